Context: an optimization exercise on an open-source flow, tuned for small area, a short achievable clock period and few clock cycles. The choices shown serve that exercise and are no tape-out recipe.
Where RTL was checked, it was by simulation tests only, not by an equivalence proof against the original.
The runs stand in the order in which they began. Some may have run side by side, so a run need not build on the results above it, and the first need not be the original design.
Some runs may be left out. An edit can pass the tests and still lose a function that they never use.
No functional check of the RTL was part of run 1.
Power is estimated from default activity; no workload was simulated.

## design.v

```verilog
module wacc8 (
    input  wire         clk,
    input  wire         rst,           
    input  wire         in_valid,
    output wire         in_ready,
    input  wire         in_first,      
    input  wire         in_last,       
    input  wire [2:0]   in_fmt_a,      
    input  wire [2:0]   in_fmt_b,
    input  wire [63:0]  in_a,          
    input  wire [63:0]  in_b,
    input  wire [7:0]   in_scale_a,    
    input  wire [7:0]   in_scale_b,
    input  wire [9:0]   in_anchor,     
    input  wire [127:0] in_init,       
    output wire         out_valid,
    output wire [127:0] out_word,
    output wire         out_ovf,       
    output wire         out_span       
);
    localparam ACC_W = 113;
    reg         ready_q;
    assign in_ready = ready_q;
    wire take = in_valid & ready_q;
    reg         v0, f0, l0;
    reg [2:0]   fa0, fb0;
    reg [63:0]  a0, b0;
    reg [7:0]   sa0, sb0;
    reg [9:0]   anc0;
    reg [114:0] init_q;                
    always @(posedge clk) begin
        ready_q <= rst | ~(take & in_first & in_last);
        v0  <= take & ~rst;
        f0  <= take & in_first;
        l0  <= take & in_last;
        fa0 <= in_fmt_a;
        fb0 <= in_fmt_b;
        a0  <= in_a;
        b0  <= in_b;
        sa0 <= in_scale_a;
        sb0 <= in_scale_b;
        anc0 <= in_anchor;
        if (take & in_first)
            init_q <= {in_init[127:125], in_init[111:0]};
    end
    function [11:0] decode;            
        input [7:0] x;
        input [2:0] fmt;
        reg s, nan, inf;
        reg [4:0] e, q;
        reg [3:0] sig;
        begin
            s = 1'b0; nan = 1'b0; inf = 1'b0; e = 5'd0; q = 5'd0; sig = 4'd0;
            case (fmt)
                3'd1: begin                                
                    s = x[7];
                    e = x[6:2];
                    sig = {1'b0, e != 5'd0, x[1:0]};
                    q = ((e == 5'd0) ? 5'd1 : e) - 5'd1;
                    if (e == 5'd31) begin
                        inf = (x[1:0] == 2'd0);
                        nan = (x[1:0] != 2'd0);
                        sig = 4'd0;
                    end
                end
                3'd2: begin                                
                    s = x[5];
                    e = {3'd0, x[4:3]};
                    sig = {e != 5'd0, x[2:0]};
                    q = ((e == 5'd0) ? 5'd1 : e) + 5'd12;
                end
                3'd3: begin                                
                    s = x[5];
                    e = {2'd0, x[4:2]};
                    sig = {1'b0, e != 5'd0, x[1:0]};
                    q = ((e == 5'd0) ? 5'd1 : e) + 5'd11;
                end
                3'd4: begin                                
                    s = x[3];
                    e = {3'd0, x[2:1]};
                    sig = {2'b0, e != 5'd0, x[0]};
                    q = ((e == 5'd0) ? 5'd1 : e) + 5'd14;
                end
                default: begin                             
                    s = x[7];
                    e = {1'b0, x[6:3]};
                    sig = {e != 5'd0, x[2:0]};
                    q = ((e == 5'd0) ? 5'd1 : e) + 5'd6;
                    if (x[6:0] == 7'h7F) begin
                        nan = 1'b1;
                        sig = 4'd0;
                    end
                end
            endcase
            decode = {nan, inf, s, q, sig};
        end
    endfunction
    localparam BW = 68;                
    reg [BW-1:0] t [0:7];              
    reg          beat_nan, beat_pinf, beat_ninf;
    integer i;
    reg [11:0] da, db;
    reg        za, zb, sp, nz;
    reg [7:0]  pmag;
    reg [5:0]  sh;
    reg [8:0]  pv;
    always @* begin
        beat_nan  = 1'b0;
        beat_pinf = 1'b0;
        beat_ninf = 1'b0;
        for (i = 0; i < 8; i = i + 1) begin
            da = decode(a0[8*i +: 8], fa0);
            db = decode(b0[8*i +: 8], fb0);
            za = (da[3:0] == 4'd0) & ~da[11] & ~da[10];
            zb = (db[3:0] == 4'd0) & ~db[11] & ~db[10];
            sp = da[9] ^ db[9];
            if (da[11] | db[11]) begin
                beat_nan = 1'b1;
            end else if (da[10] | db[10]) begin
                if (za | zb)
                    beat_nan = 1'b1;
                else if (sp)
                    beat_ninf = 1'b1;
                else
                    beat_pinf = 1'b1;
            end
            pmag = da[3:0] * db[3:0];
            sh   = {1'b0, da[8:4]} + {1'b0, db[8:4]};
            pv   = sp ? (9'd0 - {1'b0, pmag}) : {1'b0, pmag};
            t[i] = {{(BW-9){pv[8]}}, pv} << sh;
        end
    end
    function [2*BW-1:0] csa;           
        input [BW-1:0] x, y, z;
        reg [BW-1:0] s, c;
        begin
            s = x ^ y ^ z;
            c = (x & y) | (x & z) | (y & z);
            csa = {c[BW-2:0], 1'b0, s};
        end
    endfunction
    wire [2*BW-1:0] l1a = csa(t[0], t[1], t[2]);
    wire [2*BW-1:0] l1b = csa(t[3], t[4], t[5]);
    wire [2*BW-1:0] l2a = csa(l1a[BW-1:0], l1a[2*BW-1:BW], l1b[BW-1:0]);
    wire [2*BW-1:0] l2b = csa(l1b[2*BW-1:BW], t[6], t[7]);
    wire [2*BW-1:0] l3  = csa(l2a[BW-1:0], l2a[2*BW-1:BW], l2b[BW-1:0]);
    wire [2*BW-1:0] l4  = csa(l3[BW-1:0], l3[2*BW-1:BW], l2b[2*BW-1:BW]);
    wire [BW-1:0] beat_sum = l4[BW-1:0] + l4[2*BW-1:BW];
    reg  [9:0]  anc_q;                 
    wire [9:0]  anc_cur  = f0 ? anc0 : anc_q;
    wire        scale_nan = (sa0 == 8'hFF) | (sb0 == 8'hFF);
    wire [11:0] d = {4'd0, sa0} + {4'd0, sb0} - 12'd223 - {{2{anc_cur[9]}}, anc_cur};
    wire        in_win  = ~d[11] & (d[10:5] == 6'd0);
    wire        use_beat = v0 & ~scale_nan & in_win;
    reg          v1, f1, l1, u1;
    reg [BW-1:0] bs1;
    reg [4:0]    d1;
    reg          nan1, pinf1, ninf1, span1;
    always @(posedge clk) begin
        anc_q <= anc_cur;
        v1    <= v0 & ~rst;
        f1    <= f0;
        l1    <= l0 & ~rst;
        u1    <= use_beat;
        bs1   <= beat_sum;
        d1    <= d[4:0];
        nan1  <= v0 & (scale_nan | (use_beat & beat_nan));
        pinf1 <= use_beat & beat_pinf;
        ninf1 <= use_beat & beat_ninf;
        span1 <= v0 & ~scale_nan & ~in_win;
    end
    reg [ACC_W-1:0] acc_q;
    reg             nan_q, pinf_q, ninf_q, span_q, ovf_q, ov_q;
    reg [9:0]       anc2;
    wire [BW-1:0]    bsu      = bs1 & {BW{u1}};
    wire [ACC_W-1:0] contrib  = {{(ACC_W-BW){bsu[BW-1]}}, bsu} << d1;
    wire [ACC_W-1:0] acc_base = f1 ? {init_q[111], init_q[111:0]} : acc_q;
    wire [ACC_W-1:0] acc_next = acc_base + contrib;
    always @(posedge clk) begin
        acc_q  <= acc_next;
        nan_q  <= (f1 ? init_q[112] : nan_q)  | nan1;
        pinf_q <= (f1 ? init_q[113] : pinf_q) | pinf1;
        ninf_q <= (f1 ? init_q[114] : ninf_q) | ninf1;
        span_q <= (~f1 & span_q) | span1;
        ovf_q  <= acc_next[ACC_W-1] ^ acc_next[ACC_W-2];
        anc2   <= anc_q;
        ov_q   <= v1 & l1 & ~rst;
    end
    assign out_valid = ov_q;
    assign out_word  = {ninf_q, pinf_q, nan_q | ovf_q, 3'd1, anc2, acc_q[111:0]};
    assign out_ovf   = ovf_q;
    assign out_span  = span_q;
endmodule
```

## run.sh

```bash
#!/bin/bash
# synth_recipe.tcl (not shown) runs the flow's synth.tcl, then flattens the netlist and writes it again
# the make line also repeats each setting of config.mk as NAME=value (left out here)
make -C /OpenROAD-flow-scripts/flow DESIGN_CONFIG=/design/flow/config.mk WORK_HOME=/design/flow/orfs CLKGATE_MAP_FILE= SYNTH_SCRIPT=/design/flow/synth_recipe.tcl finish
```

## config.mk

```make
export PLATFORM = sky130hd
export DESIGN_NAME = wacc8
export DESIGN_NICKNAME = wacc8
export VERILOG_FILES = /design/flow/design.v
export SDC_FILE = /design/flow/constraint.sdc
export NUM_CORES = 4
export LEC_CHECK = 0
export CAP_MARGIN = 20
export CORE_MARGIN = 2
export CORE_UTILIZATION = 40
export SLEW_MARGIN = 20
```

## constraint.sdc

```tcl
create_clock -name core_clock -period 36.0 [get_ports {clk}]
set_input_delay 7.2000 -clock core_clock [delete_from_list [all_inputs] [get_ports {clk}]]
set_output_delay 7.2000 -clock core_clock [all_outputs]
set_load 0.01 [all_outputs]
```

==> impl_metrics.ini, run 1 <==
[place]
dp_slack_ns = 22.06
io_buffers = 408
hpwl_mm = 219
globalplace.congestion = 1.10

[final_layout]
regArea_um2 = 11200
layout-drive-gt1-share = 0.0740
syn_to_final_growth_pct = 11.3
nets = 9154
multi_input_area_um2 = 47500
fillers = 15800

[timing]
setup_viol = 0
rsz0062_at_grt = false
clock_skew_ns = 0.0340
max_slew_margin = 0.222
worst_pin_slew_ns = 1.13
drv_slew = 0
hold_violations = 0
finalSetupTns_ns = 0
max_freq_mhz = 71.1
fin_ws_ns = 21.93
fin_crit_sh = 0.391
min_period_ns = 14.07

[drt]
wl_mm = 264
drt-pass1-iter-count = 7
post_drt_wl_per_cell_um = 26.1
drtIter0Drc = 6955
avgViaCountPerCell = 6.03
drc = 0
vias = 61100
ant_nets = 0

[clocking]
clock-sinks = 499
cts_tree = done
ctsResizeCount = 0
cts-root-buf = clkbuf_16
htreeDepth = 2
cts_inserted_buffers = 55
cts_buffer_depth = 3
cts_setup_buffers = 0
postCtsHoldBufs = 0
path_clk_slew_ns = 0.07
clkLatencyLatePin_ns = 0.70

[worst_setup_path]
required_ns = 36.61
cp.arrival_ns = 14.68
critPathCaptureType = flop
cpPeakStageDelay_ns = 0.76
critPathLaunchType = flop
path_class = reg -> reg
crit_fanout = 56
crit_top_cell = fa_1
cp_slowest_cell = a21oi_1

[synth]
yosys_register_bits = 499
syn_area_per_cell_um2 = 7.96
syn_inst = 7968
synth-edff-count = 115
synth_flop_cell = dfxtp_1
synthesis.area_um2 = 63500
async_flop_share = 0
ys_seq_area_frac = 0.176
ys_warn_count = 2
ys_types = 117

[run]
cap_violations = 0

[die]
start_util = 0.402
io_pins = 425
row_count = 146
dieWidth_um = 402
dieArea_um2 = 162000
die_y_um = 402
coreArea_um2 = 158000

[grt]
grt_pass1_wl_mm = 384
globalRouteMet1Util = 0.424
grt_usage = 0.316
met3_usage = 0.0608
grt_pass1_vias = 57900
grt_max_degree = 87
grt_overflow = 0
busiest_layer = met2
antenna_found_initial = 12
grt_use_met2 = 0.478

[run_status]
status = complete, no violations

[worst_hold_path]
holdCritPathClass = reg -> reg
[final timing paths]
check,from,end,slack [ns],cells after the start
setup / recovery,fa0[0],bs1[65],21.93,41
hold / removal,anc_q[6],anc2[6],0.33,0
setup reg to reg,fa0[0],bs1[65],21.93,41
hold reg to reg,anc_q[6],anc2[6],0.33,0
[cells in the mapped netlist (all sizes together), types with 105 or more instances]
cell type	number	area (µm²)
ha	413	5170
o21ai	647	3240
a31oi	105	672
nor3	123	621
a21o	165	1240
inv	602	2260
xor2	126	1100
mux2i	226	2270
mux2	168	1890
nand3	188	941
nor2	818	3080
dfxtp	384	7690
nand2	660	2480
clkbuf	363	1370
buf	204	1280
a21oi	714	3570
xnor2	227	2000
edfxtp	115	3450
fa	443	8870
[cell usage in the layout (no fill, tap or decap), types with 59 or more instances in the layout]
master,netlist,routed
nor2_1,816,812
a21oi_1,714,714
nand2_1,659,659
o21ai_0,617,613
inv_1,597,596
fa_1,443,443
ha_1,413,413
clkdlybuf4s50_1,0,408
dfxtp_1,384,372
mux2i_1,225,225
xnor2_1,226,216
nand3_1,188,188
mux2_2,168,168
a21o_1,164,164
buf_4,122,138
nor3_1,122,122
xor2_1,126,120
edfxtp_1,115,115
a31oi_1,104,104
nor2b_1,73,72
nand4_1,71,71
nand2b_1,68,68
o22ai_1,66,66
a211oi_1,65,65
o21bai_1,61,61
and3_1,60,59
a22oi_1,59,59
[per-stage QoR]
| stage | util | hold slack (ns) | area, µm² | cells |
|---|---|---|---|---|
| after floorplan | - | 0.327 | 63500 | 7969 |
| after global placement | 0.435 | 0.335 | 68700 | 10000 |
| after detailed placement | 0.435 | 0.337 | 68700 | 10000 |
| after CTS | 0.447 | 0.315 | 70600 | 10100 |
| after global routing | 0.447 | 0.315 | 70600 | 10100 |
| final | 0.447 | 0.328 | 70600 | 10100 |
[layer usage]
metal / vias to the layer above / share of wire
met4: 12 / 0.063
met3: 563 / 0.091
met5: - / 0.00031
met2: 3024 / 0.42
li1: 28100 / -
met1: 29400 / 0.42
[cell type report]
class | instances | share of cell area
diodes | 1 | 0.0000354
clock buffers | 69 | 0.0218
clock inverters | 35 | 0.00530
multi-input cells | 6296 | 0.673
repair buffers | 546 | 0.0725
well taps | 2072 | 0.0367
inverters | 607 | 0.0323
flip-flops and latches | 499 | 0.158
[critical path: cells and delay by family, from the launching register on]
kind | cells | cell delay, ns
XOR/XNOR | 2 | 0.59
adder cells (fa/ha/maj) | 8 | 4.05
AO/OA/AOI/OAI | 14 | 4.45
AND/OR/NAND/NOR | 11 | 3.08
flip-flops | 1 | 0.31
multiplexers | 1 | 0.31
buffers and inverters | 5 | 1.09
[logic make-up (layout without fill, tap and decap cells)]
group           count (synthesis)  count (layout)  share of synthesized area
compound gates               2347            2347                      0.230
mux                           437             437                     0.0808
simple gates                 2297            2297                      0.165
fa+ha+maj                     857             857                      0.221
other cells                     2               4                   0.000118
xor+xnor                      355             355                     0.0495
flops                         499             499                      0.176
buf+inv                      1174            1257                     0.0777
[registers in the layout, indices dropped and copies added, names as in the netlist, 8 cells and up]
register  cells
init_q      115
acc_q       113
bs1          68
a0           64
b0           64
anc0         10
anc2         10
anc_q        10
sa0           8
sb0           8
Power of run 1 is not shown: default switching activity piles up to over one toggle a cycle in this logic, so the estimate is an artifact.
==> inputs of run 2 (changes only) <==
==> design.v (replaced) <==
module wacc8 (
    input  wire         clk,
    input  wire         rst,           
    input  wire         in_valid,
    output wire         in_ready,
    input  wire         in_first,      
    input  wire         in_last,       
    input  wire [2:0]   in_fmt_a,      
    input  wire [2:0]   in_fmt_b,
    input  wire [63:0]  in_a,          
    input  wire [63:0]  in_b,
    input  wire [7:0]   in_scale_a,    
    input  wire [7:0]   in_scale_b,
    input  wire [9:0]   in_anchor,     
    input  wire [127:0] in_init,       
    output wire         out_valid,
    output wire [127:0] out_word,
    output wire         out_ovf,       
    output wire         out_span       
);
    localparam ACC_W = 113;
    localparam BW    = 69;             
    function [68:0] add69;
        input [68:0] x, y;
        reg [68:0] p, gg, pp;
        integer l, j;
        begin
            p = x ^ y; gg = x & y; pp = p;
            for (l = 0; l < 7; l = l + 1)
                for (j = (2 << l) - 1; j < 69; j = j + (2 << l)) begin
                    gg[j] = gg[j] | (pp[j] & gg[j - (1 << l)]);
                    pp[j] = pp[j] & pp[j - (1 << l)];
                end
            for (l = 5; l >= 0; l = l - 1)
                for (j = 3 * (1 << l) - 1; j < 69; j = j + (2 << l)) begin
                    gg[j] = gg[j] | (pp[j] & gg[j - (1 << l)]);
                    pp[j] = pp[j] & pp[j - (1 << l)];
                end
            add69 = p ^ {gg[67:0], 1'b0};
        end
    endfunction
    function [112:0] add113;
        input [112:0] x, y;
        reg [112:0] p, gg, pp;
        integer l, j;
        begin
            p = x ^ y; gg = x & y; pp = p;
            for (l = 0; l < 7; l = l + 1)
                for (j = (2 << l) - 1; j < 113; j = j + (2 << l)) begin
                    gg[j] = gg[j] | (pp[j] & gg[j - (1 << l)]);
                    pp[j] = pp[j] & pp[j - (1 << l)];
                end
            for (l = 5; l >= 0; l = l - 1)
                for (j = 3 * (1 << l) - 1; j < 113; j = j + (2 << l)) begin
                    gg[j] = gg[j] | (pp[j] & gg[j - (1 << l)]);
                    pp[j] = pp[j] & pp[j - (1 << l)];
                end
            add113 = p ^ {gg[111:0], 1'b0};
        end
    endfunction
    function [4:0] fmt1h;
        input [2:0] f;
        case (f)
            3'd1:    fmt1h = 5'b00010;
            3'd2:    fmt1h = 5'b00100;
            3'd3:    fmt1h = 5'b01000;
            3'd4:    fmt1h = 5'b10000;
            default: fmt1h = 5'b00001;
        endcase
    endfunction
    function [5:0] fmt_off;
        input [4:0] F;
        fmt_off = ({6{F[0]}} & 6'd6) | ({6{F[1]}} & 6'h3F) | ({6{F[2]}} & 6'd12)
                | ({6{F[3]}} & 6'd11) | ({6{F[4]}} & 6'd14);
    endfunction
    function [12:0] decode;            
        input [7:0] x;
        input [4:0] F;
        reg g02, g13;
        reg [4:0] e;
        reg ez, h, nan4, e31, spc;
        reg [3:0] sig;
        reg s;
        begin
            g02 = F[0] | F[2];
            g13 = F[1] | F[3];
            e[0] = g02 & x[3] | g13 & x[2] | F[4] & x[1];
            e[1] = g02 & x[4] | g13 & x[3] | F[4] & x[2];
            e[2] = F[0] & x[5] | g13 & x[4];
            e[3] = F[0] & x[6] | F[1] & x[5];
            e[4] = F[1] & x[6];
            ez   = ~|e;
            h    = ~ez;
            nan4 = &x[6:0];
            e31  = &x[6:2];
            spc  = F[0] & nan4 | F[1] & e31;
            s    = ((F[0] | F[1]) & x[7]) | ((F[2] | F[3]) & x[5]) | (F[4] & x[3]);
            sig[3] = g02 & h & ~spc;
            sig[2] = (g02 & x[2] | g13 & h) & ~spc;
            sig[1] = (F[4] ? h : x[1]) & ~spc;
            sig[0] = x[0] & ~spc;
            decode = {F[0] & nan4 | F[1] & e31 & (x[1] | x[0]),
                      F[1] & e31 & ~x[1] & ~x[0], spc, s, e[4:1], e[0] | ez, sig};
        end
    endfunction
    function [7:0] mul4;
        input [3:0] a, b;
        reg [7:0] r0, r1, r2, r3, s1, c1, s2, c2;
        reg c;
        integer k;
        begin
            r0 = {4'b0, a & {4{b[0]}}};
            r1 = {3'b0, a & {4{b[1]}}, 1'b0};
            r2 = {2'b0, a & {4{b[2]}}, 2'b0};
            r3 = {1'b0, a & {4{b[3]}}, 3'b0};
            s1 = r0 ^ r1 ^ r2;
            c1 = ((r0 & r1) | (r0 & r2) | (r1 & r2)) << 1;
            s2 = s1 ^ c1 ^ r3;
            c2 = ((s1 & c1) | (s1 & r3) | (c1 & r3)) << 1;
            c = 1'b0;
            for (k = 0; k < 8; k = k + 1) begin
                mul4[k] = s2[k] ^ c2[k] ^ c;
                c = (s2[k] & c2[k]) | (s2[k] & c) | (c2[k] & c);
            end
        end
    endfunction
    function [5:0] add3s;
        input [4:0] a, b;
        input [5:0] k;
        reg [5:0] s, c;
        reg cc;
        integer j;
        begin
            s = {k[5], a ^ b ^ k[4:0]};
            c = {(a & b) | (a & k[4:0]) | (b & k[4:0]), 1'b0};
            cc = 1'b0;
            for (j = 0; j < 6; j = j + 1) begin
                add3s[j] = s[j] ^ c[j] ^ cc;
                cc = (s[j] & c[j]) | (s[j] & cc) | (c[j] & cc);
            end
        end
    endfunction
    function [65:0] shl66;
        input [9:0] w1;
        input [5:1] n;
        reg [11:0] w2;
        reg [15:0] w3;
        reg [7:0]  hot;
        reg [8:0]  fill;
        integer j, m;
        begin
            w2 = n[1] ? {w1, 2'b0}  : {{2{w1[9]}}, w1};
            w3 = n[2] ? {w2, 4'b0}  : {{4{w2[11]}}, w2};
            for (m = 0; m < 8; m = m + 1)
                hot[m] = (n[5:3] == m);
            for (m = 0; m < 9; m = m + 1)
                fill[m] = (m >= 2) && (n[5:3] <= m - 2) && w3[15];
            for (j = 0; j < 66; j = j + 1) begin
                shl66[j] = fill[j / 8];
                for (m = 0; m < 8; m = m + 1)
                    if (j - 8 * m >= 0 && j - 8 * m < 16)
                        shl66[j] = shl66[j] | (hot[m] & w3[j - 8 * m]);
            end
        end
    endfunction
    function [2*BW-1:0] csa;           
        input [BW-1:0] x, y, z;
        reg [BW-1:0] s, c;
        begin
            s = x ^ y ^ z;
            c = (x & y) | (x & z) | (y & z);
            csa = {c[BW-2:0], 1'b0, s};
        end
    endfunction
    reg         ready_q, expf_q;
    reg         v0, f0, l0;
    reg [4:0]   fa0, fb0;
    reg [63:0]  a0, b0;
    reg [7:0]   sa0, sb0;
    reg [9:0]   anc0;
    reg [114:0] init_q;                
    assign in_ready = ready_q;
    wire take    = in_valid & ready_q;
    wire f0_nx   = take & in_first;
    wire expf_nx = take ? in_last : expf_q;
    always @(posedge clk) begin
        ready_q <= rst | ~(expf_nx & (f0_nx | f0));
        expf_q  <= rst | expf_nx;
        v0  <= take & ~rst;
        f0  <= f0_nx & ~rst;
        l0  <= take & in_last & ~rst;
        fa0 <= fmt1h(in_fmt_a);
        fb0 <= fmt1h(in_fmt_b);
        a0  <= in_a;
        b0  <= in_b;
        sa0 <= in_scale_a;
        sb0 <= in_scale_b;
        anc0 <= in_anchor;
        if (ready_q & expf_q)
            init_q <= {in_init[127:125], in_init[111:0]};
    end
    reg  [9:0]  anc_q;                 
    wire [9:0]  anc_cur  = f0 ? anc0 : anc_q;
    wire        scale_nan = (sa0 == 8'hFF) | (sb0 == 8'hFF);
    wire [11:0] d = {4'd0, sa0} + {4'd0, sb0} - 12'd223 - {{2{anc_cur[9]}}, anc_cur};
    wire        in_win   = ~d[11] & (d[10:5] == 6'd0);
    wire        use_beat = v0 & ~scale_nan & in_win;
    wire [5:0]  kbeat = fmt_off(fa0) + fmt_off(fb0) + {5'd0, d[0]};
    reg [79:0] pv_n;                   
    reg [39:0] sh_n;                   
    reg        beat_nan, beat_pinf, beat_ninf;
    integer i, k;
    reg [12:0] da, db;
    reg        za, zb, sp, anyl;
    reg [7:0]  pm;
    reg [8:0]  pv;
    reg [5:0]  sh;
    always @* begin
        beat_nan  = 1'b0;
        beat_pinf = 1'b0;
        beat_ninf = 1'b0;
        for (i = 0; i < 8; i = i + 1) begin
            da = decode(a0[8*i +: 8], fa0);
            db = decode(b0[8*i +: 8], fb0);
            za = (da[3:0] == 4'd0) & ~da[11];
            zb = (db[3:0] == 4'd0) & ~db[11];
            sp = da[9] ^ db[9];
            if (da[12] | db[12]) begin
                beat_nan = 1'b1;
            end else if (da[11] | db[11]) begin
                if (za | zb)
                    beat_nan = 1'b1;
                else if (sp)
                    beat_ninf = 1'b1;
                else
                    beat_pinf = 1'b1;
            end
            pm = mul4(da[3:0], db[3:0]) & {8{use_beat}};
            anyl = 1'b0;
            for (k = 0; k < 8; k = k + 1) begin
                pv[k] = pm[k] ^ (sp & anyl);
                anyl = anyl | pm[k];
            end
            pv[8] = sp & anyl;
            sh = add3s(da[8:4], db[8:4], kbeat);
            pv_n[10*i +: 10] = sh[0] ? {pv, 1'b0} : {pv[8], pv};
            sh_n[5*i +: 5]   = sh[5:1];
        end
    end
    reg          v1, f1, l1;
    reg [79:0]   pv1;
    reg [39:0]   sh1;
    reg [3:0]    dh1;
    reg          nan1, pinf1, ninf1, span1;
    always @(posedge clk) begin
        anc_q <= anc_cur;
        v1    <= v0 & ~rst;
        f1    <= f0 & ~rst;
        l1    <= l0 & ~rst;
        pv1   <= pv_n;
        sh1   <= sh_n;
        dh1   <= d[4:1];
        nan1  <= v0 & (scale_nan | (use_beat & beat_nan));
        pinf1 <= use_beat & beat_pinf;
        ninf1 <= use_beat & beat_ninf;
        span1 <= v0 & ~scale_nan & ~in_win;
    end
    reg [BW-1:0] t [0:7];
    reg [65:0]   tt;
    always @* begin
        for (i = 0; i < 8; i = i + 1) begin
            tt = shl66(pv1[10*i +: 10], sh1[5*i +: 5]);
            t[i] = {3'b000, ~tt[65], tt[64:0]};
        end
    end
    wire [2*BW-1:0] r1a = csa(t[0], t[1], t[2]);
    wire [2*BW-1:0] r1b = csa(t[3], t[4], t[5]);
    wire [2*BW-1:0] r2a = csa(r1a[BW-1:0], r1a[2*BW-1:BW], r1b[BW-1:0]);
    wire [2*BW-1:0] r2b = csa(r1b[2*BW-1:BW], t[6], t[7]);
    wire [2*BW-1:0] r3  = csa(r2a[BW-1:0], r2a[2*BW-1:BW], r2b[BW-1:0]);
    wire [2*BW-1:0] r4  = csa(r3[BW-1:0], r3[2*BW-1:BW], r2b[2*BW-1:BW]);
    wire [BW-1:0]   bsum = add69(r4[BW-1:0], r4[2*BW-1:BW]) ^ {1'b1, {(BW-1){1'b0}}};
    reg          v2, f2, l2;
    reg [BW-1:0] bs2;
    reg [3:0]    dh2;
    reg          nan2, pinf2, ninf2, span2;
    reg [9:0]    anc2;
    always @(posedge clk) begin
        v2    <= v1 & ~rst;
        f2    <= f1 & ~rst;
        l2    <= l1 & ~rst;
        bs2   <= bsum;
        dh2   <= dh1;
        nan2  <= nan1;
        pinf2 <= pinf1;
        ninf2 <= ninf1;
        span2 <= span1;
        anc2  <= anc_q;
    end
    reg [ACC_W-1:0] acc_q;
    reg             nan_q, nanw_q, pinf_q, ninf_q, span_q, ovf_q, ov_q;
    reg [9:0]       anc3;
    wire [ACC_W-1:0] contrib  = {{(ACC_W-BW){bs2[BW-1]}}, bs2} << {dh2, 1'b0};
    wire [ACC_W-1:0] acc_base = f2 ? {init_q[111], init_q[111:0]} : acc_q;
    wire [ACC_W-1:0] acc_next = add113(acc_base, contrib);
    wire             nan_next = (f2 ? init_q[112] : nan_q) | nan2;
    wire             ovf_next = acc_next[ACC_W-1] ^ acc_next[ACC_W-2];
    always @(posedge clk) begin
        acc_q  <= acc_next;
        nan_q  <= nan_next;
        nanw_q <= nan_next | ovf_next;
        pinf_q <= (f2 ? init_q[113] : pinf_q) | pinf2;
        ninf_q <= (f2 ? init_q[114] : ninf_q) | ninf2;
        span_q <= (~f2 & span_q) | span2;
        ovf_q  <= ovf_next;
        anc3   <= anc2;
        ov_q   <= v2 & l2 & ~rst;
    end
    assign out_valid = ov_q;
    assign out_word  = {ninf_q, pinf_q, nanw_q, 3'd1, anc3, acc_q[111:0]};
    assign out_ovf   = ovf_q;
    assign out_span  = span_q;
endmodule
==> flow/run.sh (new file) <==
#!/bin/bash
set -euo pipefail
export BUFFER_PORTS_ARGS="-buffer_cell sky130_fd_sc_hd__buf_2"
bash standard.sh finish > standard.log 2>&1
==> standard.sh (new file) <==
#!/bin/bash
# synth_recipe.tcl (not shown) runs the flow's synth.tcl, then flattens the netlist and writes it again
# the make line also repeats each setting of config.mk as NAME=value (left out here)
make -C /OpenROAD-flow-scripts/flow DESIGN_CONFIG=/design/flow/config.mk WORK_HOME=/design/flow/orfs CLKGATE_MAP_FILE= SYNTH_SCRIPT=/design/flow/synth_recipe.tcl "${@:-finish}"
removed: run.sh
==> impl_metrics.ini, run 2 <==
[run_status]
status = complete, no violations

[final_layout]
syn_to_final_growth_pct = 9.27
regMostFlops = init_q
largest_reg_flops = 115
regArea_um2 = 14100
fillers = 14400
final_common_cell = inv_1
layout-drive-gt1-share = 0.143
multi_input_area_um2 = 39800
nets = 7916
largestRegisters = init_q x115, acc_q x113, pv1 x80
layout_common_cells = inv_1 (819), fa_1 (616), a21oi_1 (532), dfxtp_1 (523), nand2_1 (517)

[synth]
synthAdderAreaFrac = 0.261
synth-edff-count = 115
synth_compound_area_frac = 0.180
async_flop_share = 0
ys_warn_count = 2
syn_inst = 6642
yosysMostFrequentCell = inv_1
ys_types = 92
yosys_register_bits = 645
synth_commonest_cells = inv_1 (819), fa_1 (616), a21oi_1 (532)
synthesis.area_um2 = 59100
synth_xor_area_frac = 0.0217
synthMuxAreaShare = 0.0775
syn_area_per_cell_um2 = 8.89
synth_flop_cell = dfxtp_1
synth_area_leaders = fa_1 (21%), dfxtp_1 (18%), edfxtp_1 (5.8%)
synth_top_cell_area_share = 0.209
synth_comb_area_leader = adder cells
synth_area_leader_cell = fa_1
ys_seq_area_frac = 0.238
synth-simple-area-share = 0.132

[drt]
vias = 49600
drc = 0
avgViaCountPerCell = 5.67
wl_mm = 213
drt-pass1-iter-count = 7
post_drt_wl_per_cell_um = 24.3
ant_nets = 0
drtIter0Drc = 5182

[grt]
grt_pass1_vias = 48900
grt_pass1_wl_mm = 314
grt_max_degree = 68
grt_usage = 0.276
grt_overflow = 0
antenna_found_initial = 10

[timing]
drv_slew = 0
fin_crit_sh = 0.237
min_period_ns = 8.53
whs_ns = 0.325
finalSetupTns_ns = 0
worst_pin_slew_ns = 1.23
max_freq_mhz = 117
rsz0062_at_grt = false
setup_viol = 0
hold_violations = 0
max_slew_margin = 0.174
clock_skew_ns = 0.0498
fin_ws_ns = 27.47

[worst_setup_path]
path_class = reg -> reg
crit_top_cell = fa_1
cp_cell_sequence = nor2_1 > o31ai_1 > mux2_2 > o21bai_1 > fa_1 > fa_1 > inv_1 > fa_1 > inv_1 > fa_1 > inv_1 > ha_1 > and3_1 > o21ai_0 > a21oi_1 > o311ai_0 > o211ai_1 > o21bai_1 > o21ai_0 > a21o_1 > a21o_1 > a21o_1 > fa_1 > xor2_1
cpPeakStageDelay_ns = 1.04
cp_slowest_cell = o31ai_1
critPathCaptureType = flop
critPathLaunchType = flop
crit_fanout = 18
r2r_start = sh1[21]
crit_path_start = sh1[21]
cp.arrival_ns = 9.07
required_ns = 36.54

[clocking]
cts_tree = done
path_clk_slew_ns = 0.06
cts-root-buf = clkbuf_16
cts_setup_buffers = 0
clock-sinks = 645
postCtsHoldBufs = 0
cts_buffer_depth = 3
ctsResizeCount = 0
cts_inserted_buffers = 72
htreeDepth = 3
clkLatencyLatePin_ns = 0.67

[place]
globalplace.congestion = 1.05
dp_slack_ns = 27.63
io_buffers = 408
hpwl_mm = 174

[worst_hold_path]
holdCritPathClass = reg -> reg
min_from = pinf1

[die]
io_pins = 425
row_count = 141
coreArea_um2 = 147000
die_y_um = 388
dieWidth_um = 388
dieArea_um2 = 151000
start_util = 0.401

[run]
cap_violations = 0
run 2: cell count changes after synthesis, sizes merged, moves of 141 or more:
cell | previous run | this run
o21ai | 647 | 305
fa | 443 | 616
inv | 602 | 820
a21oi | 714 | 533
nor2 | 818 | 478
ha | 413 | 248
xnor2 | 227 | 31
nand2 | 660 | 519
dfxtp | 384 | 530
run 2: worst max-delay path: cells and delay by family (launching register included):
| kind | cells | cell delay, ns |
|---|---|---|
| compound gates | 11 | 3.57 |
| xor+xnor | 1 | 0.15 |
| fa+ha+maj | 6 | 2.86 |
| buf+inv | 3 | 0.19 |
| flops | 1 | 0.73 |
| mux | 1 | 0.54 |
| simple gates | 2 | 0.41 |
run 2: layer usage:
metal | track usage | up-vias | share of wire | wire length [µm]
met4 | 0.146 | 4 | 0.061 | 13000
met5 | 0 | - | 0.00015 | 31
met1 | 0.357 | 23900 | 0.41 | 86500
li1 | - | 22700 | - | -
met3 | 0.0467 | 500 | 0.083 | 17800
met2 | 0.443 | 2459 | 0.45 | 95600
run 2: cell families after synthesis:
| group | count (synthesis) |
|---|---|
| compound gates | 1660 |
| simple gates | 1650 |
| buf+inv | 1284 |
| fa+ha+maj | 864 |
| flops | 645 |
| mux | 392 |
| xor+xnor | 145 |
| other cells | 2 |
run 2: final timing paths:
path	to	slack, ns	cells past startpoint
min reg2reg	pinf2	0.33	0
min	pinf2	0.33	0
max reg2reg	bs2[55]	27.47	24
max	bs2[55]	27.47	24
run 2: final cells by class:
type / instances / area share
Clock buffer: 99 / 0.0321
Clock inverter: 29 / 0.00545
Antenna cell: 4 / 0.000155
Multi-Input combinational cell: 4714 / 0.616
Sequential cell: 645 / 0.218
Inverter: 823 / 0.0479
Tap cell: 1930 / 0.0374
Timing Repair Buffer: 503 / 0.0427
run 2: metrics by stage:
step / instance area, µm² / std cells / util
floorplan: 59100 / 6643 / -
global placement: 62100 / 8615 / 0.422
detailed placement: 62100 / 8615 / 0.422
CTS: 64500 / 8743 / 0.438
global route: 64500 / 8743 / 0.439
finish: 64500 / 8747 / 0.439
Testbench counts for the RTL of run 2, summed over its fixed seeds: cycles 19,324.
Power of run 2 is not shown: the default activity estimate is doubtful for this run.
==> inputs of run 3 (changes only) <==
--- a/design.v
+++ b/design.v
@@ -143,4 +143,5 @@
     function [65:0] shl66;
-        input [9:0] w1;
-        input [5:1] n;
+        input [8:0] v;
+        input [5:0] n;
+        reg [9:0]  w1;
         reg [11:0] w2;
@@ -151,2 +152,3 @@
         begin
+            w1 = n[0] ? {v, 1'b0}   : {v[8], v};
             w2 = n[1] ? {w1, 2'b0}  : {{2{w1[9]}}, w1};
@@ -176,3 +178,3 @@
     reg         v0, f0, l0;
-    reg [4:0]   fa0, fb0;
+    reg [2:0]   fa0, fb0;
     reg [63:0]  a0, b0;
@@ -191,4 +193,4 @@
         l0  <= take & in_last & ~rst;
-        fa0 <= fmt1h(in_fmt_a);
-        fb0 <= fmt1h(in_fmt_b);
+        fa0 <= in_fmt_a;
+        fb0 <= in_fmt_b;
         a0  <= in_a;
@@ -207,5 +209,7 @@
     wire        use_beat = v0 & ~scale_nan & in_win;
-    wire [5:0]  kbeat = fmt_off(fa0) + fmt_off(fb0) + {5'd0, d[0]};
-    reg [79:0] pv_n;                   
-    reg [39:0] sh_n;                   
+    wire [4:0]  fa1h = fmt1h(fa0);
+    wire [4:0]  fb1h = fmt1h(fb0);
+    wire [5:0]  kbeat = fmt_off(fa1h) + fmt_off(fb1h) + {5'd0, d[0]};
+    reg [71:0] pv_n;                   
+    reg [47:0] sh_n;                   
     reg        beat_nan, beat_pinf, beat_ninf;
@@ -215,4 +219,2 @@
     reg [7:0]  pm;
-    reg [8:0]  pv;
-    reg [5:0]  sh;
     always @* begin
@@ -222,4 +224,4 @@
         for (i = 0; i < 8; i = i + 1) begin
-            da = decode(a0[8*i +: 8], fa0);
-            db = decode(b0[8*i +: 8], fb0);
+            da = decode(a0[8*i +: 8], fa1h);
+            db = decode(b0[8*i +: 8], fb1h);
             za = (da[3:0] == 4'd0) & ~da[11];
@@ -240,9 +242,7 @@
             for (k = 0; k < 8; k = k + 1) begin
-                pv[k] = pm[k] ^ (sp & anyl);
+                pv_n[9*i + k] = pm[k] ^ (sp & anyl);
                 anyl = anyl | pm[k];
             end
-            pv[8] = sp & anyl;
-            sh = add3s(da[8:4], db[8:4], kbeat);
-            pv_n[10*i +: 10] = sh[0] ? {pv, 1'b0} : {pv[8], pv};
-            sh_n[5*i +: 5]   = sh[5:1];
+            pv_n[9*i + 8] = sp & anyl;
+            sh_n[6*i +: 6] = add3s(da[8:4], db[8:4], kbeat);
         end
@@ -250,4 +250,4 @@
     reg          v1, f1, l1;
-    reg [79:0]   pv1;
-    reg [39:0]   sh1;
+    reg [71:0]   pv1;
+    reg [47:0]   sh1;
     reg [3:0]    dh1;
@@ -271,3 +271,3 @@
         for (i = 0; i < 8; i = i + 1) begin
-            tt = shl66(pv1[10*i +: 10], sh1[5*i +: 5]);
+            tt = shl66(pv1[9*i +: 9], sh1[6*i +: 6]);
             t[i] = {3'b000, ~tt[65], tt[64:0]};
==> flow/run.sh (replaced) <==
#!/bin/bash
set -euo pipefail
work=$(pwd)
synth="$work/synth_recipe.tcl"
if grep -q 'yosys synth -nofsm -noshare ' "$work/synth_recipe.tcl"; then
    sed 's/yosys synth -nofsm -noshare /yosys synth -nofsm -noshare -noabc /' \
        "$work/synth_recipe.tcl" > "$work/flow_synth.tcl"
    synth="$work/flow_synth.tcl"
fi
export BUFFER_PORTS_ARGS="-buffer_cell sky130_fd_sc_hd__buf_2"
bash standard.sh SYNTH_SCRIPT="$synth" finish > standard.log 2>&1
==> impl_metrics.ini, run 3 <==
[synth]
synth-edff-count = 115
synth_area_leaders = fa_1 (22%), dfxtp_1 (19%), edfxtp_1 (6.2%)
yosys_register_bits = 641
ys_warn_count = 2
synth_flop_cell = dfxtp_1
yosysMostFrequentCell = nor2_1
ys_types = 84
syn_area_per_cell_um2 = 9.51
syn_inst = 5878
synth_top_cell_area_share = 0.221
ys_seq_area_frac = 0.250
async_flop_share = 0
synth_commonest_cells = nor2_1 (619), fa_1 (616), dfxtp_1 (526)
synthesis.area_um2 = 55900
synth_area_leader_cell = fa_1

[final_layout]
fin_util = 0.442
largestRegisters = init_q x115, acc_q x113, pv1 x72
finalNonFillerCells = 7956
nets = 7174
layout_common_cells = nor2_1 (619), fa_1 (616), a21oi_1 (518), dfxtp_1 (517), buf_2 (408)
fillers = 13500
final_common_cell = nor2_1
syn_to_final_growth_pct = 10.0
layout-drive-gt1-share = 0.149
regMostFlops = init_q
design_area_um2 = 61500
largest_reg_flops = 115

[power]
p_sw_frac = 0.501
p_int_mw = 3.02
power_switching_mw = 3.02
power_leakage_nw = 28.2
ir_drop_v = 0.0000500
power_density_nw_per_um2 = 98.2
p_seq_frac = 0.188
p_clk_frac = 0.131
pwr-share-comb = 0.680
power_mw = 6.04

[timing]
fin_ws_ns = 27.31
hold_violations = 0
fin_crit_sh = 0.241
max_freq_mhz = 115
finalSetupTns_ns = 0
rsz0062_at_grt = false
whs_ns = 0.304
setup_viol = 0
worst_pin_slew_ns = 1.32
drv_slew = 0
min_period_ns = 8.69
max_slew_margin = 0.112
clock_skew_ns = 0.0596

[die]
io_pins = 425
dieWidth_um = 378
coreArea_um2 = 139000
row_count = 137
dieArea_um2 = 143000
die_y_um = 378
start_util = 0.402

[clocking]
cts_inserted_buffers = 76
clock-sinks = 641
cts-root-buf = clkbuf_16
path_clk_slew_ns = 0.06
cts_buffer_depth = 3
clkLatencyLatePin_ns = 0.72
htreeDepth = 3
cts_setup_buffers = 0
postCtsHoldBufs = 0
ctsResizeCount = 0
cts_tree = done

[worst_setup_path]
crit_top_cell = fa_1
cp_cell_sequence = mux2_2 > nor2_1 > a21oi_1 > nor2_1 > a21oi_1 > mux2i_1 > nand2b_1 > a21oi_1 > fa_1 > fa_1 > fa_1 > fa_1 > ha_1 > o211ai_1 > o21ai_0 > a21oi_1 > o31ai_1 > a31oi_1 > o21ai_1 > a31oi_1 > o31ai_1 > a31oi_1 > nand2b_1 > fa_1
path_class = reg -> reg
cp_slowest_cell = dfxtp_1
cpPeakStageDelay_ns = 0.79
critPathCaptureType = flop
required_ns = 36.58
worst-r2r-setup-slack_ns = 27.31
crit_fanout = 14
cp.arrival_ns = 9.27
critPathLaunchType = flop

[place]
hpwl_mm = 165
globalplace.congestion = 1.05
io_buffers = 408
dp_cells = 7814
dp_slack_ns = 27.57
place_area_um2 = 58900

[grt]
grt_overflow = 0
grt_usage = 0.277
grt_max_degree = 86
grt_pass1_wl_mm = 291
grt_pass1_vias = 44400
antenna_found_initial = 9

[drt]
drtIter0Drc = 3928
ant_nets = 0
drc = 0
vias = 44900
drt-pass1-iter-count = 6
wl_mm = 201
post_drt_wl_per_cell_um = 25.3
avgViaCountPerCell = 5.65

[worst_hold_path]
holdCritPathClass = reg -> reg

[run]
cap_violations = 0

[run_status]
status = complete, no violations
[run 3: final cells by class]
cell class | instances | area (µm²) | area share
diodes | 3 | 7.51 | 0.000122
clock buffers | 96 | 2080 | 0.0338
clock inverters | 43 | 520 | 0.00847
inverters | 192 | 721 | 0.0117
multi-input cells | 4610 | 39100 | 0.636
flip-flops and latches | 641 | 14000 | 0.228
well taps | 1876 | 2350 | 0.0382
repair buffers | 495 | 2700 | 0.0438
[run 3: worst paths after layout]
path,endpoint,cells past startpoint,from
worst max-delay path,bs2[66],24,pv1[35]
worst min-delay path,anc3[3],0,anc2[3]
worst max register to register,bs2[66],24,pv1[35]
worst min register to register,anc3[3],0,anc2[3]
[run 3: power groups by stage]
stage	Sequential [mW]	Combinational [mW]	Clock (mW)
floorplan	1.04	2.98	0
global placement	1.15	3.98	0
detailed placement	1.15	4.05	0
CTS	1.14	4.07	0.814
global route	1.17	4.53	0.839
finish	1.14	4.11	0.794
[run 3: logic make-up (layout without fill, tap and decap cells)]
logic type                 Yosys count  in the layout  share of synthesized area
xor gates and xnor gates           182            182                     0.0285
DFF                                641            641                      0.250
other                                2              6                   0.000134
adders and majority gates          865            865                      0.276
and+or+nand+nor                   1573           1573                      0.131
buffers and inverters              628            826                     0.0506
muxes                              488            488                     0.0995
AOI/OAI and AO/OA                 1499           1499                      0.164
[run 3: metal layers]
metal	vias up	routed length (µm)	GRT usage
met5	-	38	0
met4	6	15900	0.190
met3	450	11500	0.0386
met2	1819	89800	0.438
met1	21700	83800	0.352
li1	20900	-	-
[run 3: critical path: cells and delay by family, from the launching register on]
family	cells	cell delay [ns]
compound gates	12	3.59
fa+ha+maj	6	2.80
flops	1	0.79
mux	2	0.83
simple gates	4	0.54
Testbench counts for the RTL of run 3, summed over its fixed seeds: cycles 19,324.
==> inputs of run 4 (changes only) <==
--- a/design.v
+++ b/design.v
@@ -21,6 +21,6 @@
     localparam ACC_W = 113;
-    localparam BW    = 69;             
-    function [68:0] add69;
-        input [68:0] x, y;
-        reg [68:0] p, gg, pp;
+    localparam BW    = 71;             
+    function [70:0] add71;
+        input [70:0] x, y;
+        reg [70:0] p, gg, pp;
         integer l, j;
@@ -29,3 +29,3 @@
             for (l = 0; l < 7; l = l + 1)
-                for (j = (2 << l) - 1; j < 69; j = j + (2 << l)) begin
+                for (j = (2 << l) - 1; j < 71; j = j + (2 << l)) begin
                     gg[j] = gg[j] | (pp[j] & gg[j - (1 << l)]);
@@ -34,3 +34,3 @@
             for (l = 5; l >= 0; l = l - 1)
-                for (j = 3 * (1 << l) - 1; j < 69; j = j + (2 << l)) begin
+                for (j = 3 * (1 << l) - 1; j < 71; j = j + (2 << l)) begin
                     gg[j] = gg[j] | (pp[j] & gg[j - (1 << l)]);
@@ -38,3 +38,3 @@
                 end
-            add69 = p ^ {gg[67:0], 1'b0};
+            add71 = p ^ {gg[69:0], 1'b0};
         end
@@ -142,7 +142,5 @@
     endfunction
-    function [65:0] shl66;
-        input [8:0] v;
-        input [5:0] n;
-        reg [9:0]  w1;
-        reg [11:0] w2;
+    function [67:0] shl68;
+        input [11:0] w2;
+        input [5:2] n;
         reg [15:0] w3;
@@ -152,4 +150,2 @@
         begin
-            w1 = n[0] ? {v, 1'b0}   : {v[8], v};
-            w2 = n[1] ? {w1, 2'b0}  : {{2{w1[9]}}, w1};
             w3 = n[2] ? {w2, 4'b0}  : {{4{w2[11]}}, w2};
@@ -159,7 +155,7 @@
                 fill[m] = (m >= 2) && (n[5:3] <= m - 2) && w3[15];
-            for (j = 0; j < 66; j = j + 1) begin
-                shl66[j] = fill[j / 8];
+            for (j = 0; j < 68; j = j + 1) begin
+                shl68[j] = fill[j / 8];
                 for (m = 0; m < 8; m = m + 1)
                     if (j - 8 * m >= 0 && j - 8 * m < 16)
-                        shl66[j] = shl66[j] | (hot[m] & w3[j - 8 * m]);
+                        shl68[j] = shl68[j] | (hot[m] & w3[j - 8 * m]);
             end
@@ -211,5 +207,5 @@
     wire [4:0]  fb1h = fmt1h(fb0);
-    wire [5:0]  kbeat = fmt_off(fa1h) + fmt_off(fb1h) + {5'd0, d[0]};
-    reg [71:0] pv_n;                   
-    reg [47:0] sh_n;                   
+    wire [5:0]  kbeat = fmt_off(fa1h) + fmt_off(fb1h) + {4'd0, d[1:0]};
+    reg [95:0] pv_n;                   
+    reg [31:0] sh_n;                   
     reg        beat_nan, beat_pinf, beat_ninf;
@@ -219,2 +215,5 @@
     reg [7:0]  pm;
+    reg [8:0]  pv;
+    reg [5:0]  sh;
+    reg [9:0]  w1;
     always @* begin
@@ -242,7 +241,10 @@
             for (k = 0; k < 8; k = k + 1) begin
-                pv_n[9*i + k] = pm[k] ^ (sp & anyl);
+                pv[k] = pm[k] ^ (sp & anyl);
                 anyl = anyl | pm[k];
             end
-            pv_n[9*i + 8] = sp & anyl;
-            sh_n[6*i +: 6] = add3s(da[8:4], db[8:4], kbeat);
+            pv[8] = sp & anyl;
+            sh = add3s(da[8:4], db[8:4], kbeat);
+            w1 = {sh[0] ? pv : {pv[8], pv[8:1]}, pv[0] & ~sh[0]};
+            pv_n[12*i +: 12] = {sh[1] ? w1 : {{2{w1[9]}}, w1[9:2]}, w1[1:0] & {2{~sh[1]}}};
+            sh_n[4*i +: 4]   = sh[5:2];
         end
@@ -250,5 +252,5 @@
     reg          v1, f1, l1;
-    reg [71:0]   pv1;
-    reg [47:0]   sh1;
-    reg [3:0]    dh1;
+    reg [95:0]   pv1;
+    reg [31:0]   sh1;
+    reg [2:0]    dh1;
     reg          nan1, pinf1, ninf1, span1;
@@ -261,3 +263,3 @@
         sh1   <= sh_n;
-        dh1   <= d[4:1];
+        dh1   <= d[4:2];
         nan1  <= v0 & (scale_nan | (use_beat & beat_nan));
@@ -268,7 +270,7 @@
     reg [BW-1:0] t [0:7];
-    reg [65:0]   tt;
+    reg [67:0]   tt;
     always @* begin
         for (i = 0; i < 8; i = i + 1) begin
-            tt = shl66(pv1[9*i +: 9], sh1[6*i +: 6]);
-            t[i] = {3'b000, ~tt[65], tt[64:0]};
+            tt = shl68(pv1[12*i +: 12], sh1[4*i +: 4]);
+            t[i] = {3'b000, ~tt[67], tt[66:0]};
         end
@@ -281,6 +283,6 @@
     wire [2*BW-1:0] r4  = csa(r3[BW-1:0], r3[2*BW-1:BW], r2b[2*BW-1:BW]);
-    wire [BW-1:0]   bsum = add69(r4[BW-1:0], r4[2*BW-1:BW]) ^ {1'b1, {(BW-1){1'b0}}};
+    wire [BW-1:0]   bsum = add71(r4[BW-1:0], r4[2*BW-1:BW]) ^ {1'b1, {(BW-1){1'b0}}};
     reg          v2, f2, l2;
     reg [BW-1:0] bs2;
-    reg [3:0]    dh2;
+    reg [2:0]    dh2;
     reg          nan2, pinf2, ninf2, span2;
@@ -302,3 +304,3 @@
     reg [9:0]       anc3;
-    wire [ACC_W-1:0] contrib  = {{(ACC_W-BW){bs2[BW-1]}}, bs2} << {dh2, 1'b0};
+    wire [ACC_W-1:0] contrib  = {{(ACC_W-BW){bs2[BW-1]}}, bs2} << {dh2, 2'b00};
     wire [ACC_W-1:0] acc_base = f2 ? {init_q[111], init_q[111:0]} : acc_q;
--- a/config.mk
+++ b/config.mk
@@ -7,2 +7,3 @@
 export LEC_CHECK = 0
+export ABC_AREA = 1
 export CAP_MARGIN = 20
==> impl_metrics.ini, run 4 <==
[timing]
setup_viol = 0
clock_skew_ns = 0.0532
fin_crit_sh = 0.235
max_freq_mhz = 118
drv_slew = 0
hold_violations = 0
max_slew_margin = 0.195
rsz0062_at_grt = false
finalSetupTns_ns = 0
worst_pin_slew_ns = 1.21
min_period_ns = 8.46

[worst_setup_path]
crit_fanout = 2
critPathCaptureType = output port
critPathLaunchType = flop
cpPeakStageDelay_ns = 0.38
cp_top_family = flip-flops
path_class = reg -> out
cp.arrival_ns = 1.26
crit_buf_inv = 1
cp_slowest_cell = dfxtp_1
cp_cell_sequence = buf_2
required_ns = 28.80
worst-r2r-setup-slack_ns = 28.91

[drt]
drc = 0
avgViaCountPerCell = 5.57
drt-pass1-iter-count = 6
vias = 45800
ant_nets = 0
wl_mm = 198
post_drt_wl_per_cell_um = 24.1
drtIter0Drc = 4683

[clocking]
cts_inserted_buffers = 74
cts_tree = done
cts_buffer_depth = 3
cts-root-buf = clkbuf_16
htreeDepth = 3
postCtsHoldBufs = 0
clock-sinks = 649
clkLatencyLatePin_ns = 0.73
cts_setup_buffers = 0
path_clk_slew_ns = 0.06
ctsResizeCount = 0

[synth]
synth_area_leaders = fa_1 (24%), dfxtp_1 (20%), nand2_1 (10%)
ys_warn_count = 2
synth_area_leader_cell = fa_1
async_flop_share = 0
yosysMostFrequentCell = nand2_1
synth_flop_cell = dfxtp_1
synthesis.area_um2 = 53200
synth_commonest_cells = nand2_1 (1484), fa_1 (630), dfxtp_1 (534)
syn_area_per_cell_um2 = 8.58
synth_top_cell_area_share = 0.237
synth-edff-count = 115
yosys_register_bits = 649
syn_inst = 6205
ys_seq_area_frac = 0.266
ys_types = 63

[power]
ir_drop_v = 0.0000429
power_density_nw_per_um2 = 94.0
power_leakage_nw = 28.8

[die]
coreArea_um2 = 132000
io_pins = 425
die_y_um = 369
start_util = 0.404
row_count = 133
dieArea_um2 = 136000
dieWidth_um = 369

[final_layout]
finalNonFillerCells = 8222
syn_to_final_growth_pct = 9.90
largest_reg_flops = 115
regMostFlops = init_q
layout_common_cells = nand2_1 (1484), fa_1 (630), dfxtp_1 (530), inv_1 (480), nor2_1 (479)
nets = 7586
final_common_cell = nand2_1
layout-drive-gt1-share = 0.109
largestRegisters = init_q x115, acc_q x113, pv1 x96

[run]
cap_violations = 0

[grt]
antenna_found_initial = 4
grt_overflow = 0
grt_max_degree = 88
grt_pass1_wl_mm = 291
grt_usage = 0.287
grt_pass1_vias = 45000

[worst_hold_path]
holdCritPathClass = reg -> reg

[place]
globalplace.congestion = 1.02
hpwl_mm = 159
dp_cells = 8088
io_buffers = 408

[run_status]
status = complete, no violations
run 4: cell count changes after synthesis, moves of 69 or more:
| cell | previous run | this run |
|---|---|---|
| nand3_1 | 53 | 371 |
| mux2_2 | 179 | 24 |
| inv_1 | 178 | 481 |
| nor2b_1 | 108 | 0 |
| nand2b_1 | 80 | 0 |
| a21o_1 | 104 | 16 |
| nand2_1 | 385 | 1484 |
| a21oi_1 | 518 | 199 |
| o21ai_1 | 30 | 99 |
| mux2i_1 | 272 | 11 |
| o21ai_0 | 341 | 269 |
| a211oi_1 | 80 | 7 |
| o221ai_1 | 42 | 339 |
| nor2_1 | 619 | 479 |
run 4: area by class of cell:
| class | count | area [µm²] |
|---|---|---|
| Fill cell | 13000 | 73300 |
| Multi-Input combinational cell | 4707 | 35400 |
| Sequential cell | 649 | 14200 |
| Timing Repair Buffer | 452 | 2370 |
| Tap cell | 1755 | 2200 |
| Clock buffer | 97 | 2030 |
| Inverter | 525 | 1980 |
| Clock inverter | 36 | 409 |
| Antenna cell | 1 | 2.50 |
run 4: power breakdown:
part           switching (mW)  internal [mW]
registers               0.151          0.969
clock network           0.326          0.421
logic                    2.37           1.27
total                    2.85           2.66
run 4: layer usage:
layer / GRT usage / up-vias / wire length, µm
li1: - / 21300 / -
met1: 0.378 / 21900 / 83200
met2: 0.442 / 2171 / 86200
met3: 0.0603 / 402 / 16500
met4: 0.153 / 4 / 12100
met5: 0 / - / 25
run 4: cell families (layout without fill, tap and decap cells):
kind of cell,Yosys count,after routing,synth area share
flops,649,649,0.266
xor+xnor,160,160,0.0272
mux,35,35,0.00714
buf+inv,850,1110,0.0702
fa+ha+maj,884,884,0.297
compound gates,1105,1105,0.138
other cells,2,4,0.000141
simple gates,2520,2520,0.195
run 4: path summary, 6_finish.rpt:
check / start / to / depth (start not counted)
hold / removal: dh1[2] / dh2[2] / 0
setup reg to reg: sh1[4] / bs2[69] / 22
setup / recovery: acc_q[76] / out_word[76] / 1
hold reg to reg: dh1[2] / dh2[2] / 0
run 4: per-stage QoR:
stage                util  hold slack, ns  cell area (µm²)  power, mW  setup WS [ns]
floorplan               -           0.310            53200       3.59          28.29
global placement    0.425           0.310            56100       4.64          28.11
detailed placement  0.425           0.315            56100       4.70          28.11
CTS                 0.444           0.317            58500       5.47          27.47
global route        0.444           0.315            58500       5.96          27.47
finish              0.444           0.316            58500       5.50          27.54
Testbench counts for the RTL of run 4, summed over its fixed seeds: cycles 19,324.
==> inputs of run 5 (changes only) <==
--- a/flow/run.sh
+++ b/flow/run.sh
@@ -10,2 +10,3 @@
 export BUFFER_PORTS_ARGS="-buffer_cell sky130_fd_sc_hd__buf_2"
-bash standard.sh SYNTH_SCRIPT="$synth" finish > standard.log 2>&1
+bash standard.sh SYNTH_SCRIPT="$synth" REMOVE_ABC_BUFFERS=1 SETUP_SLACK_MARGIN=27.8 \
+    finish > standard.log 2>&1
==> impl_metrics.ini, run 5 <==
[run_status]
status = complete, no violations

[final_layout]
layout_common_cells = nand2_1 (1484), fa_1 (630), inv_1 (480), nor2_1 (479), dfxtp_1 (404)
final_common_cell = nand2_1
largest_reg_flops = 115
nets = 7609
syn_to_final_growth_pct = 12.0
largestRegisters = init_q x115, acc_q x113, pv1 x96
layout-drive-gt1-share = 0.132
finalNonFillerCells = 8245
regMostFlops = init_q
fin_util = 0.453

[clocking]
cts_tree = done
cts_inserted_buffers = 72
htreeDepth = 3
clkLatencyLatePin_ns = 0.70
clock-sinks = 649
cts-root-buf = clkbuf_16
path_clk_slew_ns = 0.06
cts_buffer_depth = 3

[synth]
async_flop_share = 0
synth_flop_cell = dfxtp_1
syn_area_per_cell_um2 = 8.58
ys_seq_area_frac = 0.266
synthesis.area_um2 = 53200
synth-edff-count = 115
synth_area_leaders = fa_1 (24%), dfxtp_1 (20%), nand2_1 (10%)
syn_inst = 6205
synth_area_leader_cell = fa_1
ys_types = 63
synth_commonest_cells = nand2_1 (1484), fa_1 (630), dfxtp_1 (534)
yosysMostFrequentCell = nand2_1
ys_warn_count = 2
yosys_register_bits = 649
synth_top_cell_area_share = 0.237

[place]
dp_cells = 8101
globalplace.congestion = 1.05
hpwl_mm = 149
io_buffers = 408

[drt]
vias = 46200
post_drt_wl_per_cell_um = 22.5
drc = 0
drtIter0Drc = 4780
drt-pass1-iter-count = 9
wl_mm = 185
ant_nets = 0
avgViaCountPerCell = 5.61

[worst_setup_path]
cp.depth = 1
critPathCaptureType = output port
cp.arrival_ns = 1.17
cp_slowest_cell = dfxtp_4
cp_cell_sequence = buf_6
required_ns = 28.80
path_class = reg -> out
cp_top_family = flip-flops
cpPeakStageDelay_ns = 0.36
crit_buf_inv = 1
r2r_cells = 25
crit_fanout = 2
critPathLaunchType = flop

[grt]
grt_pass1_wl_mm = 276
grt_pass1_vias = 45500
grt_overflow = 0
grt_usage = 0.267
grt_max_degree = 86
antenna_found_initial = 5

[die]
dieWidth_um = 369
row_count = 133
start_util = 0.404
die_y_um = 369
coreArea_um2 = 132000
io_pins = 425
dieArea_um2 = 136000

[timing]
min_period_ns = 8.37
finalSetupTns_ns = 0
worst_pin_slew_ns = 1.33
max_freq_mhz = 120
whs_ns = 0.315
setup_viol = 0
rsz0062_at_grt = true
max_slew_margin = 0.111
hold_violations = 0
fin_crit_sh = 0.232
clock_skew_ns = 0.0437
drv_slew = 0

[run]
cap_violations = 0

[power]
power_leakage_nw = 29.2
power_density_nw_per_um2 = 94.4
power_mw = 5.63
ir_drop_v = 0.0000427

[worst_hold_path]
hold_depth = 0
holdCritPathClass = reg -> reg
run 5: cell counts after synthesis:
No cell type changed its count.
run 5: area by class of cell:
type | instances | area (µm²)
fillers | 13100 | 72200
multi-input cells | 4707 | 35400
flip-flops and latches | 649 | 14300
repair buffers | 477 | 3350
well taps | 1755 | 2200
inverters | 525 | 1980
clock buffers | 87 | 1920
clock inverters | 44 | 480
diodes | 1 | 2.50
run 5: repair_timing:
item / 4_1_cts / 5_1_grt
pin swaps: 0 / 0
endpoints found under the setup margin: 129 / 129
gates cloned: 0 / 0
hold buffers: 0 / 0
gates resized for setup: 272 / 2
setup buffers: 4 / 8
run 5: metal layers:
metal  share of wire  wire length [µm]  up-vias  global-route usage
li1                -                 -    21400                   -
met1            0.41             76400    22000               0.348
met2            0.44             80900     2364               0.415
met3           0.084             15500      504              0.0502
met4           0.067             12400        2               0.155
met5        0.000065                12        -                   0
run 5: worst reg2reg max path, stage by stage (launching register included):
cell and delay [ns]:
dfxtp_1 0.71, nor2_1 0.20, a21oi_1 0.93, o22ai_1 0.22, fa_1 0.57, fa_1 0.53, fa_1 0.59, fa_1 0.43
ha_1 0.36, a21o_1 0.17, a31oi_1 0.14, nand2_1 0.11, nand3_1 0.08, nand2_1 0.08, nand2_1 0.07, nand2_1 0.12
nand3_1 0.11, nand2_1 0.25, nand2_1 0.14, nand2_1 0.14, a21oi_1 0.25, o21ai_0 0.18, nand2_1 0.10, nand2_1 0.06
fa_1 0.37, xor2_1 0.26
run 5: worst paths after layout:
| check | from | end | slack [ns] |
|---|---|---|---|
| max | acc_q[72] | out_word[72] | 27.63 |
| min | anc2[9] | anc3[9] | 0.32 |
| max reg2reg | sh1[4] | bs2[63] | 28.72 |
| min reg2reg | anc2[9] | anc3[9] | 0.32 |
run 5: cell families (layout without fill, tap and decap cells):
kind of cell    count (synthesis)  after routing  synth area share
compound gates               1105           1105             0.138
xor+xnor                      160            160            0.0272
fa+ha+maj                     884            884             0.297
buf+inv                       850           1133            0.0702
flops                         649            649             0.266
mux                            35             35           0.00714
other cells                     2              4          0.000141
simple gates                 2520           2520             0.195
run 5: report_power, final:
group | switching (mW) | total [mW] | internal, mW | leakage, nW
combinational | 2.37 | 3.74 | 1.37 | 22.4
clock | 0.318 | 0.742 | 0.424 | 1.17
sequential | 0.158 | 1.14 | 0.986 | 5.63
run 5: per-stage QoR:
step                      setup WS (ns)  instance area [µm²]
after floorplan                   28.30                51500
after global placement            28.13                56200
after detailed placement          28.14                56200
after CTS                         27.57                59600
after global routing              27.59                59600
final                             27.63                59600
==> inputs of run 6 (changes only) <==
--- a/flow/run.sh
+++ b/flow/run.sh
@@ -10,3 +10,2 @@
 export BUFFER_PORTS_ARGS="-buffer_cell sky130_fd_sc_hd__buf_2"
-bash standard.sh SYNTH_SCRIPT="$synth" REMOVE_ABC_BUFFERS=1 SETUP_SLACK_MARGIN=27.8 \
-    finish > standard.log 2>&1
+bash standard.sh SYNTH_SCRIPT="$synth" REMOVE_ABC_BUFFERS=1 finish > standard.log 2>&1
--- a/config.mk
+++ b/config.mk
@@ -11,2 +11,4 @@
 export CORE_UTILIZATION = 40
+export CTS_CLUSTER_DIAMETER = 150
+export CTS_CLUSTER_SIZE = 20
 export SLEW_MARGIN = 20
==> impl_metrics.ini, run 6 <==
[die]
dieWidth_um = 369
row_count = 133
io_pins = 425
start_util = 0.404
dieArea_um2 = 136000
die_y_um = 369
coreArea_um2 = 132000

[timing]
max_slew_margin = 0.179
fin_crit_sh = 0.233
clock_skew_ns = 0.0408
setup_viol = 0
min_period_ns = 8.41
drv_slew = 0
hold_violations = 0
max_freq_mhz = 119
finalSetupTns_ns = 0
worst_pin_slew_ns = 1.23
rsz0062_at_grt = false

[worst_setup_path]
critPathLaunchType = flop
path_class = reg -> out
critPathCaptureType = output port
cp_top_family = flip-flops
cp_slowest_cell = dfxtp_1
cpPeakStageDelay_ns = 0.40
crit_fanout = 2
required_ns = 28.80
crit_buf_inv = 1
cp_cell_sequence = buf_2
cp.arrival_ns = 1.21

[drt]
drc = 0
drtIter0Drc = 4617
wl_mm = 184
drt-pass1-iter-count = 6
vias = 45500
post_drt_wl_per_cell_um = 22.5
ant_nets = 0
avgViaCountPerCell = 5.58

[final_layout]
nets = 7565
layout-drive-gt1-share = 0.102
layout_common_cells = nand2_1 (1484), fa_1 (630), dfxtp_1 (530), inv_1 (480), nor2_1 (479)
final_common_cell = nand2_1
syn_to_final_growth_pct = 7.77
fin_util = 0.435
largestRegisters = init_q x115, acc_q x113, pv1 x96
largest_reg_flops = 115
regMostFlops = init_q

[worst_hold_path]
holdCritPathClass = reg -> reg

[power]
ir_drop_v = 0.0000467
power_leakage_nw = 28.3
power_density_nw_per_um2 = 91.2
power_mw = 5.24

[synth]
synth_area_leaders = fa_1 (24%), dfxtp_1 (20%), nand2_1 (10%)
synth_top_cell_area_share = 0.237
ys_warn_count = 2
synth_commonest_cells = nand2_1 (1484), fa_1 (630), dfxtp_1 (534)
synth_area_leader_cell = fa_1
yosys_register_bits = 649
synth-edff-count = 115
yosysMostFrequentCell = nand2_1
ys_seq_area_frac = 0.266
syn_area_per_cell_um2 = 8.58
async_flop_share = 0
synthesis.area_um2 = 53200
synth_flop_cell = dfxtp_1
ys_types = 63
syn_inst = 6205

[run]
cap_violations = 0

[place]
io_buffers = 408
hpwl_mm = 149
globalplace.congestion = 1.05

[run_status]
status = complete, no violations

[clocking]
ctsResizeCount = 0
postCtsHoldBufs = 0
clock-sinks = 649
cts_buffer_depth = 3
cts-root-buf = clkbuf_16
clkLatencyLatePin_ns = 0.65
htreeDepth = 2
cts_tree = done
cts_setup_buffers = 0
cts_inserted_buffers = 40
path_clk_slew_ns = 0.09

[grt]
grt_pass1_vias = 45000
antenna_found_initial = 6
grt_pass1_wl_mm = 275
grt_usage = 0.265
grt_max_degree = 86
grt_overflow = 0
run 6: cell counts after synthesis:
No cell type changed its count.
run 6: kinds of logic (layout without fill, tap and decap cells):
family | Yosys count | count (layout) | synth area share
simple gates | 2520 | 2520 | 0.195
compound gates | 1105 | 1105 | 0.138
mux | 35 | 35 | 0.00714
flops | 649 | 649 | 0.266
other cells | 2 | 4 | 0.000141
xor+xnor | 160 | 160 | 0.0272
fa+ha+maj | 884 | 884 | 0.297
buf+inv | 850 | 1053 | 0.0702
run 6: power breakdown:
part	internal [mW]	switching [mW]
Clock	0.220	0.256
Combinational	1.28	2.37
Sequential	0.968	0.142
Total	2.47	2.77
run 6: metrics by stage:
step	instance area, µm²	setup WS, ns	hold WS, ns	std cells
floorplan	51500	28.30	0.310	5881
global placement	56200	28.13	0.311	8101
detailed placement	56200	28.14	0.312	8101
CTS	57400	27.56	0.327	8164
global route	57400	27.55	0.336	8165
finish	57400	27.59	0.326	8165
run 6: final cells by class:
cell class              count  area [µm²]
fillers                 13300       74400
multi-input cells        4707       35400
flip-flops and latches    649       14200
repair buffers            465        2470
well taps                1755        2200
inverters                 525        1980
clock buffers              55        1080
clock inverters             8         105
diodes                      1        2.50
run 6: metal layers:
metal	vias to the layer above	routed length, µm	global-route usage	share of wire
li1	21200	-	-	-
met1	21600	76700	0.351	0.42
met2	2202	80200	0.411	0.44
met3	450	15500	0.0471	0.084
met4	2	11700	0.145	0.063
met5	-	12	0	0.000065
run 6: path summary, 6_finish.rpt:
kind,to,slack (ns),from,cells after the start
worst max-delay path,out_word[50],27.59,acc_q[50],1
worst min-delay path,anc3[9],0.33,anc2[9],0
worst min register to register,anc3[9],0.33,anc2[9],0
worst max register to register,bs2[63],28.76,sh1[4],25
==> inputs of run 7 (changes only) <==
--- a/config.mk
+++ b/config.mk
@@ -10,3 +10,3 @@
 export CORE_MARGIN = 2
-export CORE_UTILIZATION = 40
+export CORE_UTILIZATION = 55
 export CTS_CLUSTER_DIAMETER = 150
==> impl_metrics.ini, run 7 <==
[run_status]
status = complete, no violations

[place]
io_buffers = 408
dp_cells = 7603
globalplace.congestion = 1.05
hpwl_mm = 147
dp_slack_ns = 28.14

[clocking]
cts_buffer_depth = 3
path_clk_slew_ns = 0.09
clkLatencyLatePin_ns = 0.63
cts_tree = done
ctsResizeCount = 0
htreeDepth = 2
clock-sinks = 649
cts_setup_buffers = 0
cts_inserted_buffers = 39
postCtsHoldBufs = 0
cts-root-buf = clkbuf_16

[synth]
yosys_register_bits = 649
synth_top_cell_area_share = 0.237
synth_flop_cell = dfxtp_1
ys_seq_area_frac = 0.266
ys_types = 63
synthesis.area_um2 = 53200
async_flop_share = 0
syn_inst = 6205
yosysMostFrequentCell = nand2_1
synth_commonest_cells = nand2_1 (1484), fa_1 (630), dfxtp_1 (534)
synth_area_leaders = fa_1 (24%), dfxtp_1 (20%), nand2_1 (10%)
syn_area_per_cell_um2 = 8.58
ys_warn_count = 2
synth_area_leader_cell = fa_1
synth-edff-count = 115

[grt]
grt_pass1_wl_mm = 268
globalRouteMet1Util = 0.466
grt_overflow = 0
antenna_found_initial = 2
grt_pass1_vias = 44000
grt_max_degree = 99
grt_usage = 0.361
busiest_layer = met2
met3_usage = 0.0664
grt_use_met2 = 0.556

[final_layout]
final_common_cell = nand2_1
antennaDiodeCount = 0
layout-drive-gt1-share = 0.0976
finalNonFillerCells = 7658
largestRegisters = init_q x115, acc_q x113, pv1 x96
syn_to_final_growth_pct = 6.13
fin_util = 0.587
nets = 7545
regMostFlops = init_q
largest_reg_flops = 115
layout_common_cells = nand2_1 (1484), fa_1 (630), dfxtp_1 (530), inv_1 (480), nor2_1 (479)

[drt]
wl_mm = 181
drc = 0
drt-pass1-iter-count = 7
avgViaCountPerCell = 5.98
vias = 45800
ant_nets = 0
post_drt_wl_per_cell_um = 23.7
drtIter0Drc = 4845

[timing]
finalSetupTns_ns = 0
drv_slew = 0
clock_skew_ns = 0.0342
setup_viol = 0
worst_pin_slew_ns = 1.25
fin_ws_ns = 27.65
fin_crit_sh = 0.232
min_period_ns = 8.35
max_freq_mhz = 120
whs_ns = 0.314
hold_violations = 0
rsz0062_at_grt = false
max_slew_margin = 0.169

[worst_hold_path]
hold_depth = 0
hold_path_end = span2
holdCritPathClass = reg -> reg
min_from = span1

[worst_setup_path]
cp_slowest_cell = dfxtp_1
timing.rr.end = bs2[69]
critPathLaunchType = flop
r2r_cells = 24
crit_buf_inv = 1
path_class = reg -> out
cpPeakStageDelay_ns = 0.38
r2r_start = sh1[0]
critPathCaptureType = output port
crit_fanout = 2
required_ns = 28.80
cp.arrival_ns = 1.15
cp_cell_sequence = buf_2
cp_top_family = flip-flops
worst-r2r-setup-slack_ns = 28.75

[run]
cap_violations = 0

[die]
dieArea_um2 = 99300
io_pins = 425
dieWidth_um = 315
die_y_um = 315
row_count = 114
coreArea_um2 = 96300
start_util = 0.553

[power]
power_density_nw_per_um2 = 91.1
power_leakage_nw = 28.1
ir_drop_v = 0.0000500
## run 7: through the flow
stage | instance area (µm²) | total power, mW
2_1_floorplan | 51500 | 3.46
3_3_place_gp | 55400 | 4.54
3_5_place_dp | 55400 | 4.63
4_1_cts | 56500 | 5.09
5_1_grt | 56500 | 5.58
6_report | 56500 | 5.15
## run 7: worst max-delay path by stage
stage | from | end | slack [ns] | cells past startpoint
after floorplan | in_valid | ready_q | 28.30 | 3
after global placement | in_valid | ready_q | 28.12 | 4
after detailed placement | in_valid | ready_q | 28.14 | 4
after CTS | acc_q[77] | out_word[77] | 27.61 | 1
after global routing | acc_q[61] | out_word[61] | 27.61 | 1
final | acc_q[77] | out_word[77] | 27.65 | 1
## run 7: kinds of logic (layout without fill, tap and decap cells)
| group | Yosys count | count (layout) | share of synthesized area |
|---|---|---|---|
| DFF | 649 | 649 | 0.266 |
| buffers and inverters | 850 | 1026 | 0.0702 |
| xor gates and xnor gates | 160 | 160 | 0.0272 |
| AOI/OAI and AO/OA | 1105 | 1105 | 0.138 |
| adders and majority gates | 884 | 884 | 0.297 |
| other | 2 | 3 | 0.000141 |
| muxes | 35 | 35 | 0.00714 |
| and+or+nand+nor | 2520 | 2520 | 0.195 |
## run 7: routing by layer
layer | share of wire | up-vias
met5 | 0 | -
met4 | 0.078 | 0
met3 | 0.086 | 509
met2 | 0.44 | 2349
met1 | 0.40 | 21700
li1 | - | 21200
## run 7: layout make-up
cell class	instances	area, µm²
multi-input combinational	4707	35400
tap	1276	1600
clock inverter	3	45.0
fill	8864	39800
clock buffer	52	1020
sequential	649	14200
inverter	525	1980
timing repair buffer	446	2330
## run 7: power by group
group	internal [mW]	switching, mW	total, mW
combinational	1.26	2.33	3.59
sequential	0.967	0.141	1.11
clock	0.202	0.246	0.448
total	2.43	2.72	5.15
==> inputs of run 8 (changes only) <==
--- a/flow/run.sh
+++ b/flow/run.sh
@@ -9,3 +9,5 @@
 fi
-export BUFFER_PORTS_ARGS="-buffer_cell sky130_fd_sc_hd__buf_2"
+export DONT_BUFFER_PORTS=1
+export PRE_GLOBAL_PLACE_TCL="$work/flow/ports_pre.tcl"
+export POST_GLOBAL_PLACE_TCL="$work/flow/ports_post.tcl"
 bash standard.sh SYNTH_SCRIPT="$synth" REMOVE_ABC_BUFFERS=1 finish > standard.log 2>&1
==> flow/ports_post.tcl (new file) <==
# Runs after global placement (POST_GLOBAL_PLACE_TCL): the port buffers may be
# resized again from here on.
unset_dont_touch $::my_port_buffers
==> flow/ports_pre.tcl (new file) <==
# Runs before global placement (PRE_GLOBAL_PLACE_TCL). Every I/O port gets its
# own buffer, as in the standard flow: buf_1 cells on the inputs (each drives
# one register nearby) and buf_2 cells on the outputs (they drive the output
# load). They are marked dont_touch until global placement ends, so that the
# remove_buffers call of timing-driven placement keeps them.
set ::my_cells_before [get_cells *]
buffer_ports -inputs -buffer_cell sky130_fd_sc_hd__buf_1
buffer_ports -outputs -buffer_cell sky130_fd_sc_hd__buf_2
set ::my_port_buffers [get_cells {input* output*}]
puts "port buffers: [llength $::my_port_buffers] (cells [llength $::my_cells_before] -> [llength [get_cells *]])"
set_dont_touch $::my_port_buffers
==> impl_metrics.ini, run 8 <==
[run_status]
status = complete, no violations

[final_layout]
regMostFlops = init_q
nets = 7543
syn_to_final_growth_pct = 5.47
largestRegisters = init_q x115, acc_q x113, pv1 x96
largest_reg_flops = 115
final_common_cell = nand2_1
layout_common_cells = nand2_1 (1484), fa_1 (630), dfxtp_1 (530), inv_1 (480), nor2_1 (479)
design_area_um2 = 56200
fillers = 8982
finalNonFillerCells = 7661
layout-drive-gt1-share = 0.0534

[worst_setup_path]
crit_fanout = 2
path_class = reg -> out
cp_cell_sequence = buf_2
cp.arrival_ns = 1.15
critPathLaunchType = flop
worst-r2r-setup-slack_ns = 28.67
cp_top_family = flip-flops
cpPeakStageDelay_ns = 0.38
required_ns = 28.80
crit_buf_inv = 1
cp_slowest_cell = dfxtp_1
critPathCaptureType = output port

[grt]
grt_usage = 0.361
grt_pass1_vias = 44200
grt_pass1_wl_mm = 269
grt_max_degree = 93
grt_overflow = 0
antenna_found_initial = 5

[synth]
synth_top_cell_area_share = 0.237
synth-edff-count = 115
synth_flop_cell = dfxtp_1
ys_seq_area_frac = 0.266
ys_warn_count = 2
synth_commonest_cells = nand2_1 (1484), fa_1 (630), dfxtp_1 (534)
ys_types = 63
synthesis.area_um2 = 53200
syn_inst = 6205
syn_area_per_cell_um2 = 8.58
async_flop_share = 0
synth_area_leaders = fa_1 (24%), dfxtp_1 (20%), nand2_1 (10%)
yosysMostFrequentCell = nand2_1
synth_area_leader_cell = fa_1
yosys_register_bits = 649

[die]
row_count = 114
dieArea_um2 = 99300
dieWidth_um = 315
io_pins = 425
start_util = 0.553
die_y_um = 315
coreArea_um2 = 96300

[drt]
ant_nets = 0
drt-pass1-iter-count = 6
drc = 0
avgViaCountPerCell = 5.98
post_drt_wl_per_cell_um = 23.7
drtIter0Drc = 4683
vias = 45800
wl_mm = 182

[clocking]
cts_tree = done
cts_inserted_buffers = 39
cts_setup_buffers = 0
postCtsHoldBufs = 0
cts-root-buf = clkbuf_16
cts_buffer_depth = 3
htreeDepth = 2
clock-sinks = 649
ctsResizeCount = 0
clkLatencyLatePin_ns = 0.63
path_clk_slew_ns = 0.09

[place]
hpwl_mm = 146
dp_slack_ns = 28.05
io_buffers = 408
dp_cells = 7601
place_area_um2 = 55100

[timing]
max_freq_mhz = 120
fin_ws_ns = 27.65
max_slew_margin = 0.175
clock_skew_ns = 0.0269
rsz0062_at_grt = false
worst_pin_slew_ns = 1.24
finalSetupTns_ns = 0
min_period_ns = 8.35
drv_slew = 0
fin_crit_sh = 0.232
hold_violations = 0
setup_viol = 0

[power]
ir_drop_v = 0.0000511
power_density_nw_per_um2 = 91.1
power_mw = 5.11
power_leakage_nw = 27.4

[worst_hold_path]
holdCritPathClass = reg -> reg

[run]
cap_violations = 0
run 8: cell counts after synthesis:
Identical to the previous run, type by type.
run 8: worst paths after layout:
path                   from            to  cells past startpoint
hold / removal      anc2[9]       anc3[9]                      0
setup / recovery  acc_q[98]  out_word[98]                      1
setup reg to reg     sh1[0]       bs2[69]                     22
hold reg to reg     anc2[9]       anc3[9]                      0
run 8: cell type report:
| class | count | area [µm²] | area share |
|---|---|---|---|
| multi-input cells | 4707 | 35400 | 0.630 |
| flip-flops and latches | 649 | 14200 | 0.252 |
| inverters | 525 | 1980 | 0.0352 |
| repair buffers | 444 | 1960 | 0.0350 |
| well taps | 1276 | 1600 | 0.0284 |
| clock buffers | 54 | 1030 | 0.0184 |
| clock inverters | 3 | 45.0 | 0.000802 |
| diodes | 3 | 7.51 | 0.000134 |
run 8: kinds of logic (layout without fill, tap and decap cells):
| logic type | Yosys count | after routing | share of synthesized area |
|---|---|---|---|
| and+or+nand+nor | 2520 | 2520 | 0.195 |
| AOI/OAI and AO/OA | 1105 | 1105 | 0.138 |
| adders and majority gates | 884 | 884 | 0.297 |
| buffers and inverters | 850 | 1026 | 0.0702 |
| DFF | 649 | 649 | 0.266 |
| xor gates and xnor gates | 160 | 160 | 0.0272 |
| muxes | 35 | 35 | 0.00714 |
| other | 2 | 6 | 0.000141 |
run 8: where the power goes:
group,internal (mW),switching [mW]
registers,0.967,0.149
logic,1.25,2.30
clock network,0.203,0.247
total,2.42,2.70
run 8: worst reg2reg max path, cell delays in order (launching register included):
cell,delay (ns)
dfxtp_1,0.73
nor2_1,0.22
a21oi_1,0.88
o221ai_1,0.33
fa_1,0.93
fa_1,0.58
fa_1,0.60
fa_1,0.43
ha_1,0.37
a21oi_1,0.20
nor2_1,0.07
a211oi_1,0.16
o21ai_0,0.15
nand2_1,0.08
o2111ai_1,0.10
a21oi_1,0.13
nand2_1,0.20
nand2_1,0.12
nand2_1,0.09
nand2_1,0.07
nand2_1,0.07
fa_1,0.38
xor2_1,0.32
run 8: per-stage QoR:
step                utilization  hold slack (ns)
finish                    0.583            0.323
global placement          0.572            0.311
floorplan                     -            0.310
global route              0.583            0.335
CTS                       0.583            0.328
detailed placement        0.572            0.314
run 8: layer usage:
| metal | vias to the layer above | wire length [µm] | track usage |
|---|---|---|---|
| met3 | 499 | 16600 | 0.0719 |
| met4 | 2 | 13500 | 0.231 |
| met1 | 21700 | 72000 | 0.464 |
| met2 | 2388 | 79600 | 0.558 |
| met5 | - | 12 | 0 |
| li1 | 21200 | - | - |
==> inputs of run 9 (changes only) <==
--- a/design.v
+++ b/design.v
@@ -172,2 +172,34 @@
     endfunction
+    function [11:0] add12r;
+        input [11:0] x, y, z, k;
+        reg [11:0] s1, c1, s2, c2;
+        reg c;
+        integer j;
+        begin
+            s1 = x ^ y ^ z;
+            c1 = ((x & y) | (x & z) | (y & z)) << 1;
+            s2 = s1 ^ c1 ^ k;
+            c2 = ((s1 & c1) | (s1 & k) | (c1 & k)) << 1;
+            c = 1'b0;
+            for (j = 0; j < 12; j = j + 1) begin
+                add12r[j] = s2[j] ^ c2[j] ^ c;
+                c = (s2[j] & c2[j]) | (s2[j] & c) | (c2[j] & c);
+            end
+        end
+    endfunction
+    function [5:0] add6r;
+        input [5:0] x, y, z;
+        reg [5:0] s1, c1;
+        reg c;
+        integer j;
+        begin
+            s1 = x ^ y ^ z;
+            c1 = ((x & y) | (x & z) | (y & z)) << 1;
+            c = 1'b0;
+            for (j = 0; j < 6; j = j + 1) begin
+                add6r[j] = s1[j] ^ c1[j] ^ c;
+                c = (s1[j] & c1[j]) | (s1[j] & c) | (c1[j] & c);
+            end
+        end
+    endfunction
     reg         ready_q, expf_q;
@@ -202,3 +234,3 @@
     wire        scale_nan = (sa0 == 8'hFF) | (sb0 == 8'hFF);
-    wire [11:0] d = {4'd0, sa0} + {4'd0, sb0} - 12'd223 - {{2{anc_cur[9]}}, anc_cur};
+    wire [11:0] d = add12r({4'd0, sa0}, {4'd0, sb0}, ~{{2{anc_cur[9]}}, anc_cur}, 12'd3874);
     wire        in_win   = ~d[11] & (d[10:5] == 6'd0);
@@ -207,3 +239,3 @@
     wire [4:0]  fb1h = fmt1h(fb0);
-    wire [5:0]  kbeat = fmt_off(fa1h) + fmt_off(fb1h) + {4'd0, d[1:0]};
+    wire [5:0]  kbeat = add6r(fmt_off(fa1h), fmt_off(fb1h), {4'd0, d[1:0]});
     reg [95:0] pv_n;                   
==> impl_metrics.ini, run 9 <==
[synth]
synth_area_leader_cell = fa_1
yosys_register_bits = 649
syn_inst = 6139
ys_seq_area_frac = 0.266
synth_flop_cell = dfxtp_1
synthesis.area_um2 = 53100
synth-edff-count = 115
yosysMostFrequentCell = nand2_1
synth_commonest_cells = nand2_1 (1432), fa_1 (644), dfxtp_1 (534)
synth_area_leaders = fa_1 (24%), dfxtp_1 (20%), nand2_1 (10%)
async_flop_share = 0
ys_warn_count = 2
ys_types = 65
syn_area_per_cell_um2 = 8.65
synth_top_cell_area_share = 0.243

[final_layout]
syn_to_final_growth_pct = 5.55
fillers = 8697
layout-drive-gt1-share = 0.0615
regMostFlops = init_q
layout_common_cells = nand2_1 (1432), fa_1 (644), dfxtp_1 (530), nor2_1 (484), inv_1 (470)
largestRegisters = init_q x115, acc_q x113, pv1 x96
antennaDiodeCount = 0
final_common_cell = nand2_1
largest_reg_flops = 115
finalNonFillerCells = 7586
design_area_um2 = 56000
fin_util = 0.588
nets = 7474

[grt]
grt_pass1_wl_mm = 270
grt_pass1_vias = 44600
grt_max_degree = 80
grt_usage = 0.365
grt_overflow = 0
antenna_found_initial = 0

[worst_setup_path]
critPathCaptureType = output port
worst-r2r-setup-slack_ns = 28.78
path_class = reg -> out
cp_slowest_cell = dfxtp_1
crit_buf_inv = 1
crit_fanout = 2
cp_cell_sequence = buf_2
timing.rr.end = bs2[54]
cp.arrival_ns = 1.17
cp_top_family = flip-flops
r2r_cells = 21
cpPeakStageDelay_ns = 0.39
required_ns = 28.80
r2r_start = sh1[12]
critPathLaunchType = flop

[drt]
avgViaCountPerCell = 5.99
drt-pass1-iter-count = 6
drc = 0
ant_nets = 0
drtIter0Drc = 4360
wl_mm = 182
post_drt_wl_per_cell_um = 24.0
vias = 45400

[die]
dieArea_um2 = 99000
die_y_um = 315
coreArea_um2 = 95300
dieWidth_um = 315
start_util = 0.557
io_pins = 425
row_count = 113

[timing]
drv_slew = 0
finalSetupTns_ns = 0
max_slew_margin = 0.250
whs_ns = 0.319
clock_skew_ns = 0.0469
min_period_ns = 8.37
fin_ws_ns = 27.63
setup_viol = 0
hold_violations = 0
max_freq_mhz = 120
worst_pin_slew_ns = 1.12
fin_crit_sh = 0.232
rsz0062_at_grt = false

[clocking]
clkLatencyLatePin_ns = 0.64
cts_inserted_buffers = 39
htreeDepth = 2
path_clk_slew_ns = 0.09
cts-root-buf = clkbuf_16
cts_tree = done
postCtsHoldBufs = 0
ctsResizeCount = 0
cts_buffer_depth = 3
clock-sinks = 649
cts_setup_buffers = 0

[place]
dp_slack_ns = 28.02
io_buffers = 408
hpwl_mm = 148
dp_cells = 7526
place_area_um2 = 54900

[worst_hold_path]
hold_depth = 0
holdCritPathClass = reg -> reg
hold_path_end = ninf2
min_from = ninf1

[power]
power_leakage_nw = 27.0
power_density_nw_per_um2 = 85.7
ir_drop_v = 0.0000527
power_mw = 4.80

[run]
cap_violations = 0

[run_status]
status = complete, no violations
==> run 9: changes by cell type after synthesis, moves of 13 or more <==
cell,delta
xor2_1,-26
fa_1,+14
nor3_1,-14
a22oi_1,-15
mux2i_1,+14
nand3_1,-30
o22ai_1,-14
nand2_1,-52
xnor2_1,+20
a31oi_1,-14
o21ai_0,+48
ha_1,-19
a21oi_2,+16
nand2_2,+13
==> run 9: kinds of logic after synthesis <==
family	after synthesis	synth area share
AOI/OAI and AO/OA	1115	0.138
xor gates and xnor gates	152	0.0259
adders and majority gates	879	0.298
buffers and inverters	844	0.0700
DFF	649	0.266
muxes	49	0.00980
other	2	0.000141
and+or+nand+nor	2449	0.192
==> run 9: how the worst max path moves through the flow <==
stage               startpoint            to  slack (ns)  cells after the start
floorplan             in_valid       ready_q       28.30                      3
global placement           rst       ready_q       28.01                      3
detailed placement         rst       ready_q       28.02                      3
CTS                  acc_q[79]  out_word[79]       27.61                      1
global route         acc_q[79]  out_word[79]       27.59                      1
finish               acc_q[79]  out_word[79]       27.63                      1
==> run 9: layout make-up <==
cell class / instances / area, µm² / area share
Multi-Input combinational cell: 4647 / 35200 / 0.629
Clock buffer: 56 / 1060 / 0.0189
Tap cell: 1265 / 1580 / 0.0282
Clock inverter: 4 / 61.3 / 0.00109
Timing Repair Buffer: 446 / 1980 / 0.0353
Sequential cell: 649 / 14200 / 0.253
Inverter: 519 / 1960 / 0.0349
==> run 9: worst reg2reg max path, stage by stage, from the launching register on <==
cell       delay [ns]
dfxtp_1          0.71
nor2_1           0.19
a21oi_1          0.87
o22ai_1          0.23
fa_1             0.74
fa_1             0.49
fa_1             0.58
fa_1             0.43
ha_1             0.36
nand2_1          0.08
o21ai_0          0.17
nand2_1          0.07
o2111ai_1        0.20
inv_1            0.14
o21ai_1          0.57
nand2_1          0.10
nand3_1          0.21
inv_1            0.06
o21ai_0          0.30
nand3_1          0.11
nand2_1          0.09
fa_1             0.40
==> run 9: per-layer routing <==
| metal | part of all wire | wire length [µm] | up-vias | track usage |
|---|---|---|---|---|
| met3 | 0.085 | 15500 | 543 | 0.0663 |
| li1 | - | - | 20900 | - |
| met5 | 0 | 0 | - | 0 |
| met1 | 0.39 | 71700 | 21600 | 0.465 |
| met2 | 0.44 | 80300 | 2297 | 0.568 |
| met4 | 0.082 | 14900 | 0 | 0.249 |
==> run 9: where the power goes <==
| part | internal, mW | total, mW | switching, mW |
|---|---|---|---|
| Combinational | 1.14 | 3.25 | 2.11 |
| Sequential | 0.953 | 1.09 | 0.141 |
| Clock | 0.208 | 0.455 | 0.247 |
| Total | 2.30 | 4.80 | 2.50 |
Testbench counts for the RTL of run 9, summed over its fixed seeds: cycles 19,324.
==> inputs of run 10 (changes only) <==
--- a/config.mk
+++ b/config.mk
@@ -10,3 +10,3 @@
 export CORE_MARGIN = 2
-export CORE_UTILIZATION = 55
+export CORE_UTILIZATION = 68
 export CTS_CLUSTER_DIAMETER = 150
==> impl_metrics.ini, run 10 <==
[synth]
synth_flop_cell = dfxtp_1
ys_types = 65
synthesis.area_um2 = 53100
synth_top_cell_area_share = 0.243
synth_area_leaders = fa_1 (24%), dfxtp_1 (20%), nand2_1 (10%)
yosys_register_bits = 649
synth-edff-count = 115
ys_seq_area_frac = 0.266
syn_area_per_cell_um2 = 8.65
async_flop_share = 0
synth_area_leader_cell = fa_1
yosysMostFrequentCell = nand2_1
synth_commonest_cells = nand2_1 (1432), fa_1 (644), dfxtp_1 (534)
ys_warn_count = 2
syn_inst = 6139

[worst_setup_path]
path_class = reg -> out
critPathLaunchType = flop
cp_top_family = flip-flops
cp.arrival_ns = 1.18
r2r_cells = 32
critPathCaptureType = output port
cp.depth = 1
cpPeakStageDelay_ns = 0.40
required_ns = 28.80
cp_cell_sequence = buf_2
crit_buf_inv = 1
crit_fanout = 2
cp_slowest_cell = dfxtp_1

[place]
io_buffers = 408
hpwl_mm = 152
dp_slack_ns = 27.98
place_area_um2 = 54700

[clocking]
cts_tree = done
ctsResizeCount = 0
cts_buffer_depth = 3
clkLatencyLatePin_ns = 0.62
cts_setup_buffers = 0
clock-sinks = 649
htreeDepth = 2
path_clk_slew_ns = 0.09
postCtsHoldBufs = 0
cts-root-buf = clkbuf_16
cts_inserted_buffers = 39

[worst_hold_path]
holdCritPathClass = reg -> reg
hold_depth = 0

[grt]
grt_usage = 0.480
grt_pass1_wl_mm = 291
grt_max_degree = 87
antenna_found_initial = 2
grt_overflow = 0
grt_pass1_vias = 49500

[drt]
wl_mm = 197
highest_layer = met5
ant_nets = 0
drtIter0Drc = 7131
avgViaCountPerCell = 6.73
vias = 49600
wl_met3_mm = 22.6
drc = 0
route.met2.wl_mm = 87.4
drt-pass1-iter-count = 10
post_drt_wl_per_cell_um = 26.7
drt-met1-wl_mm = 67.4

[timing]
max_slew_margin = 0.201
hold_violations = 0
whs_ns = 0.331
setup_viol = 0
fin_crit_sh = 0.233
min_period_ns = 8.38
worst_pin_slew_ns = 1.20
finalSetupTns_ns = 0
fin_ws_ns = 27.62
max_freq_mhz = 119
clock_skew_ns = 0.0353
rsz0062_at_grt = false
drv_slew = 0

[power]
power_density_nw_per_um2 = 90.2
p_clk_frac = 0.092
ir_drop_v = 0.0000577
pwr-share-comb = 0.689
p_sw_frac = 0.534
p_int_mw = 2.34
power_leakage_nw = 27.0
power_switching_mw = 2.69
p_seq_frac = 0.219

[die]
row_count = 102
dieWidth_um = 283
io_pins = 425
die_y_um = 283
coreArea_um2 = 77300
start_util = 0.686
dieArea_um2 = 80300

[final_layout]
antennaDiodeCount = 0
largest_reg_flops = 115
final_common_cell = nand2_1
design_area_um2 = 55800
layout_common_cells = nand2_1 (1432), fa_1 (644), dfxtp_1 (530), nor2_1 (484), inv_1 (470)
multi_input_area_um2 = 35200
regArea_um2 = 14200
nets = 7482
syn_to_final_growth_pct = 5.12
fillers = 5293
largestRegisters = init_q x115, acc_q x113, pv1 x96
regMostFlops = init_q
layout-drive-gt1-share = 0.0627

[run_status]
status = complete, no violations

[run]
cap_violations = 0
run 10: cell counts after synthesis:
Identical to the previous run, type by type.
run 10: layout make-up:
type                       instances  share of cell area
timing repair buffer             454              0.0365
multi-input combinational       4647               0.632
clock inverter                     4             0.00110
inverter                         519              0.0350
tap                             1040              0.0233
clock buffer                      55              0.0189
sequential                       649               0.254
run 10: routing by layer:
metal  vias to the layer above  global-route usage
met5                         -                   0
met1                     23300               0.575
met3                      1123               0.106
met4                         4               0.377
met2                      4216               0.754
li1                      21000                   -
run 10: path summary, 6_finish.rpt:
check	end	slack, ns	from
max	out_word[74]	27.62	acc_q[74]
min	anc3[1]	0.33	anc2[1]
max reg2reg	pv1[10]	28.68	f0
min reg2reg	anc3[1]	0.33	anc2[1]
run 10: logic make-up after synthesis:
| group | share of synthesized area |
|---|---|
| AO/OA/AOI/OAI | 0.138 |
| XOR/XNOR | 0.0259 |
| adder cells (fa/ha/maj) | 0.298 |
| buffers and inverters | 0.0700 |
| flip-flops | 0.266 |
| multiplexers | 0.00980 |
| other | 0.000141 |
| AND/OR/NAND/NOR | 0.192 |
run 10: power by group through the flow:
stage,combinational (mW),clock [mW],sequential (mW)
floorplan,2.11,0,1.12
global placement,3.06,0,1.10
detailed placement,3.27,0,1.10
CTS,3.32,0.462,1.09
global route,3.72,0.484,1.11
finish,3.47,0.465,1.10
run 10: stage by stage:
stage / power (mW) / utilization / std cells
after floorplan: 3.23 / - / 5815
after global placement: 4.16 / 0.707 / 7309
after detailed placement: 4.37 / 0.707 / 7309
after CTS: 4.87 / 0.722 / 7368
after global routing: 5.32 / 0.722 / 7368
final: 5.03 / 0.722 / 7368

## afterwards: timing with drivers on the ports
The results above use ideal ports. As a check the final layouts listed here were re-extracted and re-timed, cells and wires unchanged. Step 1, drivers: a clkbuf_16 drives clk and a buf_2 each remaining input, both assumed. Step 2 adds t to the input delays and takes it off the output delays; t is the mean of the earliest and latest rising clock arrival at the registers after step 1. Input paths then give back, and output paths get back, about the clock's delay inside the block. Three values: ideal, step 1, step 2; two values: the first two.
run | shift t [ns] | setup WS [ns] | worst setup path at the end
run 1 | 0.764 | 21.933 / 21.933 / 21.933 | register to register
run 2 | 0.734 | 27.469 / 27.469 / 27.469 | register to register
run 3 | 0.776 | 27.309 / 27.309 / 27.309 | register to register
run 4 | 0.772 | 27.544 / 27.472 / 28.107 | input to register
run 5 | 0.752 | 27.634 / 27.559 / 28.081 | input to register
run 6 | 0.704 | 27.594 / 27.519 / 28.085 | input to register
run 7 | 0.686 | 27.648 / 27.574 / 28.102 | input to register
run 8 | 0.688 | 27.653 / 27.581 / 28.049 | input to register
run 9 | 0.698 | 27.633 / 27.555 / 28.038 | input to register
run 10 | 0.677 | 27.624 / 27.551 / 27.978 | input to register
After both steps setup and hold are still met in every run listed.
